Background: an optimization exercise with open tools, aiming at small area. Do not read the settings as production practice. RTL that was checked went through simulation tests only; none was proved equivalent to the original. Runs are listed by start time; runs that overlapped did not see each other's results, and the first one shown may already differ from the original design. Not every run is shown, and edits may drop behaviour that the tests do not exercise. Only the layout flow was run in runs 1 and 5 to 8; the RTL was not checked for function there. The clock port is modelled as an ideal driver; clocking choices that lean on that would not hold on a real chip.

==> flow/design.v <==
module wire_guard (
    input  wire        clk,
    input  wire        rst_n,
    input  wire        cmd_valid,
    output wire        cmd_ready,
    input  wire        cmd_op,         
    input  wire [3:0]  cmd_chan,
    input  wire [15:0] cmd_cur,        
    input  wire [3:0]  cmd_csa,        
    input  wire [15:0] cmd_kcoef,      
    input  wire [9:0]  cmd_tau,        
    input  wire [10:0] cmd_dtmax,      
    input  wire [6:0]  cmd_winit,      
    input  wire        cmd_init,       
    output reg         res_valid,
    output reg  [3:0]  res_chan,
    output reg  [35:0] res_theta,
    output reg         res_latch
);
    localparam NCH = 16;
    localparam [35:0] SMAX = 36'hF_FFFF_FFFF;
    localparam [15:0] DEF_KCOEF = 16'd3800;
    localparam [17:0] DEF_ALPHA = 18'd5368;       
    localparam [10:0] DEF_DTMAX = 11'd500;
    localparam [35:0] DEF_THETA = 36'd2500000000;  
    reg [35:0] theta [0:NCH-1];
    reg [15:0] kcoef [0:NCH-1];
    reg [17:0] alpha [0:NCH-1];
    reg [10:0] dtmax [0:NCH-1];
    reg        latch [0:NCH-1];
    function [15:0] csa_kcoef;
        input [3:0]  csa;
        input [15:0] custom;
        begin
            case (csa)
                4'd1:    csa_kcoef = 16'd16000;
                4'd2:    csa_kcoef = 16'd9500;
                4'd3:    csa_kcoef = 16'd5500;
                4'd4:    csa_kcoef = 16'd3800;
                4'd5:    csa_kcoef = 16'd2200;
                4'd6:    csa_kcoef = 16'd1100;
                4'd7:    csa_kcoef = 16'd550;
                4'd8:    csa_kcoef = 16'd300;
                4'd9:    csa_kcoef = 16'd140;
                4'd10:   csa_kcoef = 16'd70;
                4'd11:   csa_kcoef = 16'd36;
                default: csa_kcoef = custom;
            endcase
        end
    endfunction
    wire [3:0]         ch      = cmd_chan;
    wire [15:0]        mag     = cmd_cur[15] ? (~cmd_cur + 16'd1) : cmd_cur;
    wire [31:0]        i2      = mag * mag;
    wire [47:0]        kprod   = kcoef[ch] * i2;
    wire [35:0]        s_sat   = (kprod > {12'd0, SMAX}) ? SMAX : kprod[35:0];
    wire [35:0]        th_old  = theta[ch];
    wire signed [36:0] diff    = $signed({1'b0, s_sat}) - $signed({1'b0, th_old});
    wire signed [55:0] dprod   = diff * $signed({1'b0, alpha[ch]});
    wire signed [55:0] step    = dprod >>> 32;
    wire [35:0]        th_new  = th_old + step[35:0];
    wire [34:0]        dlim    = dtmax[ch] * 35'd10000000;
    wire               trip    = ({1'b0, th_new} >= {2'b0, dlim});
    wire               rel_ok = ({th_new, 1'b0} <= {2'b0, dlim});
    wire               lat_new = trip | (latch[ch] & ~rel_ok);
    reg         busy;
    reg  [5:0]  dcount;
    reg  [24:0] rem;
    reg  [17:0] quo;
    reg  [23:0] divisor;
    reg  [3:0]  c_chan;
    reg  [15:0] c_kcoef;
    reg  [10:0] c_dtmax;
    reg  [6:0]  c_winit;
    reg         c_init;
    wire [24:0] rem_sh  = {rem[23:0], (dcount == 6'd32)};
    wire        rem_ge  = (rem_sh >= {1'b0, divisor});
    wire [24:0] rem_nx  = rem_ge ? (rem_sh - {1'b0, divisor}) : rem_sh;
    wire [17:0] quo_nx  = {quo[16:0], rem_ge};
    wire [35:0] c_th_init = c_winit * c_dtmax * 36'd100000;
    wire [35:0] c_theta   = c_init ? c_th_init : theta[c_chan];
    wire [34:0] c_dlim    = c_dtmax * 35'd10000000;
    wire        c_release = ({c_theta, 1'b0} <= {2'b0, c_dlim});
    wire        c_latch   = latch[c_chan] & ~c_release;
    assign cmd_ready = ~busy;
    wire accept = cmd_valid & cmd_ready;
    integer k;
    always @(posedge clk) begin
        if (!rst_n) begin
            busy      <= 1'b0;
            dcount    <= 6'd0;
            rem       <= 25'd0;
            quo       <= 18'd0;
            divisor   <= 24'd0;
            c_chan    <= 4'd0;
            c_kcoef   <= 16'd0;
            c_dtmax   <= 11'd0;
            c_winit   <= 7'd0;
            c_init    <= 1'b0;
            res_valid <= 1'b0;
            res_chan  <= 4'd0;
            res_theta <= 36'd0;
            res_latch <= 1'b0;
            for (k = 0; k < NCH; k = k + 1) begin
                theta[k] <= DEF_THETA;
                kcoef[k] <= DEF_KCOEF;
                alpha[k] <= DEF_ALPHA;
                dtmax[k] <= DEF_DTMAX;
                latch[k] <= 1'b0;
            end
        end else begin
            res_valid <= 1'b0;
            if (busy) begin
                rem    <= rem_nx;
                quo    <= quo_nx;
                dcount <= dcount - 6'd1;
                if (dcount == 6'd0) begin
                    busy             <= 1'b0;
                    theta[c_chan]    <= c_theta;
                    kcoef[c_chan]    <= c_kcoef;
                    alpha[c_chan]    <= quo_nx;
                    dtmax[c_chan]    <= c_dtmax;
                    latch[c_chan]    <= c_latch;
                    res_valid        <= 1'b1;
                    res_chan         <= c_chan;
                    res_theta        <= c_theta;
                    res_latch        <= c_latch;
                end
            end else if (accept) begin
                if (cmd_op) begin
                    busy    <= 1'b1;
                    dcount  <= 6'd32;
                    rem     <= 25'd0;
                    quo     <= 18'd0;
                    divisor <= cmd_tau * 24'd20000;
                    c_chan  <= cmd_chan;
                    c_kcoef <= csa_kcoef(cmd_csa, cmd_kcoef);
                    c_dtmax <= cmd_dtmax;
                    c_winit <= cmd_winit;
                    c_init  <= cmd_init;
                end else begin
                    theta[ch] <= th_new;
                    latch[ch] <= lat_new;
                    res_valid <= 1'b1;
                    res_chan  <= ch;
                    res_theta <= th_new;
                    res_latch <= lat_new;
                end
            end
        end
    end
endmodule
==> flow/run.sh <==
#!/bin/bash
# synth_recipe.tcl (not shown) runs the flow's synth.tcl, then flattens the netlist and writes it again
# the make line also repeats each setting of config.mk as NAME=value (left out here)
make -C /OpenROAD-flow-scripts/flow DESIGN_CONFIG=/design/flow/config.mk WORK_HOME=/design/flow/orfs CLKGATE_MAP_FILE= SYNTH_SCRIPT=/design/flow/synth_recipe.tcl finish
==> flow/config.mk <==
export PLATFORM = sky130hd
export DESIGN_NAME = wire_guard
export DESIGN_NICKNAME = wire_guard
export VERILOG_FILES = /design/flow/design.v
export SDC_FILE = /design/flow/constraint.sdc
export NUM_CORES = 4
export LEC_CHECK = 0
export CAP_MARGIN = 20
export CORE_MARGIN = 2
export CORE_UTILIZATION = 40
export PLACE_DENSITY = 0.6
export SLEW_MARGIN = 20
==> flow/constraint.sdc <==
create_clock -name core_clock -period 35.0 [get_ports {clk}]
set_input_delay 7.0000 -clock core_clock [delete_from_list [all_inputs] [get_ports {clk}]]
set_output_delay 7.0000 -clock core_clock [all_outputs]
set_load 0.01 [all_outputs]
==> flow_metrics.py, run 1 <==
metrics = {
    "grt": {
        "grt_pass1_vias": 97270,
        "met3_usage_pct": 5.104,
        "use_met2_pct": 41.25,
        "grt_first_pass_wirelength_mm": 639.5,
        "grt_max_degree": 120,
        "overflow": 0,
        "grt-busiest-layer": "met2",
        "grt_util_met1_pct": 33.01,
        "antenna_found_initial": 25,
        "grt_usage_pct": 25.37,
    },
    "synthesis": {
        "synth_cells": 12290,
        "ys_types": 94,
        "yosys_warnings": 1,
        "synth_flop_cell": "edfxtp_1",
        "synth_comb_area_leader": "adder cells",
        "ys_seq_area_share_pct": 31.71,
        "yosys.area_share.simple_pct": 13.26,
        "synthXorXnorAreaFrac_pct": 2.001,
        "ys_ff_latch": 1464,
        "synthAdderAreaFrac_pct": 29.51,
        "synth_edf_count": 1296,
        "synth_area_per_cell_um2": 10.85,
        "synth-compound-area-share_pct": 5.468,
        "syn_area_um2": 133300,
        "synth-async-reset-ratio_pct": 0,
        "synth.area.mux_share_pct": 10.67,
    },
    "place": {
        "postPlaceCellArea_um2": 142100,
        "hpwl_mm": 302.7,
        "place_congestion": 0.9540,
        "numPortBuffers": 115,
    },
    "route": {
        "vias_per_cell": 5.620,
        "wl_per_cell_um": 25.34,
        "drt_iter0_drc": 9194,
        "route.detailed.drc": 0,
        "ant_nets": 0,
        "via_count": 95070,
        "dr.pass1.iters": 5,
        "drt-total-wl_mm": 428.7,
    },
    "floorplan": {
        "core_area_um2": 331100,
        "dieWidth_um": 581.3,
        "start_util_pct": 40.27,
        "fp.dieH_um": 581.3,
        "io_pins": 116,
        "rows": 211,
        "die_area_um2": 337900,
    },
    "worst_setup_path": {
        "start_kind": "input port",
        "crit_family": "adder cells",
        "critPathSlowestCell": "fa_1",
        "crit_buf_inv": 18,
        "crit_arrival_ps": 34140,
        "cp_max_fo": 16,
        "critPathMaxStageDelay_ps": 560,
        "cp_common_cell": "fa_1",
        "criticalPathCategory": "input port to register",
        "cp.required_ps": 35650,
        "worstSetupEndpointType": "register",
    },
    "sta": {
        "final_max_slew_viol_count": 0,
        "max_freq_mhz": 29.86,
        "hold_viol_final": 0,
        "slew_headroom_pct": 18.77,
        "fin_crit_sh_pct": 95.70,
        "min_period_ps": 33490,
        "skew_ps": 95.69,
        "tightest_slew_ps": 1217,
        "setup_viol": 0,
    },
    "min_path": {
        "hold_class": "register to register",
    },
    "finish": {
        "syn2layout_area_growth_pct": 10.50,
        "drive_above_1_share_pct": 12.66,
        "design_area_um2": 147300,
        "fillers": 31060,
        "fin_nets": 14810,
        "multi_input_area_um2": 82060,
        "regArea_um2": 42300,
    },
    "clock_network": {
        "numCtsBuffers": 154,
        "clk_latency_ps": 870,
        "clock-sinks": 1464,
        "cts_root_buf": "clkbuf_16",
        "htree_levels": 4,
        "cts_tree": "done",
        "clockBufferDepth": 4,
        "hold_buffers": 0,
        "path_clk_slew_ps": 60,
    },
    "flow_run": {
        "cap_violations": 0,
    },
    "run_status": {
        "outcome": "timing/DRC/antenna clean",
    },
}
## state kept, by name, indices dropped and copies added (netlist names), 7 cells and up, named ones only
signal,flops
theta,576
alpha,288
kcoef,256
dtmax,176
res_theta,36
rem,24
divisor,19
quo,17
c_kcoef,16
latch,16
c_dtmax,11
c_winit,7
## worst register-to-register path, delay by kind of cell, from the launching register on
kind | cells | cell delay, ps
simple gates | 18 | 2760
compound gates | 36 | 7200
fa+ha+maj | 18 | 7620
xor+xnor | 3 | 500
buf+inv | 15 | 1950
flops | 1 | 390
mux | 4 | 1640
## final timing paths
path	slack (ps)	startpoint	to	depth (start not counted)
max reg2reg	12810	kcoef[12][3]$_SDFFCE_PN1P_	latch[14]$_DFF_P_	94
min reg2reg	450	divisor[8]$_SDFFE_PN0P_	divisor[8]$_SDFFE_PN0P_	2
min	450	divisor[8]$_SDFFE_PN0P_	divisor[8]$_SDFFE_PN0P_	2
max	1510	cmd_cur[4]	latch[14]$_DFF_P_	116
## logic make-up after synthesis
group	Yosys count
other	1
AND/OR/NAND/NOR	3790
AO/OA/AOI/OAI	1136
adder cells (fa/ha/maj)	2309
flip-flops	1464
buffers and inverters	2593
XOR/XNOR	303
multiplexers	689
## metal layers
layer,vias to the layer above,share of wire (%)
met2,4251,47
met3,838,9.2
li1,41300,-
met5,-,0.038
met4,22,5.0
met1,48650,39
## stage by stage
step,TNS [ps],std cells,hold WS [ps],utilization [%],worst slack [ps]
after detailed placement,-8950,16630,443.0,42.92,-564.1
after global routing,-447.9,16910,479.3,44.49,-85.93
after CTS,0,16900,455.2,44.36,86.07
after floorplan,0,12300,431.9,-,487.4
after global placement,-6689,16620,438.9,42.89,-420.9
final,0,16920,452.0,44.50,1506
## synth_stat cells (11+ instances only)
library cell,n,area (um2)
inv_1,1876,7042
fa_1,1392,27870
nand2_1,1353,5079
edfxtp_1,1296,38920
nor2_1,1007,3780
ha_1,917,11470
mux4_2,581,13090
clkbuf_1,575,2158
and2_1,468,2928
a21oi_1,310,1551
o21ai_0,241,1206
or3_1,219,1370
xnor2_1,178,1559
dfxtp_1,168,3363
a21o_1,160,1201
nand3_1,137,685.7
and3_1,129,807.0
xor2_1,124,1086
nand2b_1,119,744.5
nor3_1,106,530.5
mux2i_1,80,800.8
nand4_1,70,437.9
nor2b_1,65,406.6
buf_2,63,315.3
buf_1,59,221.5
o21a_1,52,390.4
o21bai_1,47,352.8
a31oi_1,40,250.2
o21ai_1,34,170.2
a211oi_1,32,240.2
mux2_2,25,281.5
nand3b_1,24,180.2
a22oi_1,23,172.7
or2_2,22,137.6
o211ai_1,20,150.1
a21boi_0,19,142.6
nor4_1,19,118.9
clkinv_1,15,56.30
o31ai_1,15,112.6
nand4b_1,12,105.1
a211o_1,11,96.34
and4_1,11,96.34
o311a_1,11,110.1
## final cells by class
| type | instances | share of cell area [%] |
|---|---|---|
| clock inverters | 57 | 0.3533 |
| repair buffers | 676 | 3.799 |
| diodes | 11 | 0.01868 |
| clock buffers | 213 | 2.888 |
| flip-flops and latches | 1464 | 28.71 |
| well taps | 4366 | 3.708 |
| inverters | 1891 | 4.820 |
| multi-input cells | 8238 | 55.70 |
## what timing repair did
item	in CTS	in global routing
setup buffers	0	8
gates resized for setup	0	81
endpoints found under the setup margin	0	79
## placed cells by master (no fill, tap or decap), types with 114 or more instances in the layout
master and count:
nand2b_1 114, and2_1 468, xnor2_1 170, xor2_1 117, edfxtp_1 1296, mux4_2 581, dfxtp_1 163, fa_1 1391
nor2_1 988, nand2_1 1328, and3_1 128, or3_1 216, inv_1 1873, a21oi_1 302, a21o_1 160, ha_1 915
clkbuf_16 157, o21ai_0 213, buf_4 541, nand3_1 135
Power of run 1 is left out: the tool's default activity adds up to more than one toggle a clock period on the data nets, which glitch-free logic cannot reach.
==> run 2, diff against run 1 <==
==> flow/design.v (replaced) <==
module wire_guard (
    input  wire        clk,
    input  wire        rst_n,
    input  wire        cmd_valid,
    output wire        cmd_ready,
    input  wire        cmd_op,         
    input  wire [3:0]  cmd_chan,
    input  wire [15:0] cmd_cur,        
    input  wire [3:0]  cmd_csa,        
    input  wire [15:0] cmd_kcoef,      
    input  wire [9:0]  cmd_tau,        
    input  wire [10:0] cmd_dtmax,      
    input  wire [6:0]  cmd_winit,      
    input  wire        cmd_init,       
    output wire        res_valid,
    output wire [3:0]  res_chan,
    output wire [35:0] res_theta,
    output wire        res_latch
);
    localparam [35:0] DEF_THETA = 36'd2500000000;
    localparam [15:0] DEF_KCOEF = 16'd3800;
    localparam [9:0]  DEF_TAU   = 10'd40;
    localparam [10:0] DEF_DTMAX = 11'd500;
    localparam [17:0] ALPHA_N   = 18'd214748;    
    localparam [2:0] S_IDLE = 3'd0, S_INIT = 3'd1, S_X = 3'd2, S_Y = 3'd3,
                     S_Z = 3'd4, S_C = 3'd5;
    reg  [5:0] ph;
    reg  [2:0] state;
    reg  [3:0] chan;
    wire st_x = (state == S_X);
    wire st_y = (state == S_Y);
    wire st_z = (state == S_Z);
    wire st_c = (state == S_C);
    wire st_init = (state == S_INIT);
    wire st_idle = (state == S_IDLE);
    wire ph36 = (ph == 6'd36);
    wire ph31 = (ph == 6'd31);
    wire ph32 = (ph == 6'd32);
    wire ph_hi = (ph >= 6'd31);
    wire free_x = st_idle | st_init;              
    wire free_c = st_idle | st_z | st_c;          
    wire go_x = free_x & ph36 & cmd_valid & ~cmd_op;
    wire go_c = free_c & ph31 & cmd_valid & cmd_op;
    assign cmd_ready = (st_x & ph36) | (st_c & (ph == 6'd30));
    assign res_valid = (st_z | st_c) & ph31;
    assign res_chan  = chan;
    always @(posedge clk) begin
        if (!rst_n) begin
            ph    <= 6'd0;
            state <= S_INIT;
        end else begin
            ph <= ph36 ? 6'd0 : ph + 6'd1;
            if (go_x)
                state <= S_X;
            else if (go_c)
                state <= S_C;
            else case (state)
                S_INIT:  if (ph36) state <= S_IDLE;
                S_X:     if (ph36) state <= S_Y;
                S_Y:     if (ph36) state <= S_Z;
                S_Z:     if (ph31) state <= S_IDLE;
                S_C:     if (ph31) state <= S_IDLE;
                default: state <= S_IDLE;
            endcase
        end
        if (go_x | go_c)
            chan <= cmd_chan;
    end
    wire [15:0] a36, a31, b36, b12, b25;
    wire        a_head = a36[chan];
    wire        a_tap  = a31[chan];
    wire        b_head = b36[chan];
    wire        b_t12  = b12[chan];
    wire        b_t25  = b25[chan];
    wire [5:0]  ia = (ph >= 6'd32) ? ph - 6'd32 : ph + 6'd5;    
    wire [36:0] def_a = {1'b0, DEF_THETA};
    wire [36:0] def_b = {DEF_KCOEF[12:0], DEF_DTMAX, DEF_TAU, DEF_KCOEF[15:13]};
    wire        da = def_a[ia];
    wire        db = def_b[ph];
    reg  [15:0] kval;
    always @* begin
        case (cmd_csa)
            4'd1:    kval = 16'd16000;
            4'd2:    kval = 16'd9500;
            4'd3:    kval = 16'd5500;
            4'd4:    kval = 16'd3800;
            4'd5:    kval = 16'd2200;
            4'd6:    kval = 16'd1100;
            4'd7:    kval = 16'd550;
            4'd8:    kval = 16'd300;
            4'd9:    kval = 16'd140;
            4'd10:   kval = 16'd70;
            4'd11:   kval = 16'd36;
            default: kval = cmd_kcoef;
        endcase
    end
    reg kcap;                                
    always @(posedge clk) kcap <= kval[7];
    wire [36:0] cfg_b = {kval[12:0], cmd_dtmax, cmd_tau, kval[15:13]};
    wire        cb = ph31 ? kcap : cfg_b[ph];
    wire        wa;                          
    wire        wa_en = st_init | (st_y & (ph >= 6'd32)) | st_z | st_c;
    wire        wb_en = st_init | st_c;
    wire        wa_d = st_init ? da : wa;
    wire        wb_d = st_init ? db : cb;
    genvar g;
    generate
        for (g = 0; g < 16; g = g + 1) begin : g_ch
            reg  [36:0] ra;
            reg  [36:0] rb;
            wire sel = st_init | (chan == g);
            always @(posedge clk) begin
                ra <= {ra[35:32], (wa_en & sel) ? wa_d : ra[31], ra[30:0], ra[36]};
                rb <= {rb[35:0], (wb_en & sel) ? wb_d : rb[36]};
            end
            assign a36[g] = ra[36];
            assign a31[g] = ra[31];
            assign b36[g] = rb[36];
            assign b12[g] = rb[12];
            assign b25[g] = rb[25];
        end
    endgenerate
    wire [15:0] mag = cmd_cur[15] ? (~cmd_cur + 16'd1) : cmd_cur;
    reg  [17:0] alpha;
    reg  [9:0]  tau;
    reg         x1;
    always @* begin
        x1 = 1'b0;
        if (st_x & (ph < 6'd16))                       x1 = b_t12;
        if (st_z & (ph >= 6'd2) & (ph <= 6'd12))       x1 = b_t25;
        if (st_c & cmd_init & (ph <= 6'd10))           x1 = cmd_dtmax[ph[3:0]];
        if (st_c & ~cmd_init & (ph >= 6'd2) & (ph <= 6'd12)) x1 = cmd_dtmax[ph[3:0] - 4'd2];
    end
    wire [16:0] b1 = st_x ? {1'b0, mag} : (st_c & cmd_init) ? {10'd0, cmd_winit} : 17'd78125;
    reg  [16:0] acc1;
    wire [17:0] sum1 = {1'b0, acc1} + (x1 ? {1'b0, b1} : 18'd0);
    wire        out1 = sum1[0];
    always @(posedge clk)
        acc1 <= ph_hi ? 17'd0 : sum1[17:1];
    reg         bw;
    reg         sat;
    wire [36:0] R_w;
    reg  [36:0] R;
    wire        din_ok = st_y & (ph < 6'd36);
    wire        sv  = din_ok & (sat | R[36]);
    wire        tv  = din_ok & a_head;
    wire        bwi = bw & ~(st_y & (ph == 6'd0));
    wire        dif = sv ^ tv ^ bwi;
    always @(posedge clk)
        bw <= (~sv & tv) | (~(sv ^ tv) & bwi);
    wire        x2 = (st_y | st_z) ? dif : out1;
    wire [17:0] b2 = st_x ? {2'b0, mag} : st_c ? 18'd3125 : alpha;
    reg  [17:0] acc2;
    wire [18:0] sum2 = {1'b0, acc2} + (x2 ? {1'b0, b2} : 19'd0);
    wire        out2 = sum2[0];
    wire        clr2 = st_idle | st_init | (st_x & ph36) | (st_c & ph_hi);
    always @(posedge clk)
        acc2 <= clr2 ? 18'd0 : sum2[18:1];
    always @(posedge clk)
        if (st_x & ph36) sat <= |acc2;
    reg         cy;
    wire        cyi = cy & ~(st_y & ph32);
    wire        thn = out2 ^ a_tap ^ cyi;
    always @(posedge clk)
        cy <= (out2 & a_tap) | (cyi & (out2 ^ a_tap));
    reg  ge, le, dly;
    wire first  = (st_y | st_c) & ph32;
    wire gei  = first | ge;
    wire lei  = first ? ((st_c & cmd_init) ? ((cmd_winit <= 7'd50) | (cmd_dtmax == 11'd0)) : 1'b1) : le;
    wire dlyi = ~first & dly;
    wire cmp_on = ~(st_c & cmd_init);
    wire rel_f = lei & ~dlyi;                  
    wire lat_n = (st_z & gei) | (a_tap & ~rel_f);
    assign wa = ph31 ? lat_n :
                (st_y | st_z) ? thn :
                cmd_init ? (ph_hi ? 1'b0 : out2) : a_tap;
    always @(posedge clk) begin
        ge  <= (wa != out1) ? wa : gei;
        le  <= (cmp_on & (dlyi != out1)) ? out1 : lei;
        dly <= cmp_on & wa;
    end
    reg  [9:0]  rem;
    wire [4:0]  nk  = 5'd30 - ph[4:0];
    wire [10:0] rsh = {(ph == 6'd13) ? 10'd0 : rem, ALPHA_N[nk]};
    wire        qb  = (rsh >= {1'b0, tau});
    wire [10:0] rnx = qb ? rsh - {1'b0, tau} : rsh;
    always @(posedge clk) begin
        if (st_x & (ph >= 6'd3) & (ph <= 6'd12))
            tau <= {b_head, tau[9:1]};
        if (st_x & (ph >= 6'd13) & (ph <= 6'd30)) begin
            rem   <= rnx[9:0];
            alpha <= {alpha[16:0], qb};
        end
    end
    always @(posedge clk)
        R <= {R[35:0], st_x ? out2 : wa};
    generate
        for (g = 0; g < 36; g = g + 1) begin : g_res
            assign res_theta[g] = R[35 - g];
        end
    endgenerate
    assign res_latch = wa;
endmodule
==> flow_metrics.py, run 2 <==
metrics = {
    "worst_setup_path": {
        "cp.required_ps": 28000,
        "reg2reg_slack_ps": 28180,
        "r2r-start": "chan[0]$_DFFE_PN_",
        "cp_max_fo": 15,
        "criticalPathCategory": "input port to primary output",
        "worstSetupEndpointType": "primary output",
        "start_kind": "input port",
        "crit_arrival_ps": 12160,
        "cp-startpoint": "cmd_dtmax[2]",
        "r2r_end": "acc2[16]$_SDFF_PP0_",
        "r2r_cells": 21,
    },
    "floorplan": {
        "core_area_um2": 83690,
        "fp.dieH_um": 294.7,
        "die_area_um2": 86820,
        "rows": 106,
        "io_pins": 116,
        "dieWidth_um": 294.7,
        "start_util_pct": 40.38,
    },
    "grt": {
        "overflow": 0,
        "grt_first_pass_wirelength_mm": 91.23,
        "grt_max_degree": 35,
        "antenna_found_initial": 4,
        "grt_usage_pct": 13.11,
        "grt_pass1_vias": 16970,
    },
    "run_status": {
        "outcome": "timing/DRC/antenna clean",
    },
    "route": {
        "ant_nets": 0,
        "wl_per_cell_um": 15.33,
        "via_count": 16590,
        "route.detailed.drc": 0,
        "drt-total-wl_mm": 56.65,
        "drt_iter0_drc": 914,
        "dr.pass1.iters": 5,
        "vias_per_cell": 4.489,
    },
    "synthesis": {
        "synth_comb_area_leader": "simple AND/OR/NAND/NOR gates",
        "synthXorXnorAreaFrac_pct": 1.166,
        "synth_flop_cell": "dfxtp_1",
        "yosysTopAreaCellShare_pct": 75.29,
        "yosys_warnings": 1,
        "synth_area_per_cell_um2": 14.60,
        "synth_cells": 2314,
        "synthAdderAreaFrac_pct": 2.547,
        "ys_types": 86,
        "ys_seq_area_share_pct": 79.11,
        "synth.area.mux_share_pct": 3.825,
        "synth-async-reset-ratio_pct": 0,
        "ys_ff_latch": 1314,
        "synth_area_leaders": "dfxtp_1, edfxtp_1, ha_1",
        "synth.largest_area_cell": "dfxtp_1",
        "synth-compound-area-share_pct": 5.572,
        "syn_area_um2": 33790,
        "synth.most_common_cell": "dfxtp_1",
        "synth_edf_count": 43,
        "synth_common_cells": "dfxtp_1, nor2_1, a21oi_1",
        "yosys.area_share.simple_pct": 5.576,
    },
    "min_path": {
        "hold-path-endpoint": "g_ch[0].rb[10]$_DFF_P_",
        "min_path_cells": 0,
        "hp-start": "g_ch[0].rb[9]$_DFF_P_",
        "hold_class": "register to register",
    },
    "flow_run": {
        "cap_violations": 0,
    },
    "clock_network": {
        "path_clk_slew_ps": 60,
        "hold_buffers": 0,
        "cts-resized-gates": 0,
        "clockBufferDepth": 3,
        "numCtsBuffers": 115,
        "cts_tree": "done",
        "cts_post_setup_buffers_inserted": 0,
        "clk_latency_ps": 680,
        "cts_root_buf": "clkbuf_16",
        "htree_levels": 3,
        "clock-sinks": 1314,
    },
    "sta": {
        "slew_headroom_pct": 37.73,
        "setup-tns-final_ps": 0,
        "rsz0062_at_grt": "false",
        "hold_viol_final": 0,
        "final_max_slew_viol_count": 0,
        "max_freq_mhz": 52.19,
        "skew_ps": 44.38,
        "fin_crit_sh_pct": 54.75,
        "tightest_slew_ps": 932.8,
        "setup_viol": 0,
        "min_period_ps": 19160,
    },
    "place": {
        "place_congestion": 0.8515,
        "post-place-cells": 3482,
        "hpwl_mm": 35.77,
        "numPortBuffers": 115,
    },
    "finish": {
        "top_regs": "g_ch.ra (592), g_ch.rb (592), R (37)",
        "finalNonFillerCells": 3695,
        "fillers": 7120,
        "fin_nets": 2604,
        "layout_common_cells": "dfxtp_1, nor2_1, clkbuf_16",
        "drive_above_1_share_pct": 10.78,
        "layout_commonest_cell": "dfxtp_1",
        "syn2layout_area_growth_pct": 18.08,
    },
}
## run 2: changes by cell type after synthesis, sizes merged, moves of 551 or more
cell / before / now
clkbuf: 575 / 24
inv: 1876 / 51
dfxtp: 168 / 1271
ha: 917 / 60
edfxtp: 1296 / 43
nor2: 1017 / 127
nand2: 1353 / 64
fa: 1392 / 5
## run 2: worst max path at each step
stage / endpoint / slack (ps) / cells past startpoint
floorplan: res_latch / 17290 / 19
global route: res_latch / 15600 / 19
global placement: res_latch / 15920 / 18
finish: res_latch / 15840 / 18
CTS: res_latch / 15890 / 18
detailed placement: res_latch / 15910 / 18
## run 2: per-stage QoR
stage                     worst slack [ps]  instance area (um2)  utilization [%]  hold slack [ps]
after detailed placement             15910                35930            42.93            312.1
after global routing                 15600                39900            47.68            315.9
after floorplan                      17290                33790                -            309.6
after CTS                            15890                39890            47.67            305.2
after global placement               15920                35930            42.93            309.9
final                                15840                39900            47.68            308.1
## run 2: metal layers
layer  wire length (um)  vias up  global-route usage [%]
met5                 28        -                       0
met1              27480     7937                   18.44
li1                   -     8118                       -
met3               2967      137                   2.805
met4               1718        4                   5.127
met2              24460      392                   19.74
## run 2: critical path: stages
cell and delay (ps):
clkdlybuf4s50_1 500, mux4_2 490, mux2i_1 180, o21ai_0 190, o21ai_2 610, nor2_1 120
ha_1 380, o21ai_0 200, a221o_1 430, a21oi_1 90, ha_1 340, inv_1 70
fa_1 500, o21ai_0 70, and2_1 200, a22oi_4 250, inv_1 80, clkdlybuf4s50_1 480
## run 2: layout make-up
type	instances	area [um2]	area share, %
Tap cell	1134	1419	3.556
Clock buffer	156	3224	8.081
Multi-Input combinational cell	854	6336	15.88
Timing Repair Buffer	128	1249	3.129
Sequential cell	1314	26740	67.00
Clock inverter	55	737.0	1.847
Antenna cell	1	2.502	0.006271
Inverter	53	198.9	0.4986
## run 2: cell families after synthesis
group,after synthesis
buffers and inverters,146
muxes,79
adders and majority gates,66
DFF,1314
and+or+nand+nor,383
AOI/OAI and AO/OA,281
xor gates and xnor gates,45
Power of run 2 is not shown: the default activity estimate is doubtful for this run.
==> run 3, diff against run 2 <==
--- a/flow/config.mk
+++ b/flow/config.mk
@@ -9,4 +9,5 @@
 export CORE_MARGIN = 2
 export CORE_UTILIZATION = 40
+export CTS_BUF_LIST = sky130_fd_sc_hd__clkbuf_4
 export PLACE_DENSITY = 0.6
 export SLEW_MARGIN = 20
==> flow_metrics.py, run 3 <==
metrics = {
    "run_status": {
        "outcome": "timing/DRC/antenna clean",
    },
    "synthesis": {
        "yosysTopAreaCellShare_pct": 75.29,
        "synth_area_leaders": "dfxtp_1, edfxtp_1, ha_1",
        "synth_edf_count": 43,
        "synth.most_common_cell": "dfxtp_1",
        "synth_cells": 2314,
        "yosys_warnings": 1,
        "ys_seq_area_share_pct": 79.11,
        "syn_area_um2": 33790,
        "synth_area_per_cell_um2": 14.60,
        "synth.largest_area_cell": "dfxtp_1",
        "synth_common_cells": "dfxtp_1, nor2_1, a21oi_1",
        "synth_flop_cell": "dfxtp_1",
        "ys_ff_latch": 1314,
        "synth-async-reset-ratio_pct": 0,
        "ys_types": 86,
    },
    "place": {
        "place_congestion": 0.8515,
        "dp_slack_ps": 15910,
        "post-place-cells": 3482,
        "numPortBuffers": 115,
        "hpwl_mm": 35.77,
    },
    "floorplan": {
        "core_area_um2": 83690,
        "io_pins": 116,
        "rows": 106,
        "start_util_pct": 40.38,
        "die_area_um2": 86820,
        "dieWidth_um": 294.7,
        "fp.dieH_um": 294.7,
    },
    "clock_network": {
        "numCtsBuffers": 322,
        "cts_post_setup_buffers_inserted": 0,
        "clock-sinks": 1314,
        "cts_root_buf": "clkbuf_4",
        "hold_buffers": 0,
        "cts_tree": "done",
        "clockBufferDepth": 4,
        "htree_levels": 5,
        "cts-resized-gates": 0,
        "clk_latency_ps": 1100,
        "path_clk_slew_ps": 60,
    },
    "route": {
        "vias_per_cell": 4.425,
        "drt-total-wl_mm": 58.34,
        "wl_per_cell_um": 14.57,
        "route.detailed.drc": 0,
        "drt_iter0_drc": 816,
        "wl_met2_mm": 25.70,
        "dr.pass1.iters": 7,
        "wl_met1_mm": 28.16,
        "via_count": 17710,
        "ant_nets": 0,
        "wl_met3_mm": 2.968,
        "highest-signal-layer": "met5",
    },
    "grt": {
        "grt_usage_pct": 13.68,
        "grt_max_degree": 35,
        "antenna_found_initial": 6,
        "overflow": 0,
        "grt_first_pass_wirelength_mm": 94.65,
        "grt_pass1_vias": 18760,
    },
    "worst_setup_path": {
        "criticalPathCategory": "input port to primary output",
        "r2r-start": "chan[0]$_DFFE_PN_",
        "r2r_cells": 21,
        "r2r_end": "acc2[16]$_SDFF_PP0_",
        "worstSetupEndpointType": "primary output",
        "crit_end": "res_latch",
        "reg2reg_slack_ps": 28130,
        "cp.required_ps": 28000,
        "cp_max_fo": 15,
        "cp-startpoint": "cmd_dtmax[2]",
        "crit_arrival_ps": 12110,
        "start_kind": "input port",
    },
    "finish": {
        "finalNonFillerCells": 4003,
        "layout_commonest_cell": "dfxtp_1",
        "syn2layout_area_growth_pct": 17.44,
        "layout_common_cells": "dfxtp_1, clkbuf_4, nor2_1",
        "drive_above_1_share_pct": 19.56,
        "top_regs": "g_ch.ra (592), g_ch.rb (592), R (37)",
        "fin_nets": 2811,
        "fin_util_pct": 47.42,
    },
    "min_path": {
        "hold_class": "register to register",
        "hp-start": "g_ch[4].rb[13]$_DFF_P_",
    },
    "flow_run": {
        "cap_violations": 0,
    },
    "sta": {
        "fin_ws_ps": 15890,
        "skew_ps": 105.6,
        "fin_crit_sh_pct": 54.60,
        "min_period_ps": 19110,
        "hold_viol_final": 0,
        "tightest_slew_ps": 945.7,
        "setup_viol": 0,
        "max_freq_mhz": 52.33,
        "rsz0062_at_grt": "false",
        "setup-tns-final_ps": 0,
        "final_max_slew_viol_count": 0,
        "slew_headroom_pct": 36.87,
    },
}
==> run 3: cell counts after synthesis <==
Identical to the previous run, type by type.
==> run 3: worst min path at each step <==
stage	cells past startpoint	slack, ps	end
after detailed placement	0	310	g_ch[0].ra[24]$_DFF_P_
after CTS	0	230	g_ch[4].rb[14]$_DFF_P_
after global routing	0	240	g_ch[6].rb[27]$_DFF_P_
after floorplan	0	310	g_ch[0].ra[10]$_DFF_P_
after global placement	0	310	g_ch[10].ra[26]$_DFF_P_
final	0	240	g_ch[4].rb[14]$_DFF_P_
==> run 3: metrics by stage <==
stage,hold slack (ps),instance area [um2]
2_1_floorplan,309.6,33790
3_3_place_gp,309.9,35930
3_5_place_dp,312.1,35930
4_1_cts,233.5,39670
5_1_grt,235.3,39690
6_report,241.8,39690
==> run 3: area by class of cell <==
class	instances	area, um2
fillers	7306	44000
flip-flops and latches	1314	26740
multi-input cells	854	6336
clock buffers	455	3416
well taps	1134	1419
repair buffers	128	1249
clock inverters	59	319.1
inverters	53	198.9
diodes	6	15.01
==> run 3: critical path: stages <==
cell and delay [ps]:
clkdlybuf4s50_1 500, mux4_2 490, mux2i_1 170, o21ai_0 170, o21ai_2 590, nor2_1 120, ha_1 370, a211oi_1 220
a221o_1 400, a21oi_1 90, ha_1 340, inv_1 70, fa_1 490, o21ai_0 70, and2_1 200, a22oi_4 250
inv_1 80, clkdlybuf4s50_1 480
==> run 3: logic make-up after synthesis <==
| kind of cell | Yosys count | share of synthesized area, % |
|---|---|---|
| adder cells (fa/ha/maj) | 66 | 2.547 |
| XOR/XNOR | 45 | 1.166 |
| AO/OA/AOI/OAI | 281 | 5.572 |
| flip-flops | 1314 | 79.11 |
| multiplexers | 79 | 3.825 |
| AND/OR/NAND/NOR | 383 | 5.576 |
| buffers and inverters | 146 | 2.199 |
==> run 3: routing by layer <==
layer / vias up / GRT usage (%)
li1: 8697 / -
met1: 8411 / 17.97
met2: 480 / 20.09
met3: 121 / 4.306
met4: 4 / 7.392
met5: - / 0
Power of run 3 is not shown: the default activity estimate is doubtful for this run.
==> run 4, diff against run 3 <==
==> flow/flow/run.sh (new file) <==
#!/bin/bash
set -euo pipefail
bash standard.sh \
  "CTS_ARGS=-sink_clustering_enable -repair_clock_nets -dont_use_dummy_load -buf_list sky130_fd_sc_hd__clkbuf_4" \
  "BUFFER_PORTS_ARGS=-buffer_cell sky130_fd_sc_hd__buf_1" \
  finish > flow_make.log 2>&1
==> flow/standard.sh (new file) <==
#!/bin/bash
# synth_recipe.tcl (not shown) runs the flow's synth.tcl, then flattens the netlist and writes it again
# the make line also repeats each setting of config.mk as NAME=value (left out here)
make -C /OpenROAD-flow-scripts/flow DESIGN_CONFIG=/design/flow/config.mk WORK_HOME=/design/flow/orfs CLKGATE_MAP_FILE= SYNTH_SCRIPT=/design/flow/synth_recipe.tcl "${@:-finish}"
--- a/flow/config.mk
+++ b/flow/config.mk
@@ -9,5 +9,4 @@
 export CORE_MARGIN = 2
 export CORE_UTILIZATION = 40
-export CTS_BUF_LIST = sky130_fd_sc_hd__clkbuf_4
 export PLACE_DENSITY = 0.6
 export SLEW_MARGIN = 20
removed: flow/run.sh
==> flow_metrics.py, run 4 <==
metrics = {
    "clock_network": {
        "numCtsBuffers": 328,
        "clock-sinks": 1314,
        "path_clk_slew_ps": 60,
        "cts_root_buf": "clkbuf_4",
        "clk_latency_ps": 1110,
        "cts-resized-gates": 0,
        "htree_levels": 5,
        "cts_post_setup_buffers_inserted": 0,
        "clockBufferDepth": 4,
        "hold_buffers": 0,
        "cts_tree": "done",
    },
    "synthesis": {
        "syn_area_um2": 33790,
        "synth.largest_area_cell": "dfxtp_1",
        "synth-async-reset-ratio_pct": 0,
        "synth_edf_count": 43,
        "synth_common_cells": "dfxtp_1, nor2_1, a21oi_1",
        "synth_cells": 2314,
        "synth_area_leaders": "dfxtp_1, edfxtp_1, ha_1",
        "synth_area_per_cell_um2": 14.60,
        "yosys_warnings": 1,
        "synth.most_common_cell": "dfxtp_1",
        "synth_flop_cell": "dfxtp_1",
        "ys_types": 86,
        "yosysTopAreaCellShare_pct": 75.29,
        "ys_ff_latch": 1314,
        "ys_seq_area_share_pct": 79.11,
    },
    "worst_setup_path": {
        "cp-startpoint": "cmd_dtmax[7]",
        "path_depth": 18,
        "crit_family": "compound AO/OA/AOI/OAI gates",
        "r2r_cells": 19,
        "reg2reg_slack_ps": 28130,
        "start_kind": "input port",
        "worstSetupEndpointType": "primary output",
        "crit_buf_inv": 4,
        "critPathSlowestCell": "o21ai_2",
        "r2r-start": "chan[0]$_DFFE_PN_",
        "critPathMaxStageDelay_ps": 590,
        "cp_max_fo": 15,
        "crit_end": "res_latch",
        "criticalPathCategory": "input port to primary output",
        "cp.required_ps": 28000,
        "path_cells": "buf_1 -> mux4_2 -> mux2i_1 -> o21ai_0 -> o21ai_2 -> nor2_1 -> ha_1 -> a211oi_1 -> a221o_1 -> a21oi_1 -> ha_1 -> inv_1 -> fa_1 -> o21ai_0 -> and2_1 -> a22oi_4 -> inv_1 -> buf_1",
        "r2r_end": "acc2[17]$_SDFF_PP0_",
        "crit_arrival_ps": 11410,
    },
    "route": {
        "via_count": 17470,
        "route.detailed.drc": 0,
        "ant_nets": 0,
        "wl_per_cell_um": 15.14,
        "vias_per_cell": 4.580,
        "drt-total-wl_mm": 57.74,
        "drt_iter0_drc": 974,
        "dr.pass1.iters": 6,
    },
    "grt": {
        "grt_pass1_vias": 18490,
        "antenna_found_initial": 2,
        "grt_max_degree": 35,
        "overflow": 0,
        "grt_first_pass_wirelength_mm": 93.91,
        "grt_usage_pct": 13.68,
    },
    "sta": {
        "max_freq_mhz": 54.32,
        "tightest_slew_ps": 1098,
        "hold_viol_final": 0,
        "setup-tns-final_ps": 0,
        "rsz0062_at_grt": "false",
        "setup_viol": 0,
        "min_period_ps": 18410,
        "fin_crit_sh_pct": 52.60,
        "holdWs_ps": 221.2,
        "slew_headroom_pct": 26.40,
        "skew_ps": 168.2,
        "final_max_slew_viol_count": 0,
    },
    "floorplan": {
        "dieWidth_um": 294.7,
        "io_pins": 116,
        "core_area_um2": 83690,
        "die_area_um2": 86820,
        "fp.dieH_um": 294.7,
        "rows": 106,
        "start_util_pct": 40.38,
    },
    "finish": {
        "syn2layout_area_growth_pct": 11.51,
        "layout_common_cells": "dfxtp_1, clkbuf_4, nor2_1",
        "drive_above_1_share_pct": 15.58,
        "fin_nets": 2817,
        "design_area_um2": 37680,
        "layout_commonest_cell": "dfxtp_1",
        "top_regs": "g_ch.ra (592), g_ch.rb (592), R (37)",
    },
    "place": {
        "hpwl_mm": 36.33,
        "place_congestion": 0.8678,
        "numPortBuffers": 115,
        "postPlaceCellArea_um2": 35220,
    },
    "min_path": {
        "hold_class": "register to register",
    },
    "flow_run": {
        "cap_violations": 0,
    },
    "run_status": {
        "outcome": "timing/DRC/antenna clean",
    },
}
run 4: cell counts after synthesis:
No cell type changed its count.
run 4: area by class of cell:
cell class,instances,area [um2]
repair buffers,128,529.3
well taps,1134,1419
multi-input cells,854,6332
fillers,7509,46000
clock buffers,328,2462
diodes,3,7.507
inverters,53,198.9
flip-flops and latches,1314,26740
run 4: how the worst min path moves through the flow:
stage | start | to | slack [ps] | depth (start not counted)
after global routing | g_ch[4].rb[30]$_DFF_P_ | g_ch[4].rb[31]$_DFF_P_ | 210 | 0
after global placement | g_ch[10].ra[26]$_DFF_P_ | g_ch[10].ra[27]$_DFF_P_ | 310 | 0
after detailed placement | g_ch[3].ra[27]$_DFF_P_ | g_ch[3].ra[28]$_DFF_P_ | 310 | 0
after CTS | g_ch[4].rb[30]$_DFF_P_ | g_ch[4].rb[31]$_DFF_P_ | 190 | 0
final | g_ch[4].rb[30]$_DFF_P_ | g_ch[4].rb[31]$_DFF_P_ | 220 | 0
after floorplan | g_ch[0].ra[9]$_DFF_P_ | g_ch[0].ra[10]$_DFF_P_ | 310 | 0
run 4: through the flow:
stage	utilization [%]	instances	setup slack [ps]
floorplan	-	2314	17290
global placement	42.08	3483	16640
detailed placement	42.08	3483	16610
CTS	45.02	3811	16580
global route	45.02	3812	16190
finish	45.03	3814	16590
run 4: routing by layer:
| metal | GRT usage, % | routed length (um) | vias up |
|---|---|---|---|
| li1 | - | - | 8519 |
| met4 | 7.330 | 1567 | 2 |
| met3 | 4.283 | 3272 | 132 |
| met2 | 19.89 | 25050 | 484 |
| met1 | 18.19 | 27840 | 8331 |
| met5 | 0 | 13 | - |
run 4: kinds of logic after synthesis:
kind of cell	share of synthesized area [%]
flip-flops	79.11
buffers and inverters	2.199
multiplexers	3.825
XOR/XNOR	1.166
adder cells (fa/ha/maj)	2.547
AND/OR/NAND/NOR	5.576
AO/OA/AOI/OAI	5.572
Power of run 4 is not shown: the default activity estimate is doubtful for this run.
==> run 5, diff against run 4 <==
--- a/flow/design.v
+++ b/flow/design.v
@@ -121,5 +121,6 @@
         end
     endgenerate
-    wire [15:0] mag = cmd_cur[15] ? (~cmd_cur + 16'd1) : cmd_cur;
+    wire        neg = cmd_cur[15];
+    wire [15:0] mag = cmd_cur ^ {16{neg}};
     reg  [17:0] alpha;
     reg  [9:0]  tau;
@@ -134,5 +135,5 @@
     wire [16:0] b1 = st_x ? {1'b0, mag} : (st_c & cmd_init) ? {10'd0, cmd_winit} : 17'd78125;
     reg  [16:0] acc1;
-    wire [17:0] sum1 = {1'b0, acc1} + (x1 ? {1'b0, b1} : 18'd0);
+    wire [17:0] sum1 = {1'b0, acc1} + (x1 ? {1'b0, b1} : 18'd0) + {17'd0, x1 & neg & st_x};
     wire        out1 = sum1[0];
     always @(posedge clk)
@@ -152,5 +153,5 @@
     wire [17:0] b2 = st_x ? {2'b0, mag} : st_c ? 18'd3125 : alpha;
     reg  [17:0] acc2;
-    wire [18:0] sum2 = {1'b0, acc2} + (x2 ? {1'b0, b2} : 19'd0);
+    wire [18:0] sum2 = {1'b0, acc2} + (x2 ? {1'b0, b2} : 19'd0) + {18'd0, x2 & neg & st_x};
     wire        out2 = sum2[0];
     wire        clr2 = st_idle | st_init | (st_x & ph36) | (st_c & ph_hi);
@@ -188,8 +189,7 @@
         if (st_x & (ph >= 6'd3) & (ph <= 6'd12))
             tau <= {b_head, tau[9:1]};
-        if (st_x & (ph >= 6'd13) & (ph <= 6'd30)) begin
-            rem   <= rnx[9:0];
+        if (st_x & (ph >= 6'd13) & (ph <= 6'd30))
             alpha <= {alpha[16:0], qb};
-        end
+        rem <= rnx[9:0];
     end
     always @(posedge clk)
==> flow/flow/run.sh (replaced) <==
#!/bin/bash
set -euo pipefail
bash standard.sh \
  "CTS_ARGS=-sink_clustering_enable -repair_clock_nets -dont_use_dummy_load -buf_list sky130_fd_sc_hd__clkbuf_8 -sink_clustering_size 16 -sink_clustering_max_diameter 80" \
  "BUFFER_PORTS_ARGS=-buffer_cell sky130_fd_sc_hd__buf_1" \
  finish > flow_make.log 2>&1
--- a/flow/config.mk
+++ b/flow/config.mk
@@ -6,7 +6,8 @@
 export NUM_CORES = 4
 export LEC_CHECK = 0
+export ABC_AREA = 1
 export CAP_MARGIN = 20
 export CORE_MARGIN = 2
-export CORE_UTILIZATION = 40
-export PLACE_DENSITY = 0.6
+export CORE_UTILIZATION = 60
+export PLACE_DENSITY = 0.75
 export SLEW_MARGIN = 20
==> flow_metrics.py, run 5 <==
metrics = {
    "run_status": {
        "outcome": "timing/DRC/antenna clean",
    },
    "clock_network": {
        "cts-resized-gates": 0,
        "cts_root_buf": "clkbuf_8",
        "path_clk_slew_ps": 90,
        "clock-sinks": 1314,
        "clockBufferDepth": 3,
        "cts_post_setup_buffers_inserted": 0,
        "clk_latency_ps": 700,
        "htree_levels": 3,
        "numCtsBuffers": 92,
        "cts_tree": "done",
        "hold_buffers": 0,
    },
    "synthesis": {
        "ys_types": 56,
        "yosysTopAreaCellShare_pct": 76.37,
        "synth.largest_area_cell": "dfxtp_1",
        "synth_area_per_cell_um2": 12.68,
        "synth.most_common_cell": "dfxtp_1",
        "syn_area_um2": 33580,
        "yosys_warnings": 1,
        "synth_edf_count": 33,
        "synth_common_cells": "dfxtp_1, nand2_1, inv_1",
        "synth_cells": 2648,
        "ys_seq_area_share_pct": 79.32,
        "synth_flop_cell": "dfxtp_1",
        "synth-async-reset-ratio_pct": 0,
        "synth_area_leaders": "dfxtp_1, nand2_1, edfxtp_1",
        "ys_ff_latch": 1314,
    },
    "sta": {
        "fin_crit_sh_pct": 52.65,
        "setup-tns-final_ps": 0,
        "min_period_ps": 18430,
        "slew_headroom_pct": 30.67,
        "rsz0062_at_grt": "false",
        "final_max_slew_viol_count": 0,
        "setup_viol": 0,
        "max_freq_mhz": 54.27,
        "skew_ps": 46.91,
        "hold_viol_final": 0,
        "fin_ws_ps": 16570,
        "tightest_slew_ps": 1040,
        "holdWs_ps": 291.6,
    },
    "floorplan": {
        "io_pins": 116,
        "rows": 86,
        "dieWidth_um": 240.6,
        "die_area_um2": 57870,
        "fp.dieH_um": 240.6,
        "core_area_um2": 55200,
        "start_util_pct": 60.83,
    },
    "route": {
        "vias_per_cell": 4.949,
        "ant_nets": 0,
        "dr.pass1.iters": 7,
        "wl_per_cell_um": 15.96,
        "drt_iter0_drc": 1019,
        "via_count": 17520,
        "route.detailed.drc": 0,
        "drt-total-wl_mm": 56.48,
    },
    "worst_setup_path": {
        "criticalPathCategory": "input port to primary output",
        "cp_max_fo": 18,
        "critPathMaxStageDelay_ps": 540,
        "start_kind": "input port",
        "path_cells": "buf_1 -> inv_1 -> o21ai_0 -> nand2_1 -> nand2_1 -> a21oi_1 -> o311ai_1 -> nand2_2 -> nor2_1 -> fa_1 -> inv_1 -> o21a_1 -> inv_1 -> o211ai_1 -> fa_1 -> fa_1 -> a21oi_1 -> nand2_1 -> nand2_1 -> buf_1",
        "critPathSlowestCell": "o21a_1",
        "worstSetupEndpointType": "primary output",
        "crit_arrival_ps": 11430,
        "cp_common_cell": "nand2_1",
        "cp.required_ps": 28000,
    },
    "finish": {
        "fin_nets": 2926,
        "regArea_um2": 26640,
        "fillers": 4086,
        "drive_above_1_share_pct": 5.022,
        "layout_common_cells": "dfxtp_1, nand2_1, inv_1",
        "syn2layout_area_growth_pct": 6.551,
        "design_area_um2": 35780,
        "layout_commonest_cell": "dfxtp_1",
        "multi_input_area_um2": 5741,
        "top_regs": "g_ch.ra (592), g_ch.rb (592), R (37)",
    },
    "place": {
        "place_congestion": 0.9196,
        "hpwl_mm": 38.82,
        "numPortBuffers": 115,
        "dp_slack_ps": 16650,
        "postPlaceCellArea_um2": 34500,
    },
    "grt": {
        "grt_max_degree": 40,
        "overflow": 0,
        "grt_first_pass_wirelength_mm": 87.58,
        "antenna_found_initial": 4,
        "grt_pass1_vias": 17070,
        "grt_usage_pct": 19.53,
    },
    "min_path": {
        "hold_class": "register to register",
    },
    "flow_run": {
        "cap_violations": 0,
    },
}
-- run 5: path summary, 6_finish.rpt --
check	startpoint	depth (start not counted)	slack (ps)	endpoint
worst min-delay path	g_ch[8].ra[20]$_DFF_P_	0	290	g_ch[8].ra[21]$_DFF_P_
worst max-delay path	cmd_dtmax[2]	20	16570	res_latch
worst max register to register	ph[1]$_SDFF_PP0_	25	28480	acc2[11]$_SDFF_PP0_
worst min register to register	g_ch[8].ra[20]$_DFF_P_	0	290	g_ch[8].ra[21]$_DFF_P_
-- run 5: metrics by stage --
| stage | instances | utilization [%] |
|---|---|---|
| final | 3540 | 64.81 |
| after CTS | 3536 | 64.80 |
| after global placement | 3444 | 62.50 |
| after floorplan | 2648 | - |
| after detailed placement | 3444 | 62.50 |
| after global routing | 3537 | 64.80 |
-- run 5: routing by layer --
metal | wire length [um] | up-vias | global-route usage (%) | part of all wire, %
li1 | - | 8657 | - | -
met1 | 26570 | 8189 | 27.33 | 47
met2 | 25560 | 523 | 30.43 | 45
met3 | 2808 | 149 | 3.923 | 5.0
met4 | 1536 | 0 | 6.945 | 2.7
met5 | 0 | - | 0 | 0
-- run 5: logic make-up (layout without fill, tap and decap cells) --
kind of cell	after synthesis	after routing	share of synthesized area, %
AO/OA/AOI/OAI	303	303	5.243
XOR/XNOR	30	30	0.7825
adder cells (fa/ha/maj)	63	63	2.504
buffers and inverters	261	401	3.581
flip-flops	1314	1314	79.32
other	0	4	0
AND/OR/NAND/NOR	677	677	8.567
-- run 5: final cells by class --
class | count | share of cell area, %
repair buffers | 123 | 1.374
diodes | 4 | 0.02798
flip-flops and latches | 1314 | 74.45
multi-input cells | 1073 | 16.04
clock buffers | 92 | 3.539
well taps | 748 | 2.616
inverters | 186 | 1.951
-- run 5: worst max-delay path, delay by kind of cell --
kind	cells	cell delay, ps
buffers and inverters	5	560
AOI/OAI and AO/OA	6	1530
adders and majority gates	3	1450
and+or+nand+nor	6	900
Power of run 5 is not shown: the default activity estimate is doubtful for this run.
==> run 6, diff against run 5 <==
==> flow/flow/run.sh (replaced) <==
#!/bin/bash
set -euo pipefail
bash standard.sh \
  "CTS_ARGS=-sink_clustering_enable -repair_clock_nets -dont_use_dummy_load -buf_list sky130_fd_sc_hd__clkbuf_16 -sink_clustering_size 30 -sink_clustering_max_diameter 80" \
  "BUFFER_PORTS_ARGS=-buffer_cell sky130_fd_sc_hd__buf_1" \
  finish > flow_make.log 2>&1
==> flow_metrics.py, run 6 <==
metrics = {
    "synthesis": {
        "synth_common_cells": "dfxtp_1, nand2_1, inv_1",
        "synth-async-reset-ratio_pct": 0,
        "synth_cells": 2648,
        "yosysTopAreaCellShare_pct": 76.37,
        "synth.largest_area_cell": "dfxtp_1",
        "ys_types": 56,
        "synth_area_leaders": "dfxtp_1, nand2_1, edfxtp_1",
        "synth_flop_cell": "dfxtp_1",
        "ys_seq_area_share_pct": 79.32,
        "syn_area_um2": 33580,
        "synth_area_per_cell_um2": 12.68,
        "ys_ff_latch": 1314,
        "synth_edf_count": 33,
        "synth.most_common_cell": "dfxtp_1",
        "yosys_warnings": 1,
    },
    "clock_network": {
        "hold_buffers": 0,
        "cts_root_buf": "clkbuf_16",
        "htree_levels": 2,
        "numCtsBuffers": 52,
        "clk_latency_ps": 630,
        "path_clk_slew_ps": 100,
        "cts_tree": "done",
        "cts_post_setup_buffers_inserted": 0,
        "cts-resized-gates": 0,
        "clock-sinks": 1314,
        "clockBufferDepth": 3,
    },
    "sta": {
        "setup_viol": 0,
        "slew_headroom_pct": 30.40,
        "fin_crit_sh_pct": 52.52,
        "tightest_slew_ps": 1044,
        "final_max_slew_viol_count": 0,
        "setup-tns-final_ps": 0,
        "skew_ps": 58.59,
        "max_freq_mhz": 54.40,
        "min_period_ps": 18380,
        "hold_viol_final": 0,
        "rsz0062_at_grt": "false",
    },
    "worst_setup_path": {
        "criticalPathCategory": "input port to primary output",
        "worstSetupEndpointType": "primary output",
        "cp.required_ps": 28000,
        "path_cells": "buf_1 -> inv_1 -> o21ai_0 -> nand2_1 -> nand2_1 -> a21oi_1 -> o311ai_1 -> nand2_2 -> nor2_1 -> fa_1 -> inv_1 -> o21a_1 -> inv_1 -> o211ai_1 -> fa_1 -> fa_1 -> a21oi_1 -> nand2_1 -> nand2_1 -> buf_1",
        "critPathMaxStageDelay_ps": 540,
        "start_kind": "input port",
        "cp_max_fo": 18,
        "crit_arrival_ps": 11380,
        "critPathSlowestCell": "fa_1",
        "cp_common_cell": "nand2_1",
    },
    "finish": {
        "drive_above_1_share_pct": 3.639,
        "fin_nets": 2886,
        "top_regs": "g_ch.ra (592), g_ch.rb (592), R (37)",
        "multi_input_area_um2": 5741,
        "fillers": 4063,
        "syn2layout_area_growth_pct": 6.662,
        "fin_util_pct": 64.88,
        "layout_common_cells": "dfxtp_1, nand2_1, inv_1",
        "layout_commonest_cell": "dfxtp_1",
        "finalNonFillerCells": 3501,
        "regArea_um2": 26640,
    },
    "grt": {
        "antenna_found_initial": 4,
        "grt_pass1_vias": 16910,
        "grt_first_pass_wirelength_mm": 88.91,
        "grt_usage_pct": 19.79,
        "overflow": 0,
        "grt_max_degree": 40,
    },
    "floorplan": {
        "io_pins": 116,
        "rows": 86,
        "core_area_um2": 55200,
        "start_util_pct": 60.83,
        "die_area_um2": 57870,
        "dieWidth_um": 240.6,
        "fp.dieH_um": 240.6,
    },
    "route": {
        "route.detailed.drc": 0,
        "drt-total-wl_mm": 57.70,
        "dr.pass1.iters": 9,
        "wl_per_cell_um": 16.48,
        "vias_per_cell": 4.946,
        "ant_nets": 0,
        "via_count": 17320,
        "drt_iter0_drc": 1088,
    },
    "min_path": {
        "hold_class": "register to register",
    },
    "place": {
        "hpwl_mm": 38.82,
        "place_congestion": 0.9196,
        "numPortBuffers": 115,
        "post-place-cells": 3444,
    },
    "run_status": {
        "outcome": "timing/DRC/antenna clean",
    },
    "flow_run": {
        "cap_violations": 0,
    },
}
==> run 6: cell families after synthesis <==
group / share of synthesized area [%]
xor+xnor: 0.7825
simple gates: 8.567
compound gates: 5.243
flops: 79.32
buf+inv: 3.581
fa+ha+maj: 2.504
==> run 6: path summary, 6_finish.rpt <==
path	endpoint	slack, ps	start	cells past startpoint
setup / recovery	res_latch	16620	cmd_dtmax[2]	20
hold / removal	g_ch[5].ra[12]$_DFF_P_	300	g_ch[5].ra[11]$_DFF_P_	0
setup reg to reg	acc2[11]$_SDFF_PP0_	28530	ph[1]$_SDFF_PP0_	25
hold reg to reg	g_ch[5].ra[12]$_DFF_P_	300	g_ch[5].ra[11]$_DFF_P_	0
==> run 6: worst max-delay path: cells and delay by family <==
family / cells / cell delay, ps
fa+ha+maj: 3 / 1450
simple gates: 6 / 900
compound gates: 6 / 1480
buf+inv: 5 / 560
==> run 6: stage by stage <==
stage	setup WS, ps	cell area (um2)	hold WS (ps)
2_1_floorplan	17620	33580	309.6
4_1_cts	16630	35800	297.5
5_1_grt	16210	35810	300.3
6_report	16620	35820	295.7
3_3_place_gp	16800	34500	309.6
3_5_place_dp	16650	34500	312.1
==> run 6: final cells by class <==
class | instances | area share (%)
diodes | 5 | 0.03493
clock buffers | 52 | 3.633
inverters | 186 | 1.949
multi-input cells | 1073 | 16.03
flip-flops and latches | 1314 | 74.37
well taps | 748 | 2.613
repair buffers | 123 | 1.373
==> run 6: routing by layer <==
metal / up-vias / track usage [%] / wire length [um]
met3: 117 / 2.997 / 2847
met1: 8139 / 27.77 / 26870
li1: 8580 / - / -
met5: - / 0 / 0
met4: 0 / 6.381 / 1549
met2: 481 / 31.80 / 26430
Power of run 6 is not shown: the default activity estimate is doubtful for this run.
==> run 7, diff against run 6 <==
--- a/flow/design.v
+++ b/flow/design.v
@@ -67,13 +67,13 @@
             chan <= cmd_chan;
     end
-    wire [15:0] a36, a31, b36, b12, b25;
+    wire [15:0] a36, a31, b01, b12, b25;
     wire        a_head = a36[chan];
     wire        a_tap  = a31[chan];
-    wire        b_head = b36[chan];
+    wire        b_t01  = b01[chan];
     wire        b_t12  = b12[chan];
     wire        b_t25  = b25[chan];
     wire [5:0]  ia = (ph >= 6'd32) ? ph - 6'd32 : ph + 6'd5;    
     wire [36:0] def_a = {1'b0, DEF_THETA};
-    wire [36:0] def_b = {DEF_KCOEF[12:0], DEF_DTMAX, DEF_TAU, DEF_KCOEF[15:13]};
+    wire [36:0] def_b = {DEF_TAU, DEF_KCOEF, DEF_DTMAX};
     wire        da = def_a[ia];
     wire        db = def_b[ph];
@@ -96,6 +96,6 @@
     end
     reg kcap;                                
-    always @(posedge clk) kcap <= kval[7];
-    wire [36:0] cfg_b = {kval[12:0], cmd_dtmax, cmd_tau, kval[15:13]};
+    always @(posedge clk) kcap <= cmd_tau[4];
+    wire [36:0] cfg_b = {cmd_tau, kval, cmd_dtmax};
     wire        cb = ph31 ? kcap : cfg_b[ph];
     wire        wa;                          
@@ -116,5 +116,5 @@
             assign a36[g] = ra[36];
             assign a31[g] = ra[31];
-            assign b36[g] = rb[36];
+            assign b01[g] = rb[1];
             assign b12[g] = rb[12];
             assign b25[g] = rb[25];
@@ -128,8 +128,7 @@
     always @* begin
         x1 = 1'b0;
-        if (st_x & (ph < 6'd16))                       x1 = b_t12;
-        if (st_z & (ph >= 6'd2) & (ph <= 6'd12))       x1 = b_t25;
-        if (st_c & cmd_init & (ph <= 6'd10))           x1 = cmd_dtmax[ph[3:0]];
-        if (st_c & ~cmd_init & (ph >= 6'd2) & (ph <= 6'd12)) x1 = cmd_dtmax[ph[3:0] - 4'd2];
+        if (st_x & (ph < 6'd16))                       x1 = b_t25;
+        if ((st_z | (st_c & ~cmd_init)) & (ph >= 6'd2) & (ph <= 6'd12)) x1 = b_t01;
+        if (st_c & cmd_init & (ph <= 6'd10))           x1 = cb;
     end
     wire [16:0] b1 = st_x ? {1'b0, mag} : (st_c & cmd_init) ? {10'd0, cmd_winit} : 17'd78125;
@@ -188,5 +187,5 @@
     always @(posedge clk) begin
         if (st_x & (ph >= 6'd3) & (ph <= 6'd12))
-            tau <= {b_head, tau[9:1]};
+            tau <= {b_t12, tau[9:1]};
         if (st_x & (ph >= 6'd13) & (ph <= 6'd30))
             alpha <= {alpha[16:0], qb};
==> flow/flow/run.sh (replaced) <==
#!/bin/bash
set -euo pipefail
bash standard.sh \
  "CTS_ARGS=-sink_clustering_enable -repair_clock_nets -dont_use_dummy_load -buf_list sky130_fd_sc_hd__clkbuf_8 -sink_clustering_size 20 -sink_clustering_max_diameter 60" \
  "BUFFER_PORTS_ARGS=-buffer_cell sky130_fd_sc_hd__buf_1" \
  finish > flow_make.log 2>&1
--- a/flow/config.mk
+++ b/flow/config.mk
@@ -7,7 +7,8 @@
 export LEC_CHECK = 0
 export ABC_AREA = 1
+export ABC_CLOCK_PERIOD_IN_PS = 35000
 export CAP_MARGIN = 20
 export CORE_MARGIN = 2
-export CORE_UTILIZATION = 60
-export PLACE_DENSITY = 0.75
+export CORE_UTILIZATION = 70
+export PLACE_DENSITY = 0.8
 export SLEW_MARGIN = 20
==> flow_metrics.py, run 7 <==
metrics = {
    "clock_network": {
        "cts-resized-gates": 0,
        "clock-sinks": 1314,
        "numCtsBuffers": 80,
        "cts_post_setup_buffers_inserted": 0,
        "clk_latency_ps": 710,
        "cts_root_buf": "clkbuf_8",
        "path_clk_slew_ps": 110,
        "htree_levels": 3,
        "hold_buffers": 0,
        "clockBufferDepth": 3,
        "cts_tree": "done",
    },
    "floorplan": {
        "die_area_um2": 48840,
        "start_util_pct": 70.80,
        "dieWidth_um": 221,
        "fp.dieH_um": 221,
        "io_pins": 116,
        "rows": 79,
        "core_area_um2": 46560,
    },
    "route": {
        "drt_iter0_drc": 1138,
        "ant_nets": 0,
        "via_count": 16710,
        "wl_per_cell_um": 18.07,
        "vias_per_cell": 5.123,
        "route.detailed.drc": 0,
        "drt-total-wl_mm": 58.94,
        "dr.pass1.iters": 6,
    },
    "grt": {
        "grt_first_pass_wirelength_mm": 93.35,
        "grt_pass1_vias": 17100,
        "grt_usage_pct": 24.51,
        "grt_max_degree": 29,
        "overflow": 0,
        "antenna_found_initial": 2,
    },
    "finish": {
        "regArea_um2": 26640,
        "top_regs": "g_ch.ra (592), g_ch.rb (592), R (37)",
        "design_area_um2": 34860,
        "multi_input_area_um2": 5195,
        "drive_above_1_share_pct": 4.597,
        "syn2layout_area_growth_pct": 5.762,
        "layout_commonest_cell": "dfxtp_1",
        "layout_common_cells": "dfxtp_1, nand2_1, inv_1",
        "finalNonFillerCells": 3261,
        "fillers": 2800,
        "antenna_cells": 0,
        "fin_nets": 2787,
    },
    "sta": {
        "rsz0062_at_grt": "false",
        "tightest_slew_ps": 997.5,
        "setup-tns-final_ps": 0,
        "slew_headroom_pct": 33.38,
        "skew_ps": 84.41,
        "min_period_ps": 18970,
        "final_max_slew_viol_count": 0,
        "hold_viol_final": 0,
        "setup_viol": 0,
        "fin_crit_sh_pct": 54.21,
        "max_freq_mhz": 52.71,
    },
    "synthesis": {
        "ys_ff_latch": 1314,
        "synth_area_leaders": "dfxtp_1, nand2_1, edfxtp_1",
        "ys_types": 53,
        "synth_area_per_cell_um2": 13.08,
        "synth.largest_area_cell": "dfxtp_1",
        "synth_cells": 2521,
        "synth_common_cells": "dfxtp_1, nand2_1, inv_1",
        "yosysTopAreaCellShare_pct": 77.80,
        "synth-async-reset-ratio_pct": 0,
        "ys_seq_area_share_pct": 80.80,
        "synth_flop_cell": "dfxtp_1",
        "syn_area_um2": 32960,
        "yosys_warnings": 1,
        "synth_edf_count": 33,
        "synth.most_common_cell": "dfxtp_1",
    },
    "worst_setup_path": {
        "criticalPathCategory": "input port to primary output",
        "crit_arrival_ps": 11970,
        "cp.required_ps": 28000,
        "worstSetupEndpointType": "primary output",
        "start_kind": "input port",
        "cp_max_fo": 9,
    },
    "place": {
        "postPlaceCellArea_um2": 33760,
        "numPortBuffers": 115,
        "post-place-cells": 3181,
        "place_congestion": 0.8801,
        "hpwl_mm": 39.69,
    },
    "flow_run": {
        "cap_violations": 0,
    },
    "min_path": {
        "hold_class": "register to register",
    },
    "run_status": {
        "outcome": "timing/DRC/antenna clean",
    },
}
run 7: cell count changes after synthesis, sizes merged, moves of 5 or more:
cell | before | now
nand3 | 91 | 79
o211ai | 13 | 7
a22oi | 26 | 46
nand2 | 367 | 315
nor2 | 165 | 130
o22ai | 12 | 4
nand4 | 18 | 9
inv | 186 | 175
ha | 56 | 51
o21ai | 95 | 84
a31oi | 4 | 9
run 7: stage by stage:
stage / util (%) / setup WS [ps] / hold slack [ps]
6_report: 74.88 / 16030 / 270.3
5_1_grt: 74.88 / 15590 / 271.9
4_1_cts: 74.88 / 16040 / 274.2
3_5_place_dp: 72.52 / 16060 / 312.1
3_3_place_gp: 72.52 / 16260 / 309.7
2_1_floorplan: - / 17090 / 309.6
run 7: per-layer routing:
metal  vias to the layer above  global-route usage (%)  routed length [um]
met3                       114                   4.103                2448
li1                       8229                       -                   -
met5                         -                       0                   0
met2                       409                   40.10               27860
met4                         0                   8.443                1848
met1                      7953                   33.50               26790
run 7: final timing paths:
check | end | start | cells after the start | slack [ps]
hold reg to reg | R[28]$_DFF_P_ | R[27]$_DFF_P_ | 0 | 270
setup reg to reg | acc2[13]$_SDFF_PP0_ | ph[1]$_SDFF_PP0_ | 23 | 28320
setup / recovery | res_latch | cmd_csa[3] | 25 | 16030
hold / removal | R[28]$_DFF_P_ | R[27]$_DFF_P_ | 0 | 270
run 7: layout make-up:
type	instances	area share, %
Sequential cell	1314	76.40
Timing Repair Buffer	125	1.454
Clock buffer	80	3.158
Multi-Input combinational cell	958	14.90
Inverter	177	1.906
Tap cell	607	2.179
run 7: cells by family (layout without fill, tap and decap cells):
logic type / count (synthesis) / in the layout / share of synthesized area (%)
flops: 1314 / 1314 / 80.80
simple gates: 571 / 571 / 7.333
compound gates: 299 / 299 / 5.261
buf+inv: 249 / 382 / 3.435
fa+ha+maj: 58 / 58 / 2.361
xor+xnor: 28 / 28 / 0.7440
mux: 2 / 2 / 0.06074
run 7: worst max-delay path, stage by stage:
cell and delay (ps):
buf_1 170, inv_1 90, ha_1 340, inv_1 120
nand3_1 250, nand2_1 180, nand3_1 80, nand2_1 60
nand3_1 90, nand3_1 100, nand3_1 80, nand2_1 70
nand2_1 90, nand3_2 190, a21boi_0 160, fa_1 530
inv_1 70, o21ai_0 470, o211ai_1 210, fa_1 610
fa_1 440, a21oi_1 160, nand2_1 130, nand2_1 120
buf_1 160
Power of run 7 is not shown: the default activity estimate is doubtful for this run.
==> run 8, diff against run 7 <==
==> flow/flow/run.sh (replaced) <==
#!/bin/bash
set -euo pipefail
bash standard.sh \
  "CTS_ARGS=-sink_clustering_enable -repair_clock_nets -dont_use_dummy_load -buf_list sky130_fd_sc_hd__clkbuf_4 -sink_clustering_size 10 -sink_clustering_max_diameter 60" \
  "BUFFER_PORTS_ARGS=-buffer_cell sky130_fd_sc_hd__buf_1" \
  finish > flow_make.log 2>&1
==> flow_metrics.py, run 8 <==
metrics = {
    "clock_network": {
        "cts_tree": "done",
        "cts-resized-gates": 0,
        "clock-sinks": 1314,
        "clockBufferDepth": 3,
        "numCtsBuffers": 150,
        "cts_post_setup_buffers_inserted": 0,
        "htree_levels": 4,
        "hold_buffers": 0,
        "clk_latency_ps": 970,
        "cts_root_buf": "clkbuf_4",
        "path_clk_slew_ps": 90,
    },
    "synthesis": {
        "synth_area_leaders": "dfxtp_1, nand2_1, edfxtp_1",
        "syn_area_um2": 32960,
        "synth.largest_area_cell": "dfxtp_1",
        "synth_flop_cell": "dfxtp_1",
        "yosys_warnings": 1,
        "ys_ff_latch": 1314,
        "synth_edf_count": 33,
        "ys_types": 53,
        "synth-async-reset-ratio_pct": 0,
        "synth.most_common_cell": "dfxtp_1",
        "yosysTopAreaCellShare_pct": 77.80,
        "synth_area_per_cell_um2": 13.08,
        "synth_common_cells": "dfxtp_1, nand2_1, inv_1",
        "ys_seq_area_share_pct": 80.80,
        "synth_cells": 2521,
    },
    "floorplan": {
        "die_area_um2": 48840,
        "io_pins": 116,
        "start_util_pct": 70.80,
        "core_area_um2": 46560,
        "dieWidth_um": 221,
        "fp.dieH_um": 221,
        "rows": 79,
    },
    "worst_setup_path": {
        "critPathSlowestCell": "fa_1",
        "start_kind": "input port",
        "crit_arrival_ps": 11970,
        "cp_max_fo": 9,
        "cp_common_cell": "nand2_1",
        "critPathMaxStageDelay_ps": 610,
        "crit_family": "adder cells",
        "crit_buf_inv": 5,
        "criticalPathCategory": "input port to primary output",
        "cp.required_ps": 28000,
        "worstSetupEndpointType": "primary output",
    },
    "sta": {
        "slew_headroom_pct": 31.48,
        "final_max_slew_viol_count": 0,
        "max_freq_mhz": 52.70,
        "tightest_slew_ps": 1026,
        "rsz0062_at_grt": "false",
        "fin_ws_ps": 16030,
        "setup-tns-final_ps": 0,
        "skew_ps": 102.0,
        "min_period_ps": 18970,
        "hold_viol_final": 0,
        "fin_crit_sh_pct": 54.21,
        "setup_viol": 0,
    },
    "route": {
        "drt-total-wl_mm": 58.99,
        "route.detailed.drc": 0,
        "via_count": 17090,
        "dr.pass1.iters": 5,
        "wl_per_cell_um": 17.70,
        "drt_iter0_drc": 1115,
        "vias_per_cell": 5.129,
        "ant_nets": 0,
    },
    "finish": {
        "syn2layout_area_growth_pct": 5.853,
        "drive_above_1_share_pct": 7.048,
        "finalNonFillerCells": 3333,
        "fin_util_pct": 74.95,
        "layout_common_cells": "dfxtp_1, nand2_1, inv_1",
        "fin_nets": 2857,
        "layout_commonest_cell": "dfxtp_1",
        "top_regs": "g_ch.ra (592), g_ch.rb (592), R (37)",
    },
    "place": {
        "dp_slack_ps": 16060,
        "post-place-cells": 3181,
        "numPortBuffers": 115,
        "hpwl_mm": 39.69,
        "place_congestion": 0.8801,
    },
    "grt": {
        "grt_usage_pct": 24.81,
        "grt_pass1_vias": 17640,
        "antenna_found_initial": 3,
        "grt_max_degree": 29,
        "grt_first_pass_wirelength_mm": 93.61,
        "overflow": 0,
    },
    "flow_run": {
        "cap_violations": 0,
    },
    "min_path": {
        "hold_class": "register to register",
    },
    "run_status": {
        "outcome": "timing/DRC/antenna clean",
    },
}
## run 8: cell families after synthesis
group / count (synthesis) / synth area share [%]
simple gates: 571 / 7.333
xor+xnor: 28 / 0.7440
flops: 1314 / 80.80
fa+ha+maj: 58 / 2.361
buf+inv: 249 / 3.435
compound gates: 299 / 5.261
mux: 2 / 0.06074
## run 8: metrics by stage
step / hold WS (ps) / cell area, um2
floorplan: 309.6 / 32960
global placement: 309.7 / 33760
detailed placement: 312.1 / 33760
CTS: 280.6 / 34890
global route: 288.4 / 34890
finish: 290.5 / 34890
## run 8: worst register-to-register path: stages (launching register included)
cell,delay [ps]
dfxtp_1,730
inv_1,410
ha_1,420
o21ai_0,390
a2111oi_0,170
nand2_1,130
nand2_1,70
inv_1,280
a21boi_0,190
fa_1,520
inv_1,70
o21ai_0,460
o211ai_1,210
fa_1,530
fa_1,430
nor2_1,150
nand2_1,70
nand2_1,110
a21oi_1,150
o31ai_1,410
nand2_1,150
o21bai_1,210
o21ai_0,100
a21oi_1,180
## run 8: area by class of cell
| class | count | area, um2 |
|---|---|---|
| antenna | 2 | 5.005 |
| clock buffer | 150 | 1126 |
| fill | 2888 | 11660 |
| inverter | 177 | 664.4 |
| multi-input combinational | 958 | 5195 |
| sequential | 1314 | 26640 |
| tap | 607 | 759.5 |
| timing repair buffer | 125 | 506.7 |
## run 8: layer usage
layer / routed length [um] / vias to the layer above / track usage, %
met2: 27680 / 460 / 39.49
met3: 2619 / 125 / 5.139
met5: 13 / - / 0
met4: 2144 / 2 / 12.25
li1: - / 8437 / -
met1: 26530 / 8070 / 32.67
## run 8: path summary, 6_finish.rpt
check / startpoint / to / slack [ps] / depth (start not counted)
min: g_ch[14].ra[6]$_DFF_P_ / g_ch[14].ra[7]$_DFF_P_ / 290 / 0
max: cmd_csa[3] / res_latch / 16030 / 25
max reg2reg: ph[1]$_SDFF_PP0_ / acc2[13]$_SDFF_PP0_ / 28430 / 23
min reg2reg: g_ch[14].ra[6]$_DFF_P_ / g_ch[14].ra[7]$_DFF_P_ / 290 / 0
Power of run 8 is not shown: the default activity estimate is doubtful for this run.
==> run 9, diff against run 8 <==
--- a/flow/design.v
+++ b/flow/design.v
@@ -14,6 +14,6 @@
     input  wire        cmd_init,       
     output wire        res_valid,
-    output wire [3:0]  res_chan,
-    output wire [35:0] res_theta,
+    output reg  [3:0]  res_chan,       
+    output reg  [35:0] res_theta,      
     output wire        res_latch
 );
@@ -27,5 +27,5 @@
     reg  [5:0] ph;
     reg  [2:0] state;
-    reg  [3:0] chan;
+    wire [3:0] chan = res_chan;
     wire st_x = (state == S_X);
     wire st_y = (state == S_Y);
@@ -44,5 +44,4 @@
     assign cmd_ready = (st_x & ph36) | (st_c & (ph == 6'd30));
     assign res_valid = (st_z | st_c) & ph31;
-    assign res_chan  = chan;
     always @(posedge clk) begin
         if (!rst_n) begin
@@ -65,5 +64,5 @@
         end
         if (go_x | go_c)
-            chan <= cmd_chan;
+            res_chan <= cmd_chan;
     end
     wire [15:0] a36, a31, b01, b12, b25;
@@ -140,8 +139,7 @@
     reg         bw;
     reg         sat;
-    wire [36:0] R_w;
-    reg  [36:0] R;
+    reg         r36;
     wire        din_ok = st_y & (ph < 6'd36);
-    wire        sv  = din_ok & (sat | R[36]);
+    wire        sv  = din_ok & (sat | r36);
     wire        tv  = din_ok & a_head;
     wire        bwi = bw & ~(st_y & (ph == 6'd0));
@@ -192,11 +190,8 @@
         rem <= rnx[9:0];
     end
-    always @(posedge clk)
-        R <= {R[35:0], st_x ? out2 : wa};
-    generate
-        for (g = 0; g < 36; g = g + 1) begin : g_res
-            assign res_theta[g] = R[35 - g];
-        end
-    endgenerate
+    always @(posedge clk) begin
+        res_theta <= {st_x ? out2 : wa, res_theta[35:1]};
+        r36       <= res_theta[0];
+    end
     assign res_latch = wa;
 endmodule
==> flow/run.sh (new file) <==
#!/bin/bash
# synth_recipe.tcl (not shown) runs the flow's synth.tcl, then flattens the netlist and writes it again
# the make line also repeats each setting of config.mk as NAME=value (left out here)
make -C /OpenROAD-flow-scripts/flow DESIGN_CONFIG=/design/flow/config.mk WORK_HOME=/design/flow/orfs CLKGATE_MAP_FILE= SYNTH_SCRIPT=/design/flow/synth_recipe.tcl finish
--- a/flow/config.mk
+++ b/flow/config.mk
@@ -11,4 +11,7 @@
 export CORE_MARGIN = 2
 export CORE_UTILIZATION = 70
+export CTS_BUF_LIST = sky130_fd_sc_hd__clkbuf_8
+export CTS_CLUSTER_DIAMETER = 60
+export CTS_CLUSTER_SIZE = 20
 export PLACE_DENSITY = 0.8
 export SLEW_MARGIN = 20
removed: flow/flow/run.sh
removed: flow/standard.sh
==> flow_metrics.py, run 9 <==
metrics = {
    "grt": {
        "grt_util_met1_pct": 32.15,
        "grt-busiest-layer": "met2",
        "grt_usage_pct": 23.17,
        "met3_usage_pct": 4.251,
        "antenna_found_initial": 0,
        "grt_pass1_vias": 16780,
        "grt_max_degree": 28,
        "overflow": 0,
        "use_met2_pct": 36.75,
        "grt_first_pass_wirelength_mm": 86.41,
    },
    "sta": {
        "min_period_ps": 19880,
        "tightest_slew_ps": 1093,
        "slew_headroom_pct": 27.03,
        "hold_viol_final": 0,
        "fin_crit_sh_pct": 56.80,
        "setup-tns-final_ps": 0,
        "max_freq_mhz": 50.30,
        "final_max_slew_viol_count": 0,
        "skew_ps": 43.81,
        "setup_viol": 0,
        "rsz0062_at_grt": "false",
    },
    "route": {
        "dr.pass1.iters": 5,
        "vias_per_cell": 5.113,
        "wl_per_cell_um": 16.96,
        "route.detailed.drc": 0,
        "drt_iter0_drc": 1182,
        "ant_nets": 0,
        "via_count": 16780,
        "drt-total-wl_mm": 55.66,
    },
    "finish": {
        "top_regs": "g_ch.ra (592), g_ch.rb (592), res_theta (36)",
        "layout_commonest_cell": "dfxtp_1",
        "syn2layout_area_growth_pct": 9.176,
        "layout_common_cells": "dfxtp_1, nand2_1, inv_1",
        "fin_nets": 2788,
        "fillers": 2734,
        "drive_above_1_share_pct": 5.614,
    },
    "worst_setup_path": {
        "criticalPathCategory": "input port to primary output",
        "cp_max_fo": 13,
        "cp_common_cell": "nand2_1",
        "critPathMaxStageDelay_ps": 610,
        "start_kind": "input port",
        "cp.required_ps": 28000,
        "cp-startpoint": "cmd_csa[2]",
        "r2r-start": "ph[0]$_SDFF_PP0_",
        "crit_arrival_ps": 12880,
        "critPathSlowestCell": "fa_1",
        "reg2reg_slack_ps": 27730,
        "r2r_end": "acc2[13]$_SDFF_PP0_",
        "worstSetupEndpointType": "primary output",
        "crit_end": "res_latch",
        "r2r_cells": 23,
    },
    "clock_network": {
        "hold_buffers": 0,
        "cts_post_setup_buffers_inserted": 0,
        "clk_latency_ps": 690,
        "path_clk_slew_ps": 110,
        "cts_tree": "done",
        "clock-sinks": 1314,
        "numCtsBuffers": 77,
        "cts_root_buf": "clkbuf_8",
        "cts-resized-gates": 0,
        "htree_levels": 3,
        "clockBufferDepth": 3,
    },
    "synthesis": {
        "synth.largest_area_cell": "dfxtp_1",
        "ys_types": 55,
        "synth.area.mux_share_pct": 0.03061,
        "synth_common_cells": "dfxtp_1, nand2_1, inv_1",
        "synth_edf_count": 33,
        "synth-async-reset-ratio_pct": 0,
        "yosys_warnings": 1,
        "ys_seq_area_share_pct": 81.46,
        "synth_flop_cell": "dfxtp_1",
        "ys_ff_latch": 1314,
        "yosys.area_share.simple_pct": 7.542,
        "synth_comb_area_leader": "simple AND/OR/NAND/NOR gates",
        "syn_area_um2": 32700,
        "synthAdderAreaFrac_pct": 2.380,
        "synth_cells": 2490,
        "yosysTopAreaCellShare_pct": 78.43,
        "synth_area_per_cell_um2": 13.13,
        "synth.most_common_cell": "dfxtp_1",
        "synthXorXnorAreaFrac_pct": 0.5357,
        "synth-compound-area-share_pct": 5.461,
        "synth_area_leaders": "dfxtp_1, nand2_1, edfxtp_1",
    },
    "floorplan": {
        "dieWidth_um": 220.1,
        "core_area_um2": 46360,
        "fp.dieH_um": 220.1,
        "start_util_pct": 70.53,
        "rows": 79,
        "io_pins": 116,
        "die_area_um2": 48450,
    },
    "run_status": {
        "outcome": "timing/DRC/antenna clean",
    },
    "place": {
        "numPortBuffers": 115,
        "place_congestion": 0.8509,
        "hpwl_mm": 36.62,
    },
    "min_path": {
        "hold_class": "register to register",
    },
    "flow_run": {
        "cap_violations": 0,
    },
}
## run 9: cell types whose count changed in the layout (fill, tap and decap cells not counted), sizes merged, moves of 15 or more
cell | previous run | this run
clkbuf | 150 | 79
nand2 | 315 | 336
nor2 | 130 | 113
clkdlybuf4s50 | 0 | 115
or2 | 9 | 24
buf | 125 | 8
## run 9: how the worst min path moves through the flow
stage / depth (start not counted) / slack (ps) / endpoint / startpoint
CTS: 0 / 310 / g_ch[3].rb[30]$_DFF_P_ / g_ch[3].rb[29]$_DFF_P_
detailed placement: 0 / 310 / g_ch[10].ra[5]$_DFF_P_ / g_ch[10].ra[4]$_DFF_P_
floorplan: 0 / 310 / g_ch[0].ra[10]$_DFF_P_ / g_ch[0].ra[9]$_DFF_P_
global route: 0 / 320 / g_ch[15].ra[34]$_DFF_P_ / g_ch[15].ra[33]$_DFF_P_
finish: 0 / 320 / g_ch[13].ra[31]$_DFF_P_ / g_ch[13].ra[30]$_DFF_P_
global placement: 0 / 310 / g_ch[0].ra[3]$_DFF_P_ / g_ch[0].ra[2]$_DFF_P_
## run 9: layer usage
metal	vias to the layer above	wire, um
met4	0	1643
met1	7955	25920
met3	114	2552
met2	458	25540
li1	8250	-
met5	-	0
## run 9: stage by stage
step / setup WS (ps) / hold slack (ps) / cell area, um2 / utilization (%) / std cells
2_1_floorplan: 17130 / 309.6 / 32700 / - / 2490
3_3_place_gp: 15360 / 309.7 / 34490 / 74.40 / 3185
3_5_place_dp: 15190 / 312.1 / 34490 / 74.40 / 3185
4_1_cts: 15160 / 309.3 / 35690 / 76.99 / 3279
5_1_grt: 14610 / 316.3 / 35690 / 76.99 / 3279
6_report: 15120 / 317.7 / 35700 / 77.00 / 3281
## run 9: cell type report
class / instances / area (um2) / area share (%)
clock inverters: 15 / 113.9 / 0.3190
multi-input cells: 965 / 5223 / 14.63
flip-flops and latches: 1314 / 26640 / 74.62
inverters: 176 / 661.9 / 1.854
well taps: 607 / 759.5 / 2.128
diodes: 2 / 5.005 / 0.01402
clock buffers: 79 / 1087 / 3.046
repair buffers: 123 / 1211 / 3.393
## run 9: cells by family after synthesis
group / after synthesis
compound gates: 306
mux: 1
xor+xnor: 20
fa+ha+maj: 58
buf+inv: 211
flops: 1314
simple gates: 580
## run 9: critical path: cells and delay by family
family,cells,cell delay (ps)
AOI/OAI and AO/OA,4,780
adders and majority gates,4,1840
buffers and inverters,4,1200
and+or+nand+nor,13,2070
Power of run 9 is not shown: the default activity estimate is doubtful for this run.
==> run 10, diff against run 9 <==
==> flow/flow/run.sh (new file) <==
#!/bin/bash
# The standard layout (standard.sh) with these changes:
#  synthesis: ABC maps with flow/abc_area.script (area-oriented &nf mapping,
#    no buffering or resizing inside ABC), adders are not mapped to
#    Kogge-Stone carry trees or to half/full-adder cells. Flip-flops are
#    mapped exactly as in the standard synthesis.
#  CTS: clkbuf_8 clock tree, sink clusters of up to 16, no dummy loads.
#  ports: buffered with buf_1.
# Each step's full output goes to a log file in this folder (and ORFS's own
# per-step logs under orfs/logs).
set -euo pipefail
here=$(pwd)
mkdir -p "$here/scripts"
for f in "$FLOW_HOME"/scripts/*; do
  ln -sf "$f" "$here/scripts/"
done
rm -f "$here/scripts/abc_area.script"
cp "$here/flow/abc_area.script" "$here/scripts/abc_area.script"

bash standard.sh \
  "SCRIPTS_DIR=$here/scripts" \
  "ADDER_MAP_FILE=" \
  "SYNTH_OPERATIONS_ARGS=-noshare" \
  synth > "$here/log_synth.txt" 2>&1

bash standard.sh \
  "CTS_ARGS=-sink_clustering_enable -repair_clock_nets -dont_use_dummy_load -buf_list sky130_fd_sc_hd__clkbuf_8 -sink_clustering_size 16 -sink_clustering_max_diameter 60" \
  "BUFFER_PORTS_ARGS=-buffer_cell sky130_fd_sc_hd__buf_1" \
  finish > "$here/log_layout.txt" 2>&1
==> flow/flow/abc_area.script (new file) <==
strash
&get -n
&fraig -x
&put
scorr
dc2
dretime
strash
&get -n
&dch -f
&nf
&put
==> flow/standard.sh (new file) <==
#!/bin/bash
# synth_recipe.tcl (not shown) runs the flow's synth.tcl, then flattens the netlist and writes it again
# the make line also repeats each setting of config.mk as NAME=value (left out here)
make -C /OpenROAD-flow-scripts/flow DESIGN_CONFIG=/design/flow/config.mk WORK_HOME=/design/flow/orfs CLKGATE_MAP_FILE= SYNTH_SCRIPT=/design/flow/synth_recipe.tcl "${@:-finish}"
--- a/flow/config.mk
+++ b/flow/config.mk
@@ -11,7 +11,4 @@
 export CORE_MARGIN = 2
 export CORE_UTILIZATION = 70
-export CTS_BUF_LIST = sky130_fd_sc_hd__clkbuf_8
-export CTS_CLUSTER_DIAMETER = 60
-export CTS_CLUSTER_SIZE = 20
 export PLACE_DENSITY = 0.8
 export SLEW_MARGIN = 20
removed: flow/run.sh
==> flow_metrics.py, run 10 <==
metrics = {
    "run_status": {
        "outcome": "timing/DRC/antenna clean",
    },
    "worst_setup_path": {
        "start_kind": "input port",
        "path_cells": "buf_1 -> xnor2_1 -> o21a_1 -> a221oi_1 -> o32a_1 -> nor3_1 -> o32ai_1 -> a21oi_1 -> a2bb2oi_1 -> a31oi_1 -> nor2_1 -> xnor3_1 -> a211oi_1 -> xnor2_1 -> xnor2_1 -> xnor2_1 -> xnor2_1 -> nor2_1 -> a31oi_1 -> o21ai_0 -> clkinv_1 -> buf_1",
        "cp_max_fo": 13,
        "crit_family": "compound AO/OA/AOI/OAI gates",
        "critPathSlowestCell": "xnor2_1",
        "criticalPathCategory": "input port to primary output",
        "cp_common_cell": "xnor2_1",
        "critPathMaxStageDelay_ps": 670,
        "crit_arrival_ps": 13020,
        "crit_buf_inv": 3,
        "cp.required_ps": 28000,
        "worstSetupEndpointType": "primary output",
    },
    "clock_network": {
        "clk_latency_ps": 710,
        "hold_buffers": 0,
        "path_clk_slew_ps": 90,
        "cts_root_buf": "clkbuf_8",
        "cts_tree": "done",
        "clockBufferDepth": 3,
        "clock-sinks": 1314,
        "cts_post_setup_buffers_inserted": 0,
        "htree_levels": 3,
        "numCtsBuffers": 94,
        "cts-resized-gates": 0,
    },
    "route": {
        "dr.pass1.iters": 5,
        "vias_per_cell": 5.247,
        "drt_iter0_drc": 1162,
        "ant_nets": 0,
        "wl_per_cell_um": 19.63,
        "drt-total-wl_mm": 56.10,
        "via_count": 15000,
        "route.detailed.drc": 0,
    },
    "finish": {
        "layout_commonest_cell": "dfxtp_1",
        "fin_nets": 2341,
        "drive_above_1_share_pct": 4.854,
        "syn2layout_area_growth_pct": 8.242,
        "antenna_cells": 0,
        "top_regs": "g_ch.ra (592), g_ch.rb (592), res_theta (36)",
        "layout_common_cells": "dfxtp_1, buf_1, nand2_1",
        "fin_util_pct": 76.43,
    },
    "floorplan": {
        "die_area_um2": 46110,
        "start_util_pct": 70.61,
        "io_pins": 116,
        "rows": 77,
        "dieWidth_um": 214.7,
        "fp.dieH_um": 214.7,
        "core_area_um2": 44030,
    },
    "synthesis": {
        "synth_flop_cell": "dfxtp_1",
        "ys_types": 56,
        "synthXorXnorAreaFrac_pct": 1.932,
        "yosysTopAreaCellShare_pct": 82.49,
        "ys_ff_latch": 1314,
        "synthAdderAreaFrac_pct": 0.5152,
        "synth.largest_area_cell": "dfxtp_1",
        "synth-async-reset-ratio_pct": 0,
        "synth-compound-area-share_pct": 5.618,
        "yosys.area_share.simple_pct": 4.886,
        "synth_cells": 2046,
        "yosys_warnings": 1,
        "synth_area_leaders": "dfxtp_1, edfxtp_1, a21oi_1",
        "syn_area_um2": 31090,
        "synth.most_common_cell": "dfxtp_1",
        "synth_common_cells": "dfxtp_1, nand2_1, nor2_1",
        "ys_seq_area_share_pct": 85.68,
        "synth_comb_area_leader": "compound AO/OA/AOI/OAI gates",
        "synth_edf_count": 33,
        "synth_area_per_cell_um2": 15.19,
        "synth.area.mux_share_pct": 1.191,
    },
    "grt": {
        "grt_usage_pct": 24.82,
        "grt_pass1_vias": 15510,
        "antenna_found_initial": 4,
        "grt_first_pass_wirelength_mm": 86.80,
        "grt_max_degree": 25,
        "overflow": 0,
    },
    "sta": {
        "fin_crit_sh_pct": 57.21,
        "fin_ws_ps": 14980,
        "max_freq_mhz": 49.94,
        "slew_headroom_pct": 25.56,
        "tightest_slew_ps": 1106,
        "skew_ps": 106.3,
        "min_period_ps": 20020,
        "final_max_slew_viol_count": 0,
        "holdWs_ps": 264.9,
        "hold_viol_final": 0,
        "setup-tns-final_ps": 0,
        "setup_viol": 0,
        "rsz0062_at_grt": "false",
    },
    "flow_run": {
        "cap_violations": 0,
    },
    "place": {
        "hpwl_mm": 35.69,
        "numPortBuffers": 115,
        "place_congestion": 0.8557,
        "dp_slack_ps": 15110,
    },
    "min_path": {
        "hold_class": "register to register",
    },
}
[run 10: changes by cell type after synthesis, moves of 32 or more]
cell and delta:
o21ai_0 -32, inv_1 -166, nand2_1 -226, ha_1 -51, a21oi_1 -32, mux2_1 +32
nand3_1 -49
[run 10: final cells by class]
type                    instances  area [um2]
flip-flops and latches       1314       26640
fillers                      2385       10380
multi-input cells             717        4410
clock buffers                  94        1294
well taps                     592       740.7
repair buffers                126       514.2
inverters                      15       56.30
[run 10: cell families (layout without fill, tap and decap cells)]
logic type | after synthesis | count (layout)
DFF | 1314 | 1314
and+or+nand+nor | 325 | 325
AOI/OAI and AO/OA | 276 | 276
xor gates and xnor gates | 67 | 67
muxes | 33 | 33
adders and majority gates | 16 | 16
buffers and inverters | 15 | 235
[run 10: layer usage]
metal	GRT usage, %	part of all wire [%]
met1	33.08	44
met2	40.95	48
met3	4.784	5.2
met4	9.074	2.8
met5	0	0.023
[run 10: worst register-to-register path, cell delays in order, from the launching register on]
cell,delay (ps)
edfxtp_1,490
and2_0,200
buf_4,260
a22oi_1,260
a21oi_1,170
nor4_1,710
nor4_1,210
a31o_1,330
a31oi_1,810
nor2_1,170
xnor3_1,450
a211oi_1,140
maj3_1,470
maj3_1,420
maj3_1,400
a21bo_1,220
maj3_1,390
maj3_1,440
a211oi_1,400
o32a_1,240
o21a_1,160
o21ai_0,140
a21oi_1,250
o211ai_1,150
a311oi_1,360
nor3_1,120
o21ai_0,220
nor3b_1,210
[run 10: through the flow]
stage	area, um2	std cells
finish	33650	2858
global route	33650	2858
CTS	33650	2858
detailed placement	32360	2764
global placement	32360	2764
floorplan	31090	2046
[run 10: worst paths after layout]
path | from | endpoint | slack [ps] | cells after the start
worst max-delay path | cmd_csa[3] | res_latch | 14980 | 22
worst min-delay path | g_ch[1].ra[27]$_DFF_P_ | g_ch[1].ra[28]$_DFF_P_ | 260 | 0
worst max register to register | res_chan[1]$_DFFE_PN_ | acc2[16]$_SDFF_PP0_ | 26140 | 27
worst min register to register | g_ch[1].ra[27]$_DFF_P_ | g_ch[1].ra[28]$_DFF_P_ | 260 | 0
Power of run 10 is not shown: the default activity estimate is doubtful for this run.
==> run 11, diff against run 10 <==
--- a/flow/flow/run.sh
+++ b/flow/flow/run.sh
@@ -1,5 +1,6 @@
 #!/bin/bash
 # The standard layout (standard.sh) with these changes:
-#  synthesis: ABC maps with flow/abc_area.script (area-oriented &nf mapping,
+#  synthesis: ABC maps with flow/abc_area.script (deepsyn AIG rewriting for
+#    60 s, then area-oriented &nf mapping,
 #    no buffering or resizing inside ABC), adders are not mapped to
 #    Kogge-Stone carry trees or to half/full-adder cells. Flip-flops are
==> flow/flow/abc_area.script (replaced) <==
strash
&get -n
&fraig -x
&put
scorr
dc2
dretime
strash
&get -n
&deepsyn -T 60
&dch -f
&nf -R 1000 -p -F 8 -C 32
&put
==> flow_metrics.py, run 11 <==
metrics = {
    "clock_network": {
        "cts_post_setup_buffers_inserted": 0,
        "clockBufferDepth": 3,
        "path_clk_slew_ps": 90,
        "clk_latency_ps": 690,
        "cts_tree": "done",
        "clock-sinks": 1314,
        "cts_root_buf": "clkbuf_8",
        "hold_buffers": 0,
        "htree_levels": 3,
        "cts-resized-gates": 0,
        "numCtsBuffers": 93,
    },
    "finish": {
        "fillers": 2408,
        "layout_commonest_cell": "dfxtp_1",
        "syn2layout_area_growth_pct": 8.127,
        "top_regs": "g_ch.ra (592), g_ch.rb (592), res_theta (36)",
        "drive_above_1_share_pct": 4.593,
        "layout_common_cells": "dfxtp_1, nand2_1, buf_1",
        "finalNonFillerCells": 2807,
        "fin_nets": 2296,
    },
    "sta": {
        "rsz0062_at_grt": "false",
        "fin_crit_sh_pct": 56.76,
        "tightest_slew_ps": 1073,
        "skew_ps": 54.83,
        "slew_headroom_pct": 28.48,
        "min_period_ps": 19870,
        "setup_viol": 0,
        "setup-tns-final_ps": 0,
        "hold_viol_final": 0,
        "final_max_slew_viol_count": 0,
        "max_freq_mhz": 50.33,
    },
    "grt": {
        "met3_usage_pct": 4.965,
        "grt_pass1_vias": 14420,
        "grt_max_degree": 19,
        "overflow": 0,
        "grt_first_pass_wirelength_mm": 79.58,
        "grt_util_met1_pct": 31.71,
        "grt_usage_pct": 23.29,
        "use_met2_pct": 37.45,
        "antenna_found_initial": 3,
        "grt-busiest-layer": "met2",
    },
    "place": {
        "place_congestion": 0.9510,
        "numPortBuffers": 115,
        "post-place-cells": 2713,
        "hpwl_mm": 33.76,
    },
    "route": {
        "route.detailed.drc": 0,
        "via_count": 14520,
        "dr.pass1.iters": 9,
        "wl_per_cell_um": 18.61,
        "drt-total-wl_mm": 52.23,
        "vias_per_cell": 5.173,
        "ant_nets": 0,
        "drt_iter0_drc": 1107,
    },
    "synthesis": {
        "ys_ff_latch": 1314,
        "synth_area_leaders": "dfxtp_1, edfxtp_1, nand2_1",
        "synth_edf_count": 33,
        "synth_area_per_cell_um2": 15.37,
        "ys_seq_area_share_pct": 86.37,
        "synth.most_common_cell": "dfxtp_1",
        "syn_area_um2": 30840,
        "synth.largest_area_cell": "dfxtp_1",
        "ys_types": 56,
        "synth_cells": 2006,
        "synth_flop_cell": "dfxtp_1",
        "yosys_warnings": 1,
        "synth_common_cells": "dfxtp_1, nand2_1, a21oi_1",
        "yosysTopAreaCellShare_pct": 83.16,
        "synth-async-reset-ratio_pct": 0,
    },
    "worst_setup_path": {
        "cp.required_ps": 28000,
        "criticalPathCategory": "input port to primary output",
        "cp_common_cell": "a21oi_1",
        "cp_max_fo": 11,
        "critPathMaxStageDelay_ps": 650,
        "critPathSlowestCell": "a21oi_1",
        "path_cells": "buf_1 -> clkinv_1 -> nand2_1 -> o21ai_0 -> nor2_1 -> and2_0 -> a21oi_1 -> o32ai_1 -> o2111ai_1 -> nand4_1 -> a41oi_1 -> nor3_1 -> o32a_1 -> and4b_1 -> or2_0 -> o221a_1 -> xnor2_1 -> a21oi_1 -> a21o_1 -> nand2_1 -> o311ai_0 -> a21oi_1 -> a21oi_1 -> buf_1",
        "start_kind": "input port",
        "crit_arrival_ps": 12870,
        "worstSetupEndpointType": "primary output",
    },
    "flow_run": {
        "cap_violations": 0,
    },
    "floorplan": {
        "start_util_pct": 71.28,
        "rows": 76,
        "io_pins": 116,
        "fp.dieH_um": 213.9,
        "dieWidth_um": 213.9,
        "die_area_um2": 45750,
        "core_area_um2": 43270,
    },
    "min_path": {
        "hold_class": "register to register",
    },
    "run_status": {
        "outcome": "timing/DRC/antenna clean",
    },
}
run 11: worst max-delay path, delay by kind of cell:
family,cells,cell delay [ps]
compound gates,12,3050
simple gates,8,2130
xor+xnor,1,160
buf+inv,3,520
run 11: kinds of logic (layout without fill, tap and decap cells):
family,count (synthesis),after routing,share of synthesized area [%]
flops,1314,1314,86.37
simple gates,330,330,5.104
compound gates,253,253,5.311
xor+xnor,48,48,1.363
mux,36,36,1.302
buf+inv,13,228,0.1582
fa+ha+maj,12,12,0.3895
other cells,0,1,0
run 11: metrics by stage:
step	hold WS (ps)	worst slack (ps)	util, %	area [um2]
6_report	305.3	15130	77.07	33340
5_1_grt	307.6	14590	77.06	33340
4_1_cts	306.3	15430	77.06	33340
3_5_place_dp	312.1	15450	74.10	32060
3_3_place_gp	309.8	15870	74.10	32060
2_1_floorplan	309.6	16870	-	30840
run 11: path summary, 6_finish.rpt:
kind | startpoint | end | slack, ps | cells after the start
min reg2reg | g_ch[14].ra[29]$_DFF_P_ | g_ch[14].ra[30]$_DFF_P_ | 310 | 0
max reg2reg | res_chan[2]$_DFFE_PN_ | acc2[16]$_SDFF_PP0_ | 24960 | 37
max | cmd_csa[2] | res_latch | 15130 | 24
min | g_ch[14].ra[29]$_DFF_P_ | g_ch[14].ra[30]$_DFF_P_ | 310 | 0
run 11: cell type report:
cell class              count  area, um2  share of cell area (%)
diodes                      1      2.502                0.007505
clock buffers              93       1280                   3.839
inverters                  13      48.80                  0.1463
multi-input cells         679       4161                   12.48
flip-flops and latches   1314      26640                   79.88
well taps                 585      732.0                   2.195
repair buffers            122      484.2                   1.452
run 11: metal layers:
layer	wire (um)	vias to the layer above
met4	1600	2
met2	24550	460
met3	2716	125
met1	23350	6872
met5	13	-
li1	-	7063
Power of run 11 is not shown: the default activity estimate is doubtful for this run.
==> run 12, diff against run 11 <==
--- a/flow/flow/run.sh
+++ b/flow/flow/run.sh
@@ -26,5 +26,5 @@
 
 bash standard.sh \
-  "CTS_ARGS=-sink_clustering_enable -repair_clock_nets -dont_use_dummy_load -buf_list sky130_fd_sc_hd__clkbuf_8 -sink_clustering_size 16 -sink_clustering_max_diameter 60" \
+  "CTS_ARGS=-sink_clustering_enable -repair_clock_nets -dont_use_dummy_load -buf_list sky130_fd_sc_hd__clkbuf_8 -sink_clustering_size 18 -sink_clustering_max_diameter 60" \
   "BUFFER_PORTS_ARGS=-buffer_cell sky130_fd_sc_hd__buf_1" \
   finish > "$here/log_layout.txt" 2>&1
==> flow_metrics.py, run 12 <==
metrics = {
    "route": {
        "ant_nets": 0,
        "wl_per_cell_um": 18.17,
        "route.detailed.drc": 0,
        "vias_per_cell": 5.164,
        "drt-total-wl_mm": 50.83,
        "dr.pass1.iters": 7,
        "via_count": 14450,
        "drt_iter0_drc": 1133,
    },
    "finish": {
        "fin_nets": 2286,
        "syn2layout_area_growth_pct": 7.680,
        "layout_commonest_cell": "dfxtp_1",
        "drive_above_1_share_pct": 4.161,
        "layout_common_cells": "dfxtp_1, nand2_1, buf_1",
        "design_area_um2": 33210,
        "top_regs": "g_ch.ra (592), g_ch.rb (592), res_theta (36)",
    },
    "run_status": {
        "outcome": "timing/DRC/antenna clean",
    },
    "sta": {
        "max_freq_mhz": 50.37,
        "hold_viol_final": 0,
        "tightest_slew_ps": 1009,
        "fin_crit_sh_pct": 56.72,
        "setup_viol": 0,
        "final_max_slew_viol_count": 0,
        "skew_ps": 69.09,
        "min_period_ps": 19850,
        "setup-tns-final_ps": 0,
        "rsz0062_at_grt": "false",
        "slew_headroom_pct": 32.30,
    },
    "place": {
        "numPortBuffers": 115,
        "place_congestion": 0.9510,
        "hpwl_mm": 33.76,
        "postPlaceCellArea_um2": 32060,
    },
    "synthesis": {
        "synth.largest_area_cell": "dfxtp_1",
        "synth_flop_cell": "dfxtp_1",
        "yosysTopAreaCellShare_pct": 83.16,
        "synth_area_per_cell_um2": 15.37,
        "syn_area_um2": 30840,
        "synth-async-reset-ratio_pct": 0,
        "yosys_warnings": 1,
        "ys_types": 56,
        "synth_cells": 2006,
        "synth.most_common_cell": "dfxtp_1",
        "ys_seq_area_share_pct": 86.37,
        "synth_area_leaders": "dfxtp_1, edfxtp_1, nand2_1",
        "ys_ff_latch": 1314,
        "synth_common_cells": "dfxtp_1, nand2_1, a21oi_1",
        "synth_edf_count": 33,
    },
    "clock_network": {
        "cts_post_setup_buffers_inserted": 0,
        "htree_levels": 3,
        "clockBufferDepth": 3,
        "clock-sinks": 1314,
        "cts-resized-gates": 0,
        "cts_root_buf": "clkbuf_8",
        "cts_tree": "done",
        "path_clk_slew_ps": 100,
        "clk_latency_ps": 680,
        "numCtsBuffers": 83,
        "hold_buffers": 0,
    },
    "worst_setup_path": {
        "path_cells": "buf_1 -> clkinv_1 -> nand2_1 -> o21ai_0 -> nor2_1 -> and2_0 -> a21oi_1 -> o32ai_1 -> o2111ai_1 -> nand4_1 -> a41oi_1 -> nor3_1 -> o32a_1 -> and4b_1 -> or2_0 -> o221a_1 -> xnor2_1 -> a21oi_1 -> a21o_1 -> nand2_1 -> o311ai_0 -> a21oi_1 -> a21oi_1 -> buf_1",
        "crit_arrival_ps": 12850,
        "r2r_cells": 35,
        "worstSetupEndpointType": "primary output",
        "path_depth": 24,
        "critPathMaxStageDelay_ps": 660,
        "critPathSlowestCell": "a21oi_1",
        "reg2reg_slack_ps": 25180,
        "cp.required_ps": 28000,
        "start_kind": "input port",
        "crit_buf_inv": 3,
        "cp_common_cell": "a21oi_1",
        "crit_family": "compound AO/OA/AOI/OAI gates",
        "cp_max_fo": 11,
        "criticalPathCategory": "input port to primary output",
    },
    "grt": {
        "use_met2_pct": 36.14,
        "grt_usage_pct": 22.62,
        "grt_first_pass_wirelength_mm": 77.62,
        "overflow": 0,
        "grt_util_met1_pct": 31.14,
        "antenna_found_initial": 0,
        "grt_max_degree": 19,
        "grt-busiest-layer": "met2",
        "met3_usage_pct": 4.804,
        "grt_pass1_vias": 14260,
    },
    "floorplan": {
        "die_area_um2": 45750,
        "dieWidth_um": 213.9,
        "core_area_um2": 43270,
        "rows": 76,
        "io_pins": 116,
        "fp.dieH_um": 213.9,
        "start_util_pct": 71.28,
    },
    "min_path": {
        "min_path_cells": 0,
        "hold_class": "register to register",
    },
    "flow_run": {
        "cap_violations": 0,
    },
}
## run 12: metrics by stage
stage	hold slack (ps)	setup WS (ps)	utilization (%)	cells
after floorplan	309.6	16870	-	2006
after global placement	309.8	15870	74.10	2713
after detailed placement	312.1	15450	74.10	2713
after CTS	304.8	15430	76.74	2796
after global routing	308.7	14590	76.74	2796
final	305.9	15150	76.75	2797
## run 12: layer usage
layer  vias to the layer above  wire (um)  share of wire (%)
li1                       7055          -                  -
met1                      6843      22970                 45
met2                       422      23520                 46
met3                       125       2832                5.6
met4                         0       1501                3.0
met5                         -          0                  0
## run 12: worst paths after layout
path                        endpoint                    start
max                        res_latch               cmd_csa[2]
min          g_ch[14].ra[20]$_DFF_P_  g_ch[14].ra[19]$_DFF_P_
max reg2reg      acc2[16]$_SDFF_PP0_    res_chan[2]$_DFFE_PN_
min reg2reg  g_ch[14].ra[20]$_DFF_P_  g_ch[14].ra[19]$_DFF_P_
## run 12: cell families after synthesis
group,Yosys count,synth area share [%]
flops,1314,86.37
mux,36,1.302
fa+ha+maj,12,0.3895
xor+xnor,48,1.363
compound gates,253,5.311
simple gates,330,5.104
buf+inv,13,0.1582
## run 12: final cells by class
cell class	count	area (um2)
clock buffers	83	1142
fillers	2468	10060
repair buffers	122	484.2
inverters	13	48.80
flip-flops and latches	1314	26640
well taps	585	732.0
diodes	1	2.502
multi-input cells	679	4161
## run 12: worst register-to-register path: cells and delay by family (launching register included)
family                     cells  cell delay, ps
DFF                            1             730
adders and majority gates      4            1530
AOI/OAI and AO/OA             15            3940
and+or+nand+nor               14            3270
xor gates and xnor gates       2             290
Power of run 12 is not shown: the default activity estimate is doubtful for this run.
==> run 13, diff against run 12 <==
==> flow/run.sh (new file) <==
#!/bin/bash
# synth_recipe.tcl (not shown) runs the flow's synth.tcl, then flattens the netlist and writes it again
# the make line also repeats each setting of config.mk as NAME=value (left out here)
make -C /OpenROAD-flow-scripts/flow DESIGN_CONFIG=/design/flow/config.mk WORK_HOME=/design/flow/orfs CLKGATE_MAP_FILE= SYNTH_SCRIPT=/design/flow/synth_recipe.tcl finish
--- a/flow/config.mk
+++ b/flow/config.mk
@@ -11,4 +11,7 @@
 export CORE_MARGIN = 2
 export CORE_UTILIZATION = 70
+export CTS_BUF_LIST = sky130_fd_sc_hd__clkbuf_8
+export CTS_CLUSTER_DIAMETER = 60
+export CTS_CLUSTER_SIZE = 16
 export PLACE_DENSITY = 0.8
 export SLEW_MARGIN = 20
removed: flow/flow/run.sh
removed: flow/flow/abc_area.script
removed: flow/standard.sh
==> flow_metrics.py, run 13 <==
metrics = {
    "clock_network": {
        "path_clk_slew_ps": 90,
        "clockBufferDepth": 3,
        "clock-sinks": 1314,
        "cts_tree": "done",
        "numCtsBuffers": 94,
        "cts_post_setup_buffers_inserted": 0,
        "cts-resized-gates": 0,
        "clk_latency_ps": 710,
        "htree_levels": 3,
        "hold_buffers": 0,
        "cts_root_buf": "clkbuf_8",
    },
    "place": {
        "numPortBuffers": 115,
        "hpwl_mm": 36.62,
        "dp_slack_ps": 15190,
        "place_congestion": 0.8509,
    },
    "worst_setup_path": {
        "criticalPathCategory": "input port to primary output",
        "crit_arrival_ps": 12870,
        "cp.required_ps": 28000,
        "critPathSlowestCell": "fa_1",
        "start_kind": "input port",
        "cp_common_cell": "nand2_1",
        "critPathMaxStageDelay_ps": 600,
        "worstSetupEndpointType": "primary output",
        "crit_family": "simple AND/OR/NAND/NOR gates",
        "cp_max_fo": 13,
        "crit_buf_inv": 4,
    },
    "sta": {
        "max_freq_mhz": 50.33,
        "skew_ps": 46.06,
        "setup-tns-final_ps": 0,
        "holdWs_ps": 313.0,
        "fin_crit_sh_pct": 56.77,
        "final_max_slew_viol_count": 0,
        "setup_viol": 0,
        "tightest_slew_ps": 1079,
        "fin_ws_ps": 15130,
        "hold_viol_final": 0,
        "slew_headroom_pct": 27.96,
        "rsz0062_at_grt": "false",
        "min_period_ps": 19870,
    },
    "route": {
        "ant_nets": 0,
        "route.detailed.drc": 0,
        "wl_per_cell_um": 17.05,
        "vias_per_cell": 5.121,
        "dr.pass1.iters": 6,
        "drt-total-wl_mm": 56.25,
        "via_count": 16900,
        "drt_iter0_drc": 1231,
    },
    "grt": {
        "overflow": 0,
        "grt_max_degree": 28,
        "grt_pass1_vias": 16980,
        "antenna_found_initial": 1,
        "grt_first_pass_wirelength_mm": 87.47,
        "grt_usage_pct": 23.48,
    },
    "finish": {
        "drive_above_1_share_pct": 6.204,
        "top_regs": "g_ch.ra (592), g_ch.rb (592), res_theta (36)",
        "syn2layout_area_growth_pct": 9.896,
        "fin_nets": 2805,
        "regArea_um2": 26640,
        "fin_util_pct": 77.51,
        "fillers": 2700,
        "layout_common_cells": "dfxtp_1, nand2_1, inv_1",
        "layout_commonest_cell": "dfxtp_1",
        "multi_input_area_um2": 5223,
    },
    "floorplan": {
        "rows": 79,
        "io_pins": 116,
        "core_area_um2": 46360,
        "dieWidth_um": 220.1,
        "die_area_um2": 48450,
        "fp.dieH_um": 220.1,
        "start_util_pct": 70.53,
    },
    "synthesis": {
        "synth_flop_cell": "dfxtp_1",
        "yosys_warnings": 1,
        "ys_ff_latch": 1314,
        "ys_types": 55,
        "synth_area_leaders": "dfxtp_1, nand2_1, edfxtp_1",
        "syn_area_um2": 32700,
        "synth_comb_area_leader": "simple AND/OR/NAND/NOR gates",
        "synth_cells": 2490,
        "synth.largest_area_cell": "dfxtp_1",
        "yosysTopAreaCellShare_pct": 78.43,
        "synth.most_common_cell": "dfxtp_1",
        "synth-compound-area-share_pct": 5.461,
        "synth_edf_count": 33,
        "yosys.area_share.simple_pct": 7.542,
        "synthXorXnorAreaFrac_pct": 0.5357,
        "synth-async-reset-ratio_pct": 0,
        "synth_area_per_cell_um2": 13.13,
        "synth_common_cells": "dfxtp_1, nand2_1, inv_1",
        "ys_seq_area_share_pct": 81.46,
        "synth.area.mux_share_pct": 0.03061,
        "synthAdderAreaFrac_pct": 2.380,
    },
    "min_path": {
        "hold_class": "register to register",
    },
    "run_status": {
        "outcome": "timing/DRC/antenna clean",
    },
    "flow_run": {
        "cap_violations": 0,
    },
}
-- run 13: changes by cell type after synthesis, moves of 35 or more --
cell,delta
nor2_1,+41
inv_1,+166
nand2_1,+216
a22oi_1,+35
a21oi_1,+49
ha_1,+51
nand3_1,+49
-- run 13: logic make-up after synthesis --
kind of cell | after synthesis
AO/OA/AOI/OAI | 306
XOR/XNOR | 20
adder cells (fa/ha/maj) | 58
multiplexers | 1
AND/OR/NAND/NOR | 580
flip-flops | 1314
buffers and inverters | 211
-- run 13: cell type report --
cell class / count / share of cell area (%)
Antenna cell: 1 / 0.006964
Clock buffer: 98 / 3.754
Clock inverter: 16 / 0.2507
Inverter: 176 / 1.842
Multi-Input combinational cell: 965 / 14.53
Sequential cell: 1314 / 74.13
Tap cell: 607 / 2.114
Timing Repair Buffer: 123 / 3.371
-- run 13: final timing paths --
| check | startpoint | end | slack, ps | cells past startpoint |
|---|---|---|---|---|
| worst max register to register | ph[0]$_SDFF_PP0_ | acc2[13]$_SDFF_PP0_ | 27770 | 23 |
| worst max-delay path | cmd_csa[2] | res_latch | 15130 | 25 |
| worst min register to register | g_ch[13].rb[17]$_DFF_P_ | g_ch[13].rb[18]$_DFF_P_ | 310 | 0 |
| worst min-delay path | g_ch[13].rb[17]$_DFF_P_ | g_ch[13].rb[18]$_DFF_P_ | 310 | 0 |
-- run 13: layer usage --
layer,track usage (%),up-vias,part of all wire [%]
li1,-,8289,-
met1,32.44,7984,46
met2,37.20,505,46
met3,4.486,122,5.2
met4,8.926,0,2.9
met5,0,-,0
-- run 13: through the flow --
step	std cells	instance area, um2
after floorplan	2490	32700
after global placement	3185	34490
after detailed placement	3185	34490
after CTS	3299	35930
after global routing	3299	35930
final	3300	35930
Power of run 13 is not shown: the default activity estimate is doubtful for this run.

## static timing again, ports no longer ideal
In the flow no input, the clock included, has a driving cell. The finished layouts below were timed again as built, in two steps. Step 1 assumes that a clkbuf_16 drives the clock port and a buf_2 every other input. Step 2 times the ports against the registers' clock, not the clock port: input delays grow and output delays shrink by t, the midpoint of the rising clock arrivals with the driver on. a / b / c = no drivers / after step 1 / after step 2; a / b = the first two.
run	t (ns)	setup WS [ns]	latest minus earliest clock arrival (ns)
run 1	0.913	1.506 / 1.572 / 0.658	0.096 / 0.095
run 2	0.712	15.839 / 15.813 / 15.813	0.046 / 0.046
run 3	1.089	15.892 / 15.865 / 15.865	0.141 / 0.141
run 4	1.074	16.591 / 16.565 / 16.565	0.178 / 0.178
run 5	0.729	16.572 / 16.549 / 16.549	0.056 / 0.056
run 6	0.660	16.619 / 16.596 / 16.596	0.060 / 0.061
run 7	0.725	16.027 / 15.989 / 15.989	0.086 / 0.086
run 8	0.976	16.026 / 15.985 / 15.985	0.102 / 0.102
run 9	0.728	15.119 / 15.081 / 15.081	0.055 / 0.054
run 10	0.714	14.977 / 14.943 / 14.943	0.108 / 0.107
run 11	0.720	15.132 / 15.100 / 15.100	0.062 / 0.062
run 12	0.706	15.149 / 15.116 / 15.116	0.069 / 0.069
run 13	0.736	15.131 / 15.094 / 15.094	0.051 / 0.051
After both steps every run listed still meets setup and hold. For run 1, which loses most, drivers alone change the setup slack by +0.066 ns; drivers and shift together by -0.848 ns.
